From an optimization exercise on the open Yosys and OpenROAD flow, aimed at small area, a short achievable clock period and few clock cycles per item; shortcuts taken in it are not production practice.
Only simulation tests tie the RTL to the original design; equivalence was not proved.
The runs stand in the order in which they began. Some may have run side by side, so a run need not build on the results above it, and the first need not be the original design.
The series may have gaps, and a smaller design here may also do less where the tests do not look.

`design/flow/run.sh`:
```
#!/bin/bash
# synth_recipe.tcl (not shown) runs the flow's synth.tcl, then flattens the netlist and writes it again
# the make line also repeats each setting of config.mk as NAME=value (left out here)
make -C /OpenROAD-flow-scripts/flow DESIGN_CONFIG=/design/flow/config.mk WORK_HOME=/design/flow/orfs CLKGATE_MAP_FILE= SYNTH_SCRIPT=/design/flow/synth_recipe.tcl finish
```
`design/flow/config.mk`:
```
export PLATFORM = sky130hd
export DESIGN_NAME = aud_chain
export DESIGN_NICKNAME = aud_chain
export VERILOG_FILES = /design/flow/design.v
export SDC_FILE = /design/flow/constraint.sdc
export NUM_CORES = 4
export LEC_CHECK = 0
export CAP_MARGIN = 20
export CORE_MARGIN = 2
export CORE_UTILIZATION = 25
export SLEW_MARGIN = 20
export SYNTH_MEMORY_MAX_BITS = 16384
```
`design/flow/constraint.sdc`:
```
create_clock -name core_clock -period 10.5 [get_ports {clk}]
set_input_delay 2.1000 -clock core_clock [delete_from_list [all_inputs] [get_ports {clk}]]
set_output_delay 2.1000 -clock core_clock [all_outputs]
set_load 0.01 [all_outputs]
```
`design/flow/design.v`:
```
module aud_chain (
    input  wire         clk,
    input  wire         rst,         
    input  wire         in_valid,
    output wire         in_ready,
    input  wire [255:0] in_rec,
    output reg          out_valid,
    output wire [383:0] chain
);
    localparam [1:0] S_IDLE  = 2'd0,
                     S_ROUND = 2'd1,
                     S_FINAL = 2'd2;
    localparam [63:0] IV0 = 64'hcbbb9d5dc1059ed8,
                      IV1 = 64'h629a292a367cd507,
                      IV2 = 64'h9159015a3070dd17,
                      IV3 = 64'h152fecd8f70e5939,
                      IV4 = 64'h67332667ffc00b31,
                      IV5 = 64'h8eb44a8768581511,
                      IV6 = 64'hdb0c2e0d64f98fa7,
                      IV7 = 64'h47b5481dbefa4fa4;
    reg [1:0]  state;
    reg [6:0]  round;
    reg [63:0] h_reg [0:5];         
    reg [63:0] a, b, c, d, e, f, g, h;
    reg [63:0] w [0:15];            
    assign in_ready = (state == S_IDLE);
    genvar gi, gj;
    generate
        for (gi = 0; gi < 6; gi = gi + 1) begin : g_out_word
            for (gj = 0; gj < 8; gj = gj + 1) begin : g_out_byte
                assign chain[8*(8*gi+gj) +: 8] = h_reg[gi][8*(7-gj) +: 8];
            end
        end
    endgenerate
    wire [63:0] rec_w [0:3];
    generate
        for (gi = 0; gi < 4; gi = gi + 1) begin : g_rec_word
            for (gj = 0; gj < 8; gj = gj + 1) begin : g_rec_byte
                assign rec_w[gi][8*(7-gj) +: 8] = in_rec[8*(8*gi+gj) +: 8];
            end
        end
    endgenerate
    localparam [80*64-1:0] K_TAB = {
        64'h6c44198c4a475817,
        64'h5fcb6fab3ad6faec,
        64'h597f299cfc657e2a,
        64'h4cc5d4becb3e42b6,
        64'h431d67c49c100d4c,
        64'h3c9ebe0a15c9bebc,
        64'h32caab7b40c72493,
        64'h28db77f523047d84,
        64'h1b710b35131c471b,
        64'h113f9804bef90dae,
        64'h0a637dc5a2c898a6,
        64'h06f067aa72176fba,
        64'hf57d4f7fee6ed178,
        64'heada7dd6cde0eb1e,
        64'hd186b8c721c0c207,
        64'hca273eceea26619c,
        64'hc67178f2e372532b,
        64'hbef9a3f7b2c67915,
        64'ha4506cebde82bde9,
        64'h90befffa23631e28,
        64'h8cc702081a6439ec,
        64'h84c87814a1f0ab72,
        64'h78a5636f43172f60,
        64'h748f82ee5defb2fc,
        64'h682e6ff3d6b2b8a3,
        64'h5b9cca4f7763e373,
        64'h4ed8aa4ae3418acb,
        64'h391c0cb3c5c95a63,
        64'h34b0bcb5e19b48a8,
        64'h2748774cdf8eeb99,
        64'h1e376c085141ab53,
        64'h19a4c116b8d2d0c8,
        64'h106aa07032bbd1b8,
        64'hf40e35855771202a,
        64'hd69906245565a910,
        64'hd192e819d6ef5218,
        64'hc76c51a30654be30,
        64'hc24b8b70d0f89791,
        64'ha81a664bbc423001,
        64'ha2bfe8a14cf10364,
        64'h92722c851482353b,
        64'h81c2c92e47edaee6,
        64'h766a0abb3c77b2a8,
        64'h650a73548baf63de,
        64'h53380d139d95b3df,
        64'h4d2c6dfc5ac42aed,
        64'h2e1b21385c26c926,
        64'h27b70a8546d22ffc,
        64'h142929670a0e6e70,
        64'h06ca6351e003826f,
        64'hd5a79147930aa725,
        64'hc6e00bf33da88fc2,
        64'hbf597fc7beef0ee4,
        64'hb00327c898fb213f,
        64'ha831c66d2db43210,
        64'h983e5152ee66dfab,
        64'h76f988da831153b5,
        64'h5cb0a9dcbd41fbd4,
        64'h4a7484aa6ea6e483,
        64'h2de92c6f592b0275,
        64'h240ca1cc77ac9c65,
        64'h0fc19dc68b8cd5b5,
        64'hefbe4786384f25e3,
        64'he49b69c19ef14ad2,
        64'hc19bf174cf692694,
        64'h9bdc06a725c71235,
        64'h80deb1fe3b1696b1,
        64'h72be5d74f27b896f,
        64'h550c7dc3d5ffb4e2,
        64'h243185be4ee4b28c,
        64'h12835b0145706fbe,
        64'hd807aa98a3030242,
        64'hab1c5ed5da6d8118,
        64'h923f82a4af194f9b,
        64'h59f111f1b605d019,
        64'h3956c25bf348b538,
        64'he9b5dba58189dbbc,
        64'hb5c0fbcfec4d3b2f,
        64'h7137449123ef65cd,
        64'h428a2f98d728ae22
    };
    reg [63:0] k_t;
    integer ki;
    always @* begin
        k_t = 64'h0;
        for (ki = 0; ki < 80; ki = ki + 1)
            k_t = k_t | ({64{round == ki}} & K_TAB[64*ki +: 64]);
    end
    wire [63:0] big_s0 = {a[27:0], a[63:28]} ^ {a[33:0], a[63:34]} ^ {a[38:0], a[63:39]};
    wire [63:0] big_s1 = {e[13:0], e[63:14]} ^ {e[17:0], e[63:18]} ^ {e[40:0], e[63:41]};
    wire [63:0] ch     = (e & f) ^ (~e & g);
    wire [63:0] maj    = (a & b) ^ (a & c) ^ (b & c);
    wire [63:0] t1     = h + big_s1 + ch + k_t + w[0];
    wire [63:0] t2     = big_s0 + maj;
    wire [63:0] sm_s0  = {w[1][0:0], w[1][63:1]} ^ {w[1][7:0], w[1][63:8]} ^ (w[1] >> 7);
    wire [63:0] sm_s1  = {w[14][18:0], w[14][63:19]} ^ {w[14][60:0], w[14][63:61]} ^ (w[14] >> 6);
    wire [63:0] w_next = sm_s1 + w[9] + sm_s0 + w[0];
    integer i;
    always @(posedge clk) begin
        if (rst) begin
            state     <= S_IDLE;
            out_valid <= 1'b0;
            round     <= 7'd0;
            for (i = 0; i < 6; i = i + 1)
                h_reg[i] <= 64'h0;
        end else begin
            out_valid <= 1'b0;
            case (state)
                S_IDLE: begin
                    if (in_valid) begin
                        for (i = 0; i < 6; i = i + 1)
                            w[i] <= h_reg[i];
                        for (i = 0; i < 4; i = i + 1)
                            w[6 + i] <= rec_w[i];
                        w[10] <= 64'h8000000000000000;
                        w[11] <= 64'h0;
                        w[12] <= 64'h0;
                        w[13] <= 64'h0;
                        w[14] <= 64'h0;
                        w[15] <= 64'd640;    
                        a <= IV0; b <= IV1; c <= IV2; d <= IV3;
                        e <= IV4; f <= IV5; g <= IV6; h <= IV7;
                        round <= 7'd0;
                        state <= S_ROUND;
                    end
                end
                S_ROUND: begin
                    h <= g;
                    g <= f;
                    f <= e;
                    e <= d + t1;
                    d <= c;
                    c <= b;
                    b <= a;
                    a <= t1 + t2;
                    for (i = 0; i < 15; i = i + 1)
                        w[i] <= w[i + 1];
                    w[15] <= w_next;
                    round <= round + 7'd1;
                    if (round == 7'd79)
                        state <= S_FINAL;
                end
                S_FINAL: begin
                    h_reg[0] <= IV0 + a;
                    h_reg[1] <= IV1 + b;
                    h_reg[2] <= IV2 + c;
                    h_reg[3] <= IV3 + d;
                    h_reg[4] <= IV4 + e;
                    h_reg[5] <= IV5 + f;
                    out_valid <= 1'b1;
                    state <= S_IDLE;
                end
                default: state <= S_IDLE;
            endcase
        end
    end
endmodule
```
==> results of run 1 <==
## timing repair
item | CTS | global route
pin swaps | 9 | 51
resized for setup | 69 | 156
endpoints found under the setup margin | 57 | 48
gates cloned | 0 | 0
hold buffers | 0 | 0
setup buffers | 8 | 17
## per-stage QoR
step	utilization, %	setup slack [ps]	cells
floorplan	-	-15130	11600
global placement	30.5	-2050	19200
detailed placement	30.5	-919	19200
CTS	32.2	2.62	19600
global route	32.4	-14.9	19600
finish	32.4	188	19700
## tightest hold or removal path: stages, from the launching register on
cell     delay (ps)
dfxtp_1         310
nand2_1          60
a21oi_1          50
## final timing paths
path | from | end | slack, ps | cells after the start
max reg2reg | round[1] | a[62] | 190 | 43
min reg2reg | h_reg[5][19] | h_reg[5][19] | 470 | 2
min | h_reg[5][19] | h_reg[5][19] | 470 | 2
max | round[1] | a[62] | 190 | 43
## cells in the mapped netlist, drive strengths merged (47+ instances only)
cell type / count
inv: 256
fa: 379
ha: 262
nor4: 80
nand3: 184
xor2: 277
buf: 88
nand4: 164
nor3: 154
nand2b: 241
o21a: 47
a211oi: 170
a21o: 230
edfxtp: 1536
or3: 47
dfxtp: 394
a21oi: 567
xnor2: 740
a31oi: 76
and3: 68
mux2: 61
nor2: 663
o21ai: 415
nor2b: 65
o21bai: 57
and2: 553
nand2: 2730
clkbuf: 588
## layer usage
layer	vias up	track usage (%)	part of all wire (%)
li1	43700	-	-
met2	4669	41.4	43
met3	1221	3.78	6.9
met5	-	0	0.030
met4	28	21.5	9.8
met1	49100	34.4	40
## kinds of logic (layout without fill, tap and decap cells)
| family | Yosys count | count (layout) | synth area share [%] |
|---|---|---|---|
| AND/OR/NAND/NOR | 5091 | 5091 | 20.5 |
| AO/OA/AOI/OAI | 1868 | 1868 | 10.5 |
| multiplexers | 72 | 72 | 0.701 |
| XOR/XNOR | 1017 | 1017 | 7.84 |
| adder cells (fa/ha/maj) | 667 | 667 | 9.79 |
| other | 0 | 66 | 0 |
| buffers and inverters | 932 | 2988 | 3.17 |
| flip-flops | 1930 | 1930 | 47.5 |
## area by class of cell
cell class                      count  area (µm²)
Fill cell                       46700      306000
Clock buffer                      288        6100
Clock inverter                    127        1390
Sequential cell                  1930       54000
Tap cell                         5976        7480
Inverter                          256         962
Multi-Input combinational cell   8715       57200
Antenna cell                       66         165
Timing Repair Buffer             2317       19500
==> notes.md, run 1 <==
highest net fanout along the worst path = 5
grt ovf = 0
vias in the first global route = 93800
Max-slew headroom = 13.8%
Placeable Area = 0.453 mm²
final worst-path cycle share = 98.2%
max reg flops = 1024
final net count = 14300
Die Span X = 678 µm
Pre-antenna DRT Iters = 6
synthesized area per cell = 9.82 µm²
commonest non-fill, non-tap cell in the layout = nand2_1
layout cell share with drive strength beyond 1 = 17.3%
# DRC = 0
Worst-Margin Slew = 1280 ps
Worst path top cell family by delay = simple AND/OR/NAND/NOR gates
clock insertion delay at the later pin of the skew report = 980 ps
Num CTS Buffers = 223
syn_nets = 12500
Final Hold Fails = 0
largest net degree at the start of global routing = 217
Wirelength per Cell = 32.8 µm
Worst Path Class, Setup = reg2reg
Initial Util = 25.1%
Crit path buffers/inverters = 14
synthesized area = 0.114 mm²
arrival time at the worst endpoint = 11040 ps
Clock Sinks = 1930
Area Overhead vs Synth = 29.2%
Min-Delay Path Class = reg2reg
GPL Wtd Cong = 1.02
Routed WL = 645000 µm
cell count after synthesis = 11600
final max-slew violation count = 0
Vias/cell = 5.02
Synth warnings = 3
most frequent cells in the layout = 2722 x nand2_1, 1620 x buf_4, 1536 x edfxtp_1
Tot GR Track Use = 27.1%
critical path's most frequent cell = buf_4
Async S/R FF share, synth = 0%
worst hold slack = 465 ps
slowest stage delay, CP = 800 ps
run status = finished clean
Max Clock Freq = 97.0 MHz
Clock Pin Slew Worst Setup and Hold Paths = 60 ps
top-area cell type share of the netlist area = 40.6%
DRT antenna net count = 0
slowest stage cell, crit path = nor4_1
# port buffers = 644
CP Capture Type = flip-flop
clock root cell = clkbuf_16
synth unique cells = 121
Post-synth EDFFs = 1536
WP data required = 11230 ps
CTS tree = built
placed instance area = 0.138 mm²
clk_skew = 105 ps
clock buffer depth = 4
DR iter-0 viols = 12600
H-tree depth = 4
Max Cap Violations = 0
Final min period = 10310 ps
total negative slack = 0 ps
antenna violations before repair = 106
I/O pin count = 645
Synth Flop Type = edfxtp_1
first-pass GRT wire length = 848000 µm
Die Y = 678 µm
critical path launch point type = flip-flop
register area share after synthesis = 47.5%
cell row count = 247
register bit total from synthesis = 1930
Setup Viol. Count Final = 0
Die ar. = 0.460 mm²
Final HPWL DP = 529000 µm
Synth area leader = edfxtp_1
post-route cell area = 0.147 mm²
DR vias = 98700
top area cells in the synthesized netlist = edfxtp_1 41%, nand2_1 9.0%, dfxtp_1 6.9%, fa_1 6.7%, xnor2_1 5.7%
Testbench counts, summed over its fixed seeds: cycles 31,496, items 384.
Power of run 1 is not shown: default switching activity piles up to over one toggle a cycle in this logic, so the estimate is an artifact.
==> run 2: changes to the inputs <==
==> design/flow/design.v (replaced) <==
module aud_chain (
    input  wire         clk,
    input  wire         rst,         
    input  wire         in_valid,
    output wire         in_ready,
    input  wire [255:0] in_rec,
    output reg          out_valid,
    output wire [383:0] chain
);
    localparam [63:0] IV0 = 64'hcbbb9d5dc1059ed8,
                      IV1 = 64'h629a292a367cd507,
                      IV2 = 64'h9159015a3070dd17,
                      IV3 = 64'h152fecd8f70e5939,
                      IV4 = 64'h67332667ffc00b31,
                      IV5 = 64'h8eb44a8768581511,
                      IV6 = 64'hdb0c2e0d64f98fa7,
                      IV7 = 64'h47b5481dbefa4fa4;
    localparam [63:0] K0  = 64'h428a2f98d728ae22;
    reg        busy;
    reg [6:0]  cnt;                 
    reg [63:0] a, b, c, d, e, f, g;
    reg [63:0] p;                   
    reg [63:0] w [0:15];            
    assign in_ready = ~busy;
    wire accept = in_valid & ~busy;
    wire [63:0] hv0 = IV0 + a;
    wire [63:0] hv1 = IV1 + b;
    wire [63:0] hv2 = IV2 + c;
    wire [63:0] hv3 = IV3 + d;
    wire [63:0] hv4 = IV4 + e;
    wire [63:0] hv5 = IV5 + f;
    wire [63:0] hv [0:5];
    assign hv[0] = hv0; assign hv[1] = hv1; assign hv[2] = hv2;
    assign hv[3] = hv3; assign hv[4] = hv4; assign hv[5] = hv5;
    genvar gi, gj;
    generate
        for (gi = 0; gi < 6; gi = gi + 1) begin : g_out_word
            for (gj = 0; gj < 8; gj = gj + 1) begin : g_out_byte
                assign chain[8*(8*gi+gj) +: 8] = hv[gi][8*(7-gj) +: 8];
            end
        end
    endgenerate
    wire [63:0] rec_w [0:3];
    generate
        for (gi = 0; gi < 4; gi = gi + 1) begin : g_rec_word
            for (gj = 0; gj < 8; gj = gj + 1) begin : g_rec_byte
                assign rec_w[gi][8*(7-gj) +: 8] = in_rec[8*(8*gi+gj) +: 8];
            end
        end
    endgenerate
    reg [63:0] k_n;
    always @* begin
        case (cnt)
            7'd0:  k_n = 64'h7137449123ef65cd;
            7'd1:  k_n = 64'hb5c0fbcfec4d3b2f;
            7'd2:  k_n = 64'he9b5dba58189dbbc;
            7'd3:  k_n = 64'h3956c25bf348b538;
            7'd4:  k_n = 64'h59f111f1b605d019;
            7'd5:  k_n = 64'h923f82a4af194f9b;
            7'd6:  k_n = 64'hab1c5ed5da6d8118;
            7'd7:  k_n = 64'hd807aa98a3030242;
            7'd8:  k_n = 64'h12835b0145706fbe;
            7'd9:  k_n = 64'h243185be4ee4b28c;
            7'd10: k_n = 64'h550c7dc3d5ffb4e2;
            7'd11: k_n = 64'h72be5d74f27b896f;
            7'd12: k_n = 64'h80deb1fe3b1696b1;
            7'd13: k_n = 64'h9bdc06a725c71235;
            7'd14: k_n = 64'hc19bf174cf692694;
            7'd15: k_n = 64'he49b69c19ef14ad2;
            7'd16: k_n = 64'hefbe4786384f25e3;
            7'd17: k_n = 64'h0fc19dc68b8cd5b5;
            7'd18: k_n = 64'h240ca1cc77ac9c65;
            7'd19: k_n = 64'h2de92c6f592b0275;
            7'd20: k_n = 64'h4a7484aa6ea6e483;
            7'd21: k_n = 64'h5cb0a9dcbd41fbd4;
            7'd22: k_n = 64'h76f988da831153b5;
            7'd23: k_n = 64'h983e5152ee66dfab;
            7'd24: k_n = 64'ha831c66d2db43210;
            7'd25: k_n = 64'hb00327c898fb213f;
            7'd26: k_n = 64'hbf597fc7beef0ee4;
            7'd27: k_n = 64'hc6e00bf33da88fc2;
            7'd28: k_n = 64'hd5a79147930aa725;
            7'd29: k_n = 64'h06ca6351e003826f;
            7'd30: k_n = 64'h142929670a0e6e70;
            7'd31: k_n = 64'h27b70a8546d22ffc;
            7'd32: k_n = 64'h2e1b21385c26c926;
            7'd33: k_n = 64'h4d2c6dfc5ac42aed;
            7'd34: k_n = 64'h53380d139d95b3df;
            7'd35: k_n = 64'h650a73548baf63de;
            7'd36: k_n = 64'h766a0abb3c77b2a8;
            7'd37: k_n = 64'h81c2c92e47edaee6;
            7'd38: k_n = 64'h92722c851482353b;
            7'd39: k_n = 64'ha2bfe8a14cf10364;
            7'd40: k_n = 64'ha81a664bbc423001;
            7'd41: k_n = 64'hc24b8b70d0f89791;
            7'd42: k_n = 64'hc76c51a30654be30;
            7'd43: k_n = 64'hd192e819d6ef5218;
            7'd44: k_n = 64'hd69906245565a910;
            7'd45: k_n = 64'hf40e35855771202a;
            7'd46: k_n = 64'h106aa07032bbd1b8;
            7'd47: k_n = 64'h19a4c116b8d2d0c8;
            7'd48: k_n = 64'h1e376c085141ab53;
            7'd49: k_n = 64'h2748774cdf8eeb99;
            7'd50: k_n = 64'h34b0bcb5e19b48a8;
            7'd51: k_n = 64'h391c0cb3c5c95a63;
            7'd52: k_n = 64'h4ed8aa4ae3418acb;
            7'd53: k_n = 64'h5b9cca4f7763e373;
            7'd54: k_n = 64'h682e6ff3d6b2b8a3;
            7'd55: k_n = 64'h748f82ee5defb2fc;
            7'd56: k_n = 64'h78a5636f43172f60;
            7'd57: k_n = 64'h84c87814a1f0ab72;
            7'd58: k_n = 64'h8cc702081a6439ec;
            7'd59: k_n = 64'h90befffa23631e28;
            7'd60: k_n = 64'ha4506cebde82bde9;
            7'd61: k_n = 64'hbef9a3f7b2c67915;
            7'd62: k_n = 64'hc67178f2e372532b;
            7'd63: k_n = 64'hca273eceea26619c;
            7'd64: k_n = 64'hd186b8c721c0c207;
            7'd65: k_n = 64'heada7dd6cde0eb1e;
            7'd66: k_n = 64'hf57d4f7fee6ed178;
            7'd67: k_n = 64'h06f067aa72176fba;
            7'd68: k_n = 64'h0a637dc5a2c898a6;
            7'd69: k_n = 64'h113f9804bef90dae;
            7'd70: k_n = 64'h1b710b35131c471b;
            7'd71: k_n = 64'h28db77f523047d84;
            7'd72: k_n = 64'h32caab7b40c72493;
            7'd73: k_n = 64'h3c9ebe0a15c9bebc;
            7'd74: k_n = 64'h431d67c49c100d4c;
            7'd75: k_n = 64'h4cc5d4becb3e42b6;
            7'd76: k_n = 64'h597f299cfc657e2a;
            7'd77: k_n = 64'h5fcb6fab3ad6faec;
            7'd78: k_n = 64'h6c44198c4a475817;
            default: k_n = 64'h0;
        endcase
    end
    wire [63:0] big_s0 = {a[27:0], a[63:28]} ^ {a[33:0], a[63:34]} ^ {a[38:0], a[63:39]};
    wire [63:0] big_s1 = {e[13:0], e[63:14]} ^ {e[17:0], e[63:18]} ^ {e[40:0], e[63:41]};
    wire [63:0] ch     = (e & f) ^ (~e & g);
    wire [63:0] maj    = (a & b) ^ (a & c) ^ (b & c);
    wire [63:0] a_rnd  = big_s0 + maj + big_s1 + ch + p;
    wire [63:0] e_rnd  = d + big_s1 + ch + p;
    wire [63:0] p_nxt  = g + k_n + w[1];
    wire [63:0] sm_s0  = {w[1][0:0], w[1][63:1]} ^ {w[1][7:0], w[1][63:8]} ^ (w[1] >> 7);
    wire [63:0] sm_s1  = {w[14][18:0], w[14][63:19]} ^ {w[14][60:0], w[14][63:61]} ^ (w[14] >> 6);
    wire [63:0] w_next = sm_s1 + w[9] + sm_s0 + w[0];
    wire last = (cnt == 7'd79);
    integer i;
    always @(posedge clk) begin
        if (rst) begin
            busy      <= 1'b0;
            out_valid <= 1'b0;
        end else begin
            out_valid <= busy & last;
            if (accept)
                busy <= 1'b1;
            else if (busy & last)
                busy <= 1'b0;
        end
    end
    always @(posedge clk) begin
        if (accept)
            cnt <= 7'd0;
        else if (busy)
            cnt <= cnt + 7'd1;
    end
    always @(posedge clk) begin
        if (rst) begin
            a <= -IV0; b <= -IV1; c <= -IV2; d <= -IV3; e <= -IV4; f <= -IV5;
        end else if (accept) begin
            a <= IV0; b <= IV1; c <= IV2; d <= IV3; e <= IV4; f <= IV5; g <= IV6;
        end else if (busy) begin
            a <= a_rnd;
            b <= a;
            c <= b;
            d <= c;
            e <= e_rnd;
            f <= e;
            g <= f;
        end
    end
    always @(posedge clk) begin
        if (accept) begin
            p <= IV7 + K0 + hv0;
        end else begin
            p <= p_nxt;
        end
    end
    always @(posedge clk) begin
        if (accept) begin
            for (i = 0; i < 6; i = i + 1)
                w[i] <= hv[i];
            for (i = 0; i < 4; i = i + 1)
                w[6 + i] <= rec_w[i];
            w[10] <= 64'h8000000000000000;
            w[11] <= 64'h0;
            w[12] <= 64'h0;
            w[13] <= 64'h0;
            w[14] <= 64'h0;
            w[15] <= 64'd640;    
        end else begin
            for (i = 0; i < 15; i = i + 1)
                w[i] <= w[i + 1];
            w[15] <= w_next;
        end
    end
endmodule
==> run 2 against run 1 <==
Still clean on timing, DRC and antenna. Setup slack better by 1300 ps. Via count is 11% lower. Worst hold slack worse by 100 ps. Largest cell class unchanged. Highest routed layer unchanged.
==> notes.md, run 2 <==
H-tree depth = 4 (unchanged)
grt ovf = 0 (unchanged)
dpl ws = 2830 ps (+3750 ps)
Resized Gates After CTS = 0 (-100%)
top-area cell type share of the netlist area = 32.1% (-8.5 points)
antenna violations before repair = 55 (-48%)
cell count after synthesis = 11500 (-0.92%)
critical path launch point type = flip-flop
synth unique cells = 123 (+1.7%)
DR vias = 87400 (-11%)
cell row count = 227 (-8.1%)
register bit total from synthesis = 1609 (-17%)
setup bufs post-CTS = 0 (-8)
clk_skew = 86.5 ps (-18.4 ps)
Num CTS Buffers = 188 (-16%)
Tot GR Track Use = 25.8% (-1.3 points)
final net count = 12800 (-10%)
Routed WL = 523000 µm (-19%)
# port buffers = 644 (unchanged)
first-pass GRT wire length = 699000 µm (-18%)
Synth warnings = 2 (-1)
final max-slew violation count = 0 (unchanged)
RSZ-0062 raised after global routing = no
Async S/R FF share, synth = 0% (unchanged)
Worst Path Class, Setup = reg2out
register area share after synthesis = 34.1% (-13 points)
WP data required = 8400 ps (-2830 ps)
Final Hold Fails = 0 (unchanged)
clock buffer depth = 4 (unchanged)
GPL Wtd Cong = 1.04 (+2.5%)
DR iter-0 viols = 9724 (-23%)
Final WS setup = 1520 ps (+1330 ps)
clock insertion delay at the later pin of the skew report = 920 ps (-60 ps)
Min-Delay Path Class = reg2reg
Initial Util = 25.2% (+0.056 points)
top area cells in the synthesized netlist = dfxtp_1 32%, fa_1 11%, nand2_1 8.6%, xnor2_1 7.4%, ha_1 3.6%
top cell types by occurrence after synthesis = 2219 x nand2_1, 1545 x dfxtp_1, 812 x xnor2_1, 685 x a21oi_1, 644 x nor2_1
Placeable Area = 0.383 mm² (-15%)
Post-synth EDFFs = 64 (-96%)
most frequent cells in the layout = 2218 x nand2_1, 1543 x dfxtp_1, 803 x xnor2_1
CTS tree = built
Pre-antenna DRT Iters = 8 (+2)
Vias/cell = 5.09 (+1.5%)
arrival time at the worst endpoint = 6880 ps (-4160 ps)
commonest non-fill, non-tap cell in the layout = nand2_1
most frequent cell after synthesis = nand2_1
Die Y = 625 µm (-7.9%)
final worst-path cycle share = 85.5% (-13 points)
synthesized area per cell = 8.40 µm² (-14%)
Max Cap Violations = 0 (unchanged)
Final HPWL DP = 421000 µm (-20%)
Worst-Margin Slew = 1420 ps (+132 ps)
clock root cell = clkbuf_16
setup slack, reg-to-reg = 2890 ps (+2700 ps)
largest net degree at the start of global routing = 222 (+2.3%)
Max-slew headroom = 5.64% (-8.2 points)
I/O pin count = 645 (unchanged)
Synth Flop Type = dfxtp_1
Max Clock Freq = 111 MHz (+15%)
synthesized area = 0.0963 mm² (-15%)
Die Span X = 625 µm (-7.9%)
Wirelength per Cell = 30.5 µm (-7.1%)
DRT antenna net count = 0 (unchanged)
Setup Viol. Count Final = 0 (unchanged)
Area Overhead vs Synth = 19.8%
Clock Pin Slew Worst Setup and Hold Paths = 70 ps (about the same)
syn_nets = 12500 (+0.30%)
max reg flops = 1024 (unchanged)
run status = finished clean
total negative slack = 0 ps (unchanged)
CP Capture Type = primary output
worst hold slack = 365 ps (-100 ps)
crit path cell chain = ha_1 -> a311oi_1 -> o21ai_0 -> a21oi_1 -> o31ai_1 -> a31oi_1 -> o21ai_1 -> a31oi_2 -> buf_4 -> o21ai_1 -> nand3_1 -> nand2_1 -> xor2_1 -> clkdlybuf4s50_1
# DRC = 0 (unchanged)
slowest stage delay, CP = 990 ps (+190 ps)
Synth area leader = dfxtp_1
hold buffer count at CTS = 0 (unchanged)
highest net fanout along the worst path = 9 (+4)
Clock Sinks = 1609 (-17%)
Final min period = 8980 ps (-1330 ps)
slowest stage cell, crit path = o31ai_1
critical path's most frequent cell = o21ai_1
Die ar. = 0.390 mm² (-15%)
layout cell share with drive strength beyond 1 = 6.89% (-10 points)
Largest Register = w
vias in the first global route = 82300 (-12%)
==> run 2: cell count changes in the layout (fill, tap and decap cells not counted), moves of 140 or more <==
cell	previous run	this run
a21oi_1	545	685
and2_1	548	44
buf_4	1620	239
dfxtp_1	388	1543
edfxtp_1	1536	64
inv_1	250	438
nand2_1	2722	2218
nor2b_1	61	405
nor3_1	145	366
o21ai_0	362	582
==> run 2: metal layers <==
metal  routed length, µm  vias up  share of wire [%]  global-route usage (%)
met5                 294        -              0.056                   0.358
met4               40100       16                7.7                    17.4
met3               42500      866                8.1                    5.32
met2              231000     3967                 44                    39.8
met1              210000    43400                 40                    32.4
li1                    -    39200                  -                       -
==> run 2: worst paths after layout <==
| path | from | endpoint | depth (start not counted) |
|---|---|---|---|
| setup / recovery | e[1] | chain[270] | 14 |
| hold / removal | w[10][63] | w[9][63] | 2 |
| setup reg to reg | a[39] | a[63] | 23 |
| hold reg to reg | w[10][63] | w[9][63] | 2 |
==> run 2: logic make-up (layout without fill, tap and decap cells) <==
family                     Yosys count  in the layout  share of synthesized area [%]
adders and majority gates          837            837                           14.7
other                                0            172                              0
AOI/OAI and AO/OA                 2253           2253                           14.6
xor gates and xnor gates          1116           1116                           10.2
muxes                              116            116                           1.33
DFF                               1609           1609                           34.1
and+or+nand+nor                   4343           4343                           20.4
buffers and inverters             1196           1680                           4.75
==> run 2: area by class of cell <==
| cell class | count | area, µm² |
|---|---|---|
| Antenna cell | 172 | 430 |
| Clock buffer | 259 | 5470 |
| Clock inverter | 81 | 1250 |
| Fill cell | 41000 | 267000 |
| Inverter | 449 | 1700 |
| Multi-Input combinational cell | 8665 | 59000 |
| Sequential cell | 1609 | 32900 |
| Tap cell | 5038 | 6300 |
| Timing Repair Buffer | 891 | 8390 |
==> run 2: per-stage QoR <==
step	cell area, µm²	std cells	utilization [%]
after floorplan	96300	11500	-
after global placement	108000	16700	28.3
after detailed placement	108000	16700	28.3
after CTS	115000	17000	30.0
after global routing	115000	17100	30.1
final	115000	17200	30.2
==> run 2: critical path, delay by kind of cell (launching register included) <==
kind	cells	cell delay (ps)
compound gates	8	3300
buf+inv	2	830
flops	1	710
simple gates	2	420
xor+xnor	1	360
fa+ha+maj	1	340
Testbench counts for the RTL of run 2, summed over its fixed seeds: cycles 31,112, items 384.
Power of run 2 is left out for the same reason.
==> run 3: changes to the inputs <==
==> design/flow/design.v (replaced) <==
module aud_chain (
    input  wire         clk,
    input  wire         rst,         
    input  wire         in_valid,
    output wire         in_ready,
    input  wire [255:0] in_rec,
    output reg          out_valid,
    output wire [383:0] chain
);
    localparam [63:0] IV0 = 64'hcbbb9d5dc1059ed8,
                      IV1 = 64'h629a292a367cd507,
                      IV2 = 64'h9159015a3070dd17,
                      IV3 = 64'h152fecd8f70e5939,
                      IV4 = 64'h67332667ffc00b31,
                      IV5 = 64'h8eb44a8768581511,
                      IV6 = 64'hdb0c2e0d64f98fa7,
                      IV7 = 64'h47b5481dbefa4fa4;
    localparam [63:0] K0  = 64'h428a2f98d728ae22,
                      K1  = 64'h7137449123ef65cd;
    reg        busy;
    reg [6:0]  cnt;                 
    reg [63:0] a, b, c, d, e, f, g;
    reg [63:0] p;                   
    reg [63:0] kr;                  
    reg [63:0] w [0:15];            
    assign in_ready = ~busy;
    wire accept = in_valid & ~busy & ~rst;
    wire [63:0] hv [0:5];
    assign hv[0] = a;     assign hv[1] = w[15]; assign hv[2] = w[14];
    assign hv[3] = w[13]; assign hv[4] = e;     assign hv[5] = p;
    genvar gi, gj;
    generate
        for (gi = 0; gi < 6; gi = gi + 1) begin : g_out_word
            for (gj = 0; gj < 8; gj = gj + 1) begin : g_out_byte
                assign chain[8*(8*gi+gj) +: 8] = hv[gi][8*(7-gj) +: 8];
            end
        end
    endgenerate
    wire [63:0] rec_w [0:3];
    generate
        for (gi = 0; gi < 4; gi = gi + 1) begin : g_rec_word
            for (gj = 0; gj < 8; gj = gj + 1) begin : g_rec_byte
                assign rec_w[gi][8*(7-gj) +: 8] = in_rec[8*(8*gi+gj) +: 8];
            end
        end
    endgenerate
    reg [63:0] k_n;
    always @* begin
        case (cnt)
            7'd0:  k_n = 64'hb5c0fbcfec4d3b2f;
            7'd1:  k_n = 64'he9b5dba58189dbbc;
            7'd2:  k_n = 64'h3956c25bf348b538;
            7'd3:  k_n = 64'h59f111f1b605d019;
            7'd4:  k_n = 64'h923f82a4af194f9b;
            7'd5:  k_n = 64'hab1c5ed5da6d8118;
            7'd6:  k_n = 64'hd807aa98a3030242;
            7'd7:  k_n = 64'h12835b0145706fbe;
            7'd8:  k_n = 64'h243185be4ee4b28c;
            7'd9:  k_n = 64'h550c7dc3d5ffb4e2;
            7'd10: k_n = 64'h72be5d74f27b896f;
            7'd11: k_n = 64'h80deb1fe3b1696b1;
            7'd12: k_n = 64'h9bdc06a725c71235;
            7'd13: k_n = 64'hc19bf174cf692694;
            7'd14: k_n = 64'he49b69c19ef14ad2;
            7'd15: k_n = 64'hefbe4786384f25e3;
            7'd16: k_n = 64'h0fc19dc68b8cd5b5;
            7'd17: k_n = 64'h240ca1cc77ac9c65;
            7'd18: k_n = 64'h2de92c6f592b0275;
            7'd19: k_n = 64'h4a7484aa6ea6e483;
            7'd20: k_n = 64'h5cb0a9dcbd41fbd4;
            7'd21: k_n = 64'h76f988da831153b5;
            7'd22: k_n = 64'h983e5152ee66dfab;
            7'd23: k_n = 64'ha831c66d2db43210;
            7'd24: k_n = 64'hb00327c898fb213f;
            7'd25: k_n = 64'hbf597fc7beef0ee4;
            7'd26: k_n = 64'hc6e00bf33da88fc2;
            7'd27: k_n = 64'hd5a79147930aa725;
            7'd28: k_n = 64'h06ca6351e003826f;
            7'd29: k_n = 64'h142929670a0e6e70;
            7'd30: k_n = 64'h27b70a8546d22ffc;
            7'd31: k_n = 64'h2e1b21385c26c926;
            7'd32: k_n = 64'h4d2c6dfc5ac42aed;
            7'd33: k_n = 64'h53380d139d95b3df;
            7'd34: k_n = 64'h650a73548baf63de;
            7'd35: k_n = 64'h766a0abb3c77b2a8;
            7'd36: k_n = 64'h81c2c92e47edaee6;
            7'd37: k_n = 64'h92722c851482353b;
            7'd38: k_n = 64'ha2bfe8a14cf10364;
            7'd39: k_n = 64'ha81a664bbc423001;
            7'd40: k_n = 64'hc24b8b70d0f89791;
            7'd41: k_n = 64'hc76c51a30654be30;
            7'd42: k_n = 64'hd192e819d6ef5218;
            7'd43: k_n = 64'hd69906245565a910;
            7'd44: k_n = 64'hf40e35855771202a;
            7'd45: k_n = 64'h106aa07032bbd1b8;
            7'd46: k_n = 64'h19a4c116b8d2d0c8;
            7'd47: k_n = 64'h1e376c085141ab53;
            7'd48: k_n = 64'h2748774cdf8eeb99;
            7'd49: k_n = 64'h34b0bcb5e19b48a8;
            7'd50: k_n = 64'h391c0cb3c5c95a63;
            7'd51: k_n = 64'h4ed8aa4ae3418acb;
            7'd52: k_n = 64'h5b9cca4f7763e373;
            7'd53: k_n = 64'h682e6ff3d6b2b8a3;
            7'd54: k_n = 64'h748f82ee5defb2fc;
            7'd55: k_n = 64'h78a5636f43172f60;
            7'd56: k_n = 64'h84c87814a1f0ab72;
            7'd57: k_n = 64'h8cc702081a6439ec;
            7'd58: k_n = 64'h90befffa23631e28;
            7'd59: k_n = 64'ha4506cebde82bde9;
            7'd60: k_n = 64'hbef9a3f7b2c67915;
            7'd61: k_n = 64'hc67178f2e372532b;
            7'd62: k_n = 64'hca273eceea26619c;
            7'd63: k_n = 64'hd186b8c721c0c207;
            7'd64: k_n = 64'heada7dd6cde0eb1e;
            7'd65: k_n = 64'hf57d4f7fee6ed178;
            7'd66: k_n = 64'h06f067aa72176fba;
            7'd67: k_n = 64'h0a637dc5a2c898a6;
            7'd68: k_n = 64'h113f9804bef90dae;
            7'd69: k_n = 64'h1b710b35131c471b;
            7'd70: k_n = 64'h28db77f523047d84;
            7'd71: k_n = 64'h32caab7b40c72493;
            7'd72: k_n = 64'h3c9ebe0a15c9bebc;
            7'd73: k_n = 64'h431d67c49c100d4c;
            7'd74: k_n = 64'h4cc5d4becb3e42b6;
            7'd75: k_n = 64'h597f299cfc657e2a;
            7'd76: k_n = 64'h5fcb6fab3ad6faec;
            7'd77: k_n = 64'h6c44198c4a475817 + IV0;
            7'd78: k_n = IV5;
            default: k_n = IV7 + K0;
        endcase
    end
    wire [63:0] big_s0 = {a[27:0], a[63:28]} ^ {a[33:0], a[63:34]} ^ {a[38:0], a[63:39]};
    wire [63:0] big_s1 = {e[13:0], e[63:14]} ^ {e[17:0], e[63:18]} ^ {e[40:0], e[63:41]};
    wire [63:0] ch     = (e & f) ^ (~e & g);
    wire [63:0] maj    = (a & b) ^ (a & c) ^ (b & c);
    function [127:0] csa(input [63:0] x, input [63:0] y, input [63:0] z);
        csa = {((x & y) | (x & z) | (y & z)) << 1, x ^ y ^ z};
    endfunction
    wire [127:0] t1_cs = csa(big_s1, ch, p);
    wire [127:0] a_cs1 = csa(big_s0, maj, t1_cs[63:0]);
    wire [127:0] a_cs2 = csa(a_cs1[63:0], a_cs1[127:64], t1_cs[127:64]);
    wire [63:0] a_rnd  = a_cs2[63:0] + a_cs2[127:64];
    wire        last = (cnt == 7'd79);
    wire        fin  = busy & (cnt[6:2] == 5'd19);    
    wire [63:0] e_d    = last ? w[13] : d;
    wire [127:0] e_cs  = csa(e_d, t1_cs[63:0], t1_cs[127:64]);
    wire [63:0] e_rnd  = e_cs[63:0] + e_cs[127:64];
    wire [63:0] p_x    = ~busy ? a : last ? e : g;
    wire [63:0] p_w    = (~busy | last) ? 64'h0 : w[1];
    wire [63:0] p_nxt  = p_x + kr + p_w;
    wire [63:0] sm_s0  = {w[1][0:0], w[1][63:1]} ^ {w[1][7:0], w[1][63:8]} ^ (w[1] >> 7);
    wire [63:0] sm_s1  = {w[14][18:0], w[14][63:19]} ^ {w[14][60:0], w[14][63:61]} ^ (w[14] >> 6);
    reg  [63:0] fin_c;
    always @* begin
        case (cnt[1:0])
            2'd0:    fin_c = IV4 - IV0;
            2'd1:    fin_c = IV3;
            2'd2:    fin_c = IV2;
            default: fin_c = IV1;
        endcase
    end
    wire [63:0] w_next = (fin ? 64'h0 : sm_s1) + (fin ? a : w[9])
                       + (fin ? 64'h0 : sm_s0) + (fin ? fin_c : w[0]);
    integer i;
    always @(posedge clk) begin
        if (rst) begin
            busy      <= 1'b0;
            out_valid <= 1'b0;
        end else begin
            out_valid <= busy & last;
            if (accept)
                busy <= 1'b1;
            else if (busy & last)
                busy <= 1'b0;
        end
    end
    always @(posedge clk) begin
        if (rst)
            cnt <= 7'd80;
        else if (accept)
            cnt <= 7'd0;
        else if (busy)
            cnt <= cnt + 7'd1;
    end
    always @(posedge clk) begin
        if (rst) begin
            a <= 64'h0; e <= 64'h0;
        end else if (accept) begin
            a <= IV0; b <= IV1; c <= IV2; d <= IV3; e <= IV4; f <= IV5; g <= IV6;
        end else if (busy) begin
            a <= a_rnd;
            b <= a;
            c <= b;
            d <= c;
            e <= e_rnd;
            f <= e;
            g <= f;
        end
    end
    always @(posedge clk) begin
        if (rst)
            kr <= IV7 + K0;
        else if (accept)
            kr <= K1;
        else
            kr <= k_n;
    end
    always @(posedge clk) begin
        if (rst)
            p <= 64'h0;
        else if (accept | busy)
            p <= p_nxt;
    end
    always @(posedge clk) begin
        if (accept) begin
            for (i = 0; i < 6; i = i + 1)
                w[i] <= hv[i];
            for (i = 0; i < 4; i = i + 1)
                w[6 + i] <= rec_w[i];
            w[10] <= 64'h8000000000000000;
            w[11] <= 64'h0;
            w[12] <= 64'h0;
            w[13] <= 64'h0;
            w[14] <= 64'h0;
            w[15] <= 64'd640;    
        end else begin
            for (i = 0; i < 13; i = i + 1)
                w[i] <= w[i + 1];
            if (rst) begin
                w[13] <= 64'h0;
                w[14] <= 64'h0;
                w[15] <= 64'h0;
            end else if (busy) begin
                w[13] <= w[14];
                w[14] <= w[15];
                w[15] <= w_next;
            end
        end
    end
endmodule
--- a/design/flow/config.mk
+++ b/design/flow/config.mk
@@ -8,5 +8,5 @@
 export CAP_MARGIN = 20
 export CORE_MARGIN = 2
-export CORE_UTILIZATION = 25
+export CORE_UTILIZATION = 40
 export SLEW_MARGIN = 20
 export SYNTH_MEMORY_MAX_BITS = 16384
==> run 3 against run 2 <==
Largest cell class unchanged. Worst hold slack lost 1.5 ps. Critical endpoint is now w[15][63]. Sequential share of layout area grew 3.3 points. First-iteration DRC count grew 21%. Critical path type is now reg2reg. Fmax grew 16%.
==> notes.md, run 3 <==
cell count after synthesis = 11200 (-2.6%)
# DRC = 0 (unchanged)
Pre-antenna DRT Iters = 6 (-2)
clock insertion delay at the later pin of the skew report = 890 ps (-30 ps)
top cell types by occurrence after synthesis = 2558 x nand2_1, 1289 x dfxtp_1, 758 x inv_1, 737 x clkbuf_1, 731 x nor2_1
Die ar. = 0.241 mm² (-38%)
Die Span X = 491 µm (-21%)
CP Launch Point = cnt[2]
total negative slack = 0 ps (unchanged)
Tot GR Track Use = 43.2% (+17 points)
Largest Register = w
met3 Use GR = 10.6% (+5.3 points)
global routing usage on met2 = 62.8% (+23 points)
final worst-path cycle share = 73.7% (-12 points)
Worst R2R Start = cnt[2]
Wirelength per Cell = 36.2 µm (+19%)
top-area cell type share of the netlist area = 27.2% (-4.9 points)
register bit total from synthesis = 1609 (unchanged)
first-pass GRT wire length = 718000 µm (+2.7%)
GR Layer Usage met1 = 56.7% (+24 points)
Worst-Margin Slew = 1270 ps (-149 ps)
Max Cap Violations = 0 (unchanged)
# port buffers = 644 (unchanged)
Die Y = 491 µm (-21%)
layout cell share with drive strength beyond 1 = 7.03% (+0.14 points)
DR vias = 86800 (-0.75%)
Final HPWL DP = 417000 µm (-0.92%)
clock buffer depth = 3 (-1)
Most Crowded Layer GR = met2
DRT antenna net count = 0 (unchanged)
highest net fanout along the worst path = 43 (+34)
arrival time at the worst endpoint = 8410 ps (+1530 ps)
cell row count = 178 (-22%)
Max-slew headroom = 15.5% (+9.8 points)
most frequent cell after synthesis = nand2_1
largest net degree at the start of global routing = 181 (-18%)
clk_skew = 76.0 ps (-10.5 ps)
final max-slew violation count = 0 (unchanged)
register area share after synthesis = 37.3% (+3.2 points)
critical hold path startpoint = w[2][18]
Placeable Area = 0.236 mm² (-38%)
Fill cells = 23100 (-44%)
DR iter-0 viols = 11800 (+21%)
critical path launch point type = flip-flop
antenna violations before repair = 78 (+42%)
grt ovf = 0 (unchanged)
clock root cell = clkbuf_16
commonest non-fill, non-tap cell in the layout = nand2_1
hold buffer count at CTS = 0 (unchanged)
Resized Gates After CTS = 0 (unchanged)
Setup Viol. Count Final = 0 (unchanged)
I/O pin count = 645 (unchanged)
syn_nets = 12200 (-2.9%)
H-tree depth = 4 (unchanged)
max reg flops = 1024 (unchanged)
Synth warnings = 2 (unchanged)
Clock Sinks = 1609 (unchanged)
synthesized area per cell = 8.49 µm² (+1.1%)
synth unique cells = 118 (-4.1%)
Synth area leader = dfxtp_1
Synth Flop Type = dfxtp_1
synthesized area = 0.0949 mm² (-1.5%)
Max Clock Freq = 129 MHz (+16%)
Final min period = 7730 ps (-1250 ps)
Async S/R FF share, synth = 0% (unchanged)
Min-Delay Path Class = reg2reg
CTS tree = built
vias in the first global route = 82800 (+0.55%)
Vias/cell = 5.85 (+15%)
top area cells in the synthesized netlist = dfxtp_1 27%, edfxtp_1 10%, nand2_1 10%, fa_1 9.4%, xnor2_1 4.4%
Initial Util = 40.3% (+15 points)
R2R cell count = 21 (-8.7%)
Post-synth EDFFs = 320 (+400%)
setup bufs post-CTS = 0 (unchanged)
run status = finished clean
Final Hold Fails = 0 (unchanged)
final net count = 12500 (-2.8%)
most frequent cells in the layout = 2554 x nand2_1, 1277 x dfxtp_1, 758 x inv_1
WP data required = 11180 ps (+2780 ps)
hold depth = 2 (unchanged)
Num CTS Buffers = 182 (-3.2%)
Area Overhead vs Synth = 17.5%
CP Capture Type = flip-flop
Worst Path Class, Setup = reg2reg
RSZ-0062 raised after global routing = no
Routed WL = 537000 µm (+2.7%)
Clock Pin Slew Worst Setup and Hold Paths = 70 ps (about the same)
GPL Wtd Cong = 1.04 (about the same)
## run 3: layout make-up
type | count | area (µm²) | share of cell area, %
multi-input combinational | 7953 | 53400 | 47.9
clock buffer | 244 | 5090 | 4.57
sequential | 1609 | 35400 | 31.8
antenna | 20 | 50.0 | 0.0449
clock inverter | 95 | 1300 | 1.16
tap | 3150 | 3940 | 3.54
inverter | 766 | 2890 | 2.60
timing repair buffer | 1005 | 9320 | 8.36
## run 3: critical path: stages (launching register included)
cell      delay [ps]
dfxtp_4          660
clkinv_2         410
nor2_1           570
nand2_1          360
nor2_4           390
buf_12           320
nand2_1          620
o21ai_0          400
fa_1             460
inv_1             70
ha_1             290
and4_1           270
and3_1           190
a211oi_1         420
o211ai_2         260
a22o_1           350
a31o_2           280
a21oi_1          440
o31a_1           240
o21ai_1          110
xnor2_1          180
o21ai_1           70
## run 3: cell families after synthesis
family                     synth area share, %
AOI/OAI and AO/OA                         11.8
buffers and inverters                     6.52
muxes                                     4.48
xor gates and xnor gates                  6.91
adders and majority gates                 13.7
DFF                                       37.3
and+or+nand+nor                           19.3
## run 3: worst paths after layout
| path | slack, ps | to |
|---|---|---|
| setup / recovery | 2770 | w[15][63] |
| hold / removal | 360 | w[1][18] |
| setup reg to reg | 2770 | w[15][63] |
| hold reg to reg | 360 | w[1][18] |
## run 3: through the flow
step / cell area [µm²] / hold slack, ps / std cells / setup slack (ps) / utilization [%]
after global routing: 111000 / 366 / 14800 / 2530 / 47.3
after CTS: 111000 / 367 / 14800 / 2960 / 47.3
after global placement: 105000 / 390 / 14500 / 2920 / 44.5
final: 111000 / 363 / 14800 / 2770 / 47.3
after floorplan: 94900 / 386 / 11200 / 3470 / -
after detailed placement: 105000 / 405 / 14500 / 2980 / 44.6
## run 3: per-layer routing
| metal | up-vias | wire (µm) | share of wire (%) |
|---|---|---|---|
| li1 | 37000 | - | - |
| met1 | 43100 | 213000 | 40 |
| met2 | 5416 | 224000 | 42 |
| met3 | 1264 | 56700 | 11 |
| met4 | 12 | 43600 | 8.1 |
| met5 | - | 90 | 0.017 |
Testbench counts for the RTL of run 3, summed over its fixed seeds: cycles 31,112, items 384.
Power of run 3 is not shown: the default activity estimate is doubtful for this run.
==> run 4: changes to the inputs <==
--- a/design/flow/design.v
+++ b/design/flow/design.v
@@ -134,4 +134,25 @@
     wire [63:0] ch     = (e & f) ^ (~e & g);
     wire [63:0] maj    = (a & b) ^ (a & c) ^ (b & c);
+    function [63:0] add_sk(input [63:0] x, input [63:0] y);
+        reg [63:0] g, p, gn, pn;
+        integer l, i, j;
+        begin
+            g = x & y;
+            p = x ^ y;
+            for (l = 0; l < 6; l = l + 1) begin
+                gn = g;
+                pn = p;
+                for (i = 0; i < 64; i = i + 1)
+                    if ((i >> l) & 1) begin
+                        j = ((i >> l) << l) - 1;
+                        gn[i] = g[i] | (p[i] & g[j]);
+                        pn[i] = p[i] & p[j];
+                    end
+                g = gn;
+                p = pn;
+            end
+            add_sk = x ^ y ^ {g[62:0], 1'b0};
+        end
+    endfunction
     function [127:0] csa(input [63:0] x, input [63:0] y, input [63:0] z);
         csa = {((x & y) | (x & z) | (y & z)) << 1, x ^ y ^ z};
@@ -140,13 +161,14 @@
     wire [127:0] a_cs1 = csa(big_s0, maj, t1_cs[63:0]);
     wire [127:0] a_cs2 = csa(a_cs1[63:0], a_cs1[127:64], t1_cs[127:64]);
-    wire [63:0] a_rnd  = a_cs2[63:0] + a_cs2[127:64];
-    wire        last = (cnt == 7'd79);
-    wire        fin  = busy & (cnt[6:2] == 5'd19);    
+    wire [63:0] a_rnd  = add_sk(a_cs2[63:0], a_cs2[127:64]);
+    reg         last;               
+    reg         fin;                
     wire [63:0] e_d    = last ? w[13] : d;
     wire [127:0] e_cs  = csa(e_d, t1_cs[63:0], t1_cs[127:64]);
-    wire [63:0] e_rnd  = e_cs[63:0] + e_cs[127:64];
+    wire [63:0] e_rnd  = add_sk(e_cs[63:0], e_cs[127:64]);
     wire [63:0] p_x    = ~busy ? a : last ? e : g;
     wire [63:0] p_w    = (~busy | last) ? 64'h0 : w[1];
-    wire [63:0] p_nxt  = p_x + kr + p_w;
+    wire [127:0] p_cs  = csa(p_x, kr, p_w);
+    wire [63:0] p_nxt  = add_sk(p_cs[63:0], p_cs[127:64]);
     wire [63:0] sm_s0  = {w[1][0:0], w[1][63:1]} ^ {w[1][7:0], w[1][63:8]} ^ (w[1] >> 7);
     wire [63:0] sm_s1  = {w[14][18:0], w[14][63:19]} ^ {w[14][60:0], w[14][63:61]} ^ (w[14] >> 6);
@@ -160,6 +182,7 @@
         endcase
     end
-    wire [63:0] w_next = (fin ? 64'h0 : sm_s1) + (fin ? a : w[9])
-                       + (fin ? 64'h0 : sm_s0) + (fin ? fin_c : w[0]);
+    wire [127:0] w_cs1 = csa(fin ? 64'h0 : sm_s1, fin ? a : w[9], fin ? 64'h0 : sm_s0);
+    wire [127:0] w_cs2 = csa(w_cs1[63:0], w_cs1[127:64], fin ? fin_c : w[0]);
+    wire [63:0] w_next = add_sk(w_cs2[63:0], w_cs2[127:64]);
     integer i;
     always @(posedge clk) begin
@@ -167,5 +190,9 @@
             busy      <= 1'b0;
             out_valid <= 1'b0;
+            last      <= 1'b0;
+            fin       <= 1'b0;
         end else begin
+            last      <= busy & (cnt == 7'd78);
+            fin       <= busy & (cnt >= 7'd75) & (cnt <= 7'd78);
             out_valid <= busy & last;
             if (accept)
--- a/design/flow/config.mk
+++ b/design/flow/config.mk
@@ -9,4 +9,5 @@
 export CORE_MARGIN = 2
 export CORE_UTILIZATION = 40
+export SETUP_SLACK_MARGIN = 4.5
 export SLEW_MARGIN = 20
 export SYNTH_MEMORY_MAX_BITS = 16384
==> run 4 against run 3 <==
Final area down 4.1%. Still clean. Worst hold slack better by 58 ps. Final cell count is 16% lower. Register-to-register slack improved by 1500 ps. Critical path type unchanged.
==> notes.md, run 4 <==
Synth warnings = 2 (unchanged)
# DRC = 0 (unchanged)
GPL Wtd Cong = 1.08 (+3.6%)
cell row count = 173 (-2.8%)
layout cell share with drive strength beyond 1 = 17.4% (+10 points)
compound-gate portion of the synthesized area = 9.83% (-2.0 points)
register area share after synthesis = 39.7% (+2.3 points)
Final Hold Fails = 0 (unchanged)
simple-gate share of the synthesized area = 10.8% (-8.5 points)
final net count = 10300 (-18%)
CP Capture Type = flip-flop
Reg area = 0.0355 mm² (+0.18%)
Pre-antenna DRT Iters = 9 (+3)
commonest non-fill, non-tap cell in the layout = dfxtp_1
Worst Path Class, Setup = reg2reg
max reg flops = 1024 (unchanged)
Initial Util = 40.2% (about the same)
antenna violations before repair = 88 (+13%)
Final min period = 6180 ps (-1550 ps)
most frequent cells in the layout = 1268 x dfxtp_1, 721 x mux2_2, 654 x nor2_1
post-synthesis adder-cell area fraction = 14.3% (+0.61 points)
cell count after synthesis = 8791 (-21%)
synth unique cells = 92 (-22%)
hold buffer count at CTS = 0 (unchanged)
Hold Crit Endpoint = w[10][63]
Vias/cell = 5.85 (about the same)
Min-Delay Path Class = reg2reg
Area Overhead vs Synth = 19.6%
DRT antenna net count = 0 (unchanged)
Async S/R FF share, synth = 0% (unchanged)
post-synthesis mux area share = 13.1% (+8.6 points)
crit path cell chain = buf_4 -> xor2_1 -> xnor2_2 -> fa_2 -> buf_4 -> fa_1 -> inv_1 -> ha_1 -> a21oi_1 -> o21ai_0 -> a21oi_1 -> o21ai_0 -> o221ai_4 -> a2111oi_4 -> buf_4 -> o2111ai_1 -> a31oi_1 -> xnor2_1 -> a211oi_4
highest net fanout along the worst path = 8 (-81%)
DR iter-0 viols = 9362 (-21%)
arrival time at the worst endpoint = 6880 ps (-1530 ps)
RSZ-0062 raised after global routing = yes
Post-synth EDFFs = 320 (unchanged)
Final HPWL DP = 347000 µm (-17%)
# port buffers = 644 (unchanged)
clock insertion delay at the later pin of the skew report = 920 ps (+30 ps)
synthesized area = 0.0894 mm² (-5.8%)
critical path launch point type = flip-flop
Max Cap Violations = 0 (unchanged)
Clock Pin Slew Worst Setup and Hold Paths = 60 ps (about the same)
Fill cells = 20600 (-11%)
R2R cell count = 19 (-9.5%)
WP data required = 11200 ps (+20 ps)
Worst R2R Start = e[33]
Die ar. = 0.227 mm² (-5.7%)
setup slack, reg-to-reg = 4320 ps (+1550 ps)
Num CTS Buffers = 178 (-2.2%)
hold depth = 1 (-1)
Routed WL = 459000 µm (-15%)
I/O pin count = 645 (unchanged)
Placeable Area = 0.222 mm² (-5.7%)
clock root cell = clkbuf_16
Synth Flop Type = dfxtp_1
CTS tree = built
H-tree depth = 4 (unchanged)
Clock Sinks = 1611 (+0.12%)
clk_skew = 80.1 ps (+4.16 ps)
Wirelength per Cell = 36.9 µm (+1.8%)
main combinational cell family by area after synthesis = adder cells
XOR/XNOR Fraction of Synth Area = 7.13% (+0.23 points)
total negative slack = 0 ps (unchanged)
Tot GR Track Use = 39.2% (-4.0 points)
Setup Viol. Count Final = 0 (unchanged)
top-area cell type share of the netlist area = 28.9% (+1.7 points)
Max-slew headroom = 13.1% (-2.4 points)
top area cells in the synthesized netlist = dfxtp_1 29%, edfxtp_1 11%, fa_1 10%, mux2_2 9.1%, xnor2_1 4.2%
Max Clock Freq = 162 MHz (+25%)
Worst-Margin Slew = 1290 ps (+21.0 ps)
top cell types by occurrence after synthesis = 1291 x dfxtp_1, 721 x mux2_2, 669 x nor2_1, 599 x inv_1, 561 x clkbuf_1
largest net degree at the start of global routing = 184 (+1.7%)
DR vias = 72800 (-16%)
final max-slew violation count = 0 (unchanged)
Die Y = 477 µm (-2.9%)
critical hold path startpoint = w[11][63]
final worst-path cycle share = 58.9% (-15 points)
register bit total from synthesis = 1611 (+0.12%)
area of the multi-input gates = 0.0499 mm² (-6.6%)
most frequent cell after synthesis = dfxtp_1
clock buffer depth = 3 (unchanged)
grt ovf = 0 (unchanged)
Largest Register = w
r2r endpoint = e[53]
run status = finished clean
first-pass GRT wire length = 611000 µm (-15%)
Synth area leader = dfxtp_1
Die Span X = 477 µm (-2.9%)
synthesized area per cell = 10.2 µm² (+20%)
slowest stage cell, crit path = fa_2
slowest stage delay, CP = 600 ps (-60 ps)
vias in the first global route = 69600 (-16%)
syn_nets = 9785 (-19%)
critical path's most frequent cell = buf_4
-- run 4: cell count changes after synthesis, sizes merged, moves of 73 or more --
cell / previous run / this run
a21o: 193 / 120
a21oi: 521 / 436
and2: 377 / 70
clkbuf: 740 / 562
inv: 760 / 602
mux2: 19 / 721
nand2: 2559 / 414
nand2b: 188 / 28
nor2b: 48 / 392
o21ai: 441 / 349
or2: 14 / 164
-- run 4: layer usage --
layer,track usage (%),up-vias,share of wire [%]
met1,49.8,36300,39
met5,0.882,-,0.10
met2,56.7,4720,42
met4,27.5,20,8.6
li1,-,30600,-
met3,11.9,1195,11
-- run 4: area by class of cell --
| type | instances | share of cell area (%) |
|---|---|---|
| inverter | 605 | 2.15 |
| clock buffer | 240 | 4.68 |
| antenna | 32 | 0.0749 |
| tap | 2975 | 3.48 |
| sequential | 1611 | 33.2 |
| timing repair buffer | 955 | 8.52 |
| multi-input combinational | 5948 | 46.7 |
| clock inverter | 93 | 1.16 |
-- run 4: cells by family (layout without fill, tap and decap cells) --
group | after synthesis | in the layout
AO/OA/AOI/OAI | 1392 | 1392
XOR/XNOR | 728 | 728
adder cells (fa/ha/maj) | 743 | 743
buffers and inverters | 1232 | 1893
flip-flops | 1611 | 1611
multiplexers | 1079 | 1079
other | 0 | 32
AND/OR/NAND/NOR | 2006 | 2006
-- run 4: critical path: cells and delay by family, from the launching register on --
family          cells  cell delay, ps
fa+ha+maj           3            1200
flops               1             300
xor+xnor            3             980
buf+inv             4             710
compound gates      9            2810
-- run 4: how the worst max path moves through the flow --
stage | start | end | slack, ps | cells past startpoint
6_report | e[33] | e[53] | 4320 | 19
5_1_grt | e[58] | a[63] | 4360 | 23
4_1_cts | fin | w[15][61] | 4470 | 19
3_5_place_dp | cnt[1] | w[15][61] | 3160 | 20
3_3_place_gp | cnt[1] | w[15][61] | 3160 | 20
2_1_floorplan | cnt[1] | w[15][61] | 4830 | 23
-- run 4: what timing repair did --
action / 4_1_cts / 5_1_grt
setup endpoints to repair: 106 / 55
setup buffers: 10 / 13
gates resized for setup: 54 / 86
gates cloned: 0 / 1
pin swaps: 9 / 16
-- run 4: stage by stage --
stage	setup WS (ps)	area, µm²	utilization, %	hold WS, ps	instances
floorplan	4830	89400	-	393	8791
global placement	3160	99600	44.8	413	12100
detailed placement	3160	99600	44.8	410	12100
CTS	4470	106000	47.8	414	12400
global route	4360	107000	48.1	420	12400
finish	4320	107000	48.1	421	12500
Testbench counts for the RTL of run 4, summed over its fixed seeds: cycles 31,112, items 384.
Power of run 4 is not shown: the default activity estimate is doubtful for this run.
==> run 5: changes to the inputs <==
--- a/design/flow/design.v
+++ b/design/flow/design.v
@@ -163,5 +163,6 @@
     wire [63:0] a_rnd  = add_sk(a_cs2[63:0], a_cs2[127:64]);
     reg         last;               
-    reg         fin;                
+    reg  [3:0]  fsel;               
+    wire        fin = |fsel;
     wire [63:0] e_d    = last ? w[13] : d;
     wire [127:0] e_cs  = csa(e_d, t1_cs[63:0], t1_cs[127:64]);
@@ -173,13 +174,6 @@
     wire [63:0] sm_s0  = {w[1][0:0], w[1][63:1]} ^ {w[1][7:0], w[1][63:8]} ^ (w[1] >> 7);
     wire [63:0] sm_s1  = {w[14][18:0], w[14][63:19]} ^ {w[14][60:0], w[14][63:61]} ^ (w[14] >> 6);
-    reg  [63:0] fin_c;
-    always @* begin
-        case (cnt[1:0])
-            2'd0:    fin_c = IV4 - IV0;
-            2'd1:    fin_c = IV3;
-            2'd2:    fin_c = IV2;
-            default: fin_c = IV1;
-        endcase
-    end
+    wire [63:0] fin_c = ({64{fsel[0]}} & (IV4 - IV0)) | ({64{fsel[1]}} & IV3)
+                      | ({64{fsel[2]}} & IV2) | ({64{fsel[3]}} & IV1);
     wire [127:0] w_cs1 = csa(fin ? 64'h0 : sm_s1, fin ? a : w[9], fin ? 64'h0 : sm_s0);
     wire [127:0] w_cs2 = csa(w_cs1[63:0], w_cs1[127:64], fin ? fin_c : w[0]);
@@ -191,8 +185,8 @@
             out_valid <= 1'b0;
             last      <= 1'b0;
-            fin       <= 1'b0;
+            fsel      <= 4'b0;
         end else begin
             last      <= busy & (cnt == 7'd78);
-            fin       <= busy & (cnt >= 7'd75) & (cnt <= 7'd78);
+            fsel      <= {4{busy}} & {cnt == 7'd78, cnt == 7'd77, cnt == 7'd76, cnt == 7'd75};
             out_valid <= busy & last;
             if (accept)
@@ -214,11 +208,17 @@
             a <= 64'h0; e <= 64'h0;
         end else if (accept) begin
-            a <= IV0; b <= IV1; c <= IV2; d <= IV3; e <= IV4; f <= IV5; g <= IV6;
+            a <= IV0; e <= IV4;
         end else if (busy) begin
             a <= a_rnd;
+            e <= e_rnd;
+        end
+    end
+    always @(posedge clk) begin
+        if (~busy) begin
+            b <= IV1; c <= IV2; d <= IV3; f <= IV5; g <= IV6;
+        end else begin
             b <= a;
             c <= b;
             d <= c;
-            e <= e_rnd;
             f <= e;
             g <= f;
@@ -240,5 +240,5 @@
     end
     always @(posedge clk) begin
-        if (accept) begin
+        if (~busy) begin
             for (i = 0; i < 6; i = i + 1)
                 w[i] <= hv[i];
@@ -248,19 +248,22 @@
             w[11] <= 64'h0;
             w[12] <= 64'h0;
+        end else begin
+            for (i = 0; i < 13; i = i + 1)
+                w[i] <= w[i + 1];
+        end
+    end
+    always @(posedge clk) begin
+        if (rst) begin
+            w[13] <= 64'h0;
+            w[14] <= 64'h0;
+            w[15] <= 64'h0;
+        end else if (accept) begin
             w[13] <= 64'h0;
             w[14] <= 64'h0;
             w[15] <= 64'd640;    
-        end else begin
-            for (i = 0; i < 13; i = i + 1)
-                w[i] <= w[i + 1];
-            if (rst) begin
-                w[13] <= 64'h0;
-                w[14] <= 64'h0;
-                w[15] <= 64'h0;
-            end else if (busy) begin
-                w[13] <= w[14];
-                w[14] <= w[15];
-                w[15] <= w_next;
-            end
+        end else if (busy) begin
+            w[13] <= w[14];
+            w[14] <= w[15];
+            w[15] <= w_next;
         end
     end
==> design/flow/flow/run.sh (new file) <==
#!/bin/bash
# Standard layout, with these changes to the layout's buffering:
#  - repair aims for 5.5 ns of setup slack;
#  - the port buffers that ORFS inserts use the smallest buffer cell;
#  - clock tree synthesis uses clkbuf_8 buffers with sink clusters of up to
#    15 flip-flops, and adds no dummy loads.
set -euo pipefail
cat >> config.mk <<'EOC'
export SETUP_SLACK_MARGIN = 5.5
export BUFFER_PORTS_ARGS = -buffer_cell sky130_fd_sc_hd__buf_1
export CTS_ARGS = -sink_clustering_enable -repair_clock_nets -sink_clustering_size 15 -sink_clustering_max_diameter 50 -buf_list "sky130_fd_sc_hd__clkbuf_8" -dont_use_dummy_load
EOC
bash standard.sh > standard.log 2>&1
==> design/flow/standard.sh (new file) <==
#!/bin/bash
# synth_recipe.tcl (not shown) runs the flow's synth.tcl, then flattens the netlist and writes it again
# the make line also repeats each setting of config.mk as NAME=value (left out here)
make -C /OpenROAD-flow-scripts/flow DESIGN_CONFIG=/design/flow/config.mk WORK_HOME=/design/flow/orfs CLKGATE_MAP_FILE= SYNTH_SCRIPT=/design/flow/synth_recipe.tcl "${@:-finish}"
--- a/design/flow/config.mk
+++ b/design/flow/config.mk
@@ -7,7 +7,9 @@
 export LEC_CHECK = 0
 export CAP_MARGIN = 20
-export CORE_MARGIN = 2
-export CORE_UTILIZATION = 40
-export SETUP_SLACK_MARGIN = 4.5
+export CORE_AREA = 2.3 2.72 470.5 470.1
+export DIE_AREA = 0 0 472.8 472.8
 export SLEW_MARGIN = 20
 export SYNTH_MEMORY_MAX_BITS = 16384
+export SETUP_SLACK_MARGIN = 5.5
+export BUFFER_PORTS_ARGS = -buffer_cell sky130_fd_sc_hd__buf_1
+export CTS_ARGS = -sink_clustering_enable -repair_clock_nets -sink_clustering_size 15 -sink_clustering_max_diameter 50 -buf_list "sky130_fd_sc_hd__clkbuf_8" -dont_use_dummy_load
removed: design/flow/run.sh
==> run 5 against run 4 <==
Still clean. Synthesized cell count rose by 5.5%. Count of clock-buffer cells in the layout is 67 lower. Final cell count increased by 2.6%. Setup slack improved by 600 ps. Sequential share of layout area is 0.59 points lower. Critical endpoint is now a[62]. Largest cell class unchanged.
==> notes.md, run 5 <==
top area cells in the synthesized netlist = dfxtp_1 38%, fa_1 11%, nand2_1 5.9%, mux2_2 5.8%, xnor2_1 4.4%
arrival time at the worst endpoint = 6470 ps (-410 ps)
Tot GR Track Use = 39.3% (+0.096 points)
Worst Path Class, Setup = reg2reg
slowest stage delay, CP = 880 ps (+280 ps)
run status = finished clean
H-tree depth = 4 (unchanged)
clock root cell = clkbuf_8
synthesized area per cell = 9.20 µm² (-9.5%)
syn_nets = 10300 (+4.9%)
Final min period = 5580 ps (-605 ps)
R2R cell count = 18 (-1)
Max Cap Violations = 0 (unchanged)
register bit total from synthesis = 1613 (+0.12%)
most frequent cell after synthesis = dfxtp_1
top-area cell type share of the netlist area = 37.8% (+8.9 points)
Min-Delay Path Class = reg2reg
Initial Util = 39.2% (-1.0 points)
vias in the first global route = 70600 (+1.4%)
Die ar. = 0.224 mm² (-1.6%)
Synth area leader = dfxtp_1
Crit path buffers/inverters = 2 (-2)
r2r endpoint = a[62]
Metal-1 WL = 179000 µm (+0.69%)
Max Clock Freq = 179 MHz (+11%)
Synth Flop Type = dfxtp_1
DR vias = 75000 (+2.9%)
synth unique cells = 97 (+5.4%)
layout cell share with drive strength beyond 1 = 17.2% (-0.21 points)
clock buffer depth = 3 (unchanged)
grt ovf = 0 (unchanged)
post-route cell area = 0.0998 mm² (-6.6%)
Routed WL = 455000 µm (-0.88%)
cell count after synthesis = 9276 (+5.5%)
first-pass GRT wire length = 603000 µm (-1.3%)
met2 wire len = 184000 µm (-3.9%)
CTS tree = built
RSZ-0062 raised after global routing = yes
register area share after synthesis = 37.8% (-1.8 points)
Final Hold Fails = 0 (unchanged)
Post-synth EDFFs = 0 (-100%)
critical path launch point type = flip-flop
commonest non-fill, non-tap cell in the layout = dfxtp_1
Async S/R FF share, synth = 0% (unchanged)
Top Layer Used = met5
Vias/cell = 5.87 (+0.34%)
GPL Wtd Cong = 1.07 (-1.1%)
final worst-path cycle share = 53.1% (-5.8 points)
crit path cell chain = buf_4 -> xor2_1 -> xnor2_1 -> fa_1 -> fa_1 -> inv_1 -> ha_1 -> a21o_1 -> a21o_1 -> a2111oi_4 -> o311a_1 -> o22ai_2 -> a41oi_4 -> a21oi_4 -> a21o_1 -> a21oi_2 -> xor2_1 -> a211oi_1
Clock Pin Slew Worst Setup and Hold Paths = 100 ps (+40 ps)
max reg flops = 1024 (unchanged)
I/O pin count = 645 (unchanged)
Max-slew headroom = 24.3% (+11 points)
# port buffers = 644 (unchanged)
Placeable Area = 0.218 mm² (-2.0%)
Area Overhead vs Synth = 16.9%
antenna violations before repair = 66 (-25%)
Die Y = 473 µm (-0.81%)
setup slack, reg-to-reg = 4920 ps (+600 ps)
Worst path top cell family by delay = compound AO/OA/AOI/OAI gates
most frequent cells in the layout = 1501 x dfxtp_1, 1318 x nand2_1, 642 x buf_1
DR iter-0 viols = 9621 (+2.8%)
WP data required = 11390 ps (+190 ps)
Hold Crit Endpoint = w[2][35]
final max-slew violation count = 0 (unchanged)
largest net degree at the start of global routing = 134 (-27%)
highest net fanout along the worst path = 6 (-2)
total negative slack = 0 ps (unchanged)
top cell types by occurrence after synthesis = 1613 x dfxtp_1, 1340 x nand2_1, 596 x clkbuf_1, 542 x inv_1, 533 x a21oi_1
slowest stage cell, crit path = xnor2_1
met3 WL = 52100 µm (+2.7%)
Pre-antenna DRT Iters = 8 (-1)
fin util = 45.8% (-2.3 points)
Synth warnings = 2 (unchanged)
CP Capture Type = flip-flop
dpl ws = 3720 ps (+565 ps)
clock insertion delay at the later pin of the skew report = 1050 ps (+130 ps)
hold depth = 2 (+1)
Setup Viol. Count Final = 0 (unchanged)
# DRC = 0 (unchanged)
synthesized area = 0.0853 mm² (-4.5%)
clk_skew = 152 ps (+72.1 ps)
placed instance area = 0.0907 mm² (-8.9%)
Largest Register = w
critical hold path startpoint = w[3][35]
final net count = 10900 (+5.8%)
Clock Sinks = 1613 (+0.12%)
Worst R2R Start = a[18]
critical path's most frequent cell = a21o_1
Die Span X = 473 µm (-0.81%)
Num CTS Buffers = 173 (-2.8%)
Final HPWL DP = 336000 µm (-3.0%)
DRT antenna net count = 0 (unchanged)
cell row count = 171 (-1.2%)
Worst-Margin Slew = 1130 ps (-160 ps)
Final WS setup = 4920 ps (+605 ps)
Wirelength per Cell = 35.6 µm (-3.3%)
[run 5: changes by cell type in the layout (fill, tap and decap cells not counted), sizes merged, moves of 313 or more]
| cell | change |
|---|---|
| and2 | +313 |
| buf | +767 |
| clkdlybuf4s50 | -643 |
| dfxtp | +322 |
| edfxtp | -320 |
| nand2 | +930 |
| nor2b | -360 |
[run 5: cell type report]
cell class	instances	area, µm²
Fill cell	21000	118000
Antenna cell	29	72.6
Tap cell	2854	3570
Timing Repair inverter	2	17.5
Inverter	545	2080
Timing Repair Buffer	1101	7400
Multi-Input combinational cell	6460	51700
Sequential cell	1613	32600
Clock buffer	173	2380
[run 5: worst max path at each step]
stage | slack (ps) | start | cells after the start | endpoint
finish | 4920 | a[18] | 18 | a[62]
floorplan | 5500 | e[22] | 18 | a[44]
global placement | 3770 | fsel[3] | 21 | w[15][63]
CTS | 5130 | e[45] | 18 | a[44]
detailed placement | 3720 | fsel[3] | 21 | w[15][63]
global route | 4970 | e[45] | 19 | a[62]
[run 5: worst reg2reg max path, delay by kind of cell, from the launching register on]
kind            cells  cell delay, ps
xor+xnor            3            1170
fa+ha+maj           3            1280
buf+inv             2             400
flops               1             580
compound gates     10            2060
[run 5: logic make-up after synthesis]
| group | Yosys count | synth area share, % |
|---|---|---|
| mux | 633 | 8.12 |
| simple gates | 2773 | 14.8 |
| flops | 1613 | 37.8 |
| fa+ha+maj | 742 | 14.9 |
| compound gates | 1593 | 11.7 |
| xor+xnor | 715 | 7.34 |
| buf+inv | 1207 | 5.31 |
[run 5: metal layers]
layer / track usage [%] / vias up
li1: - / 31700
met1: 51.2 / 37000
met2: 55.5 / 4957
met3: 11.0 / 1258
met4: 28.6 / 16
met5: 0 / -
[run 5: what timing repair did]
item / CTS / global route
hold endpoints to repair: 0 / 0
setup endpoints to repair: 209 / 118
setup buffers: 129 / 91
cloned: 27 / 8
pin swaps: 134 / 156
hold buffers: 0 / 0
resized for setup: 492 / 364
[run 5: through the flow]
stage | hold slack (ps) | std cells
floorplan | 386 | 9276
global placement | 406 | 12300
detailed placement | 409 | 12300
CTS | 380 | 12600
global route | 399 | 12800
finish | 386 | 12800
Testbench counts for the RTL of run 5, summed over its fixed seeds: cycles 31,112, items 384.
Power of run 5 is not shown: the default activity estimate is doubtful for this run.
==> run 6: changes to the inputs <==
==> design/flow/flow/run.sh (replaced) <==
#!/bin/bash
# Standard layout, with these changes to the layout's buffering:
#  - the port buffers that ORFS inserts use the smallest buffer cell;
#  - clock tree synthesis uses clkbuf_8 buffers with sink clusters of up to
#    15 flip-flops, and adds no dummy loads.
set -euo pipefail
cat >> config.mk <<'EOC'
export BUFFER_PORTS_ARGS = -buffer_cell sky130_fd_sc_hd__buf_1
export CTS_ARGS = -sink_clustering_enable -repair_clock_nets -sink_clustering_size 15 -sink_clustering_max_diameter 50 -buf_list "sky130_fd_sc_hd__clkbuf_8" -dont_use_dummy_load
EOC
bash standard.sh > standard.log 2>&1
--- a/design/flow/config.mk
+++ b/design/flow/config.mk
@@ -7,9 +7,9 @@
 export LEC_CHECK = 0
 export CAP_MARGIN = 20
-export CORE_AREA = 2.3 2.72 470.5 470.1
-export DIE_AREA = 0 0 472.8 472.8
+export CORE_AREA = 2.3 2.72 429.8 429.4
+export DIE_AREA = 0 0 432.1 432.1
+export SETUP_SLACK_MARGIN = 5.0
 export SLEW_MARGIN = 20
 export SYNTH_MEMORY_MAX_BITS = 16384
-export SETUP_SLACK_MARGIN = 5.5
 export BUFFER_PORTS_ARGS = -buffer_cell sky130_fd_sc_hd__buf_1
 export CTS_ARGS = -sink_clustering_enable -repair_clock_nets -sink_clustering_size 15 -sink_clustering_max_diameter 50 -buf_list "sky130_fd_sc_hd__clkbuf_8" -dont_use_dummy_load
==> run 6 against run 5 <==
First-iteration DRC count grew 12%. Fmax shrank 1.2%. Wire length shrank 4.3%. Sequential cell count is the same. Final area shrank 4.6%. Global-route usage grew 5.9 points. Worst hold slack lost 38 ps. The layout now fails its checks (max-slew violations). Register-to-register slack lost 70 ps. Count of clock-buffer cells in the layout shrank 1.
==> notes.md, run 6 <==
Pre-antenna DRT Iters = 6 (-2)
Max-slew headroom = -17.8% (-42 points)
Final Hold Fails = 0 (unchanged)
most frequent cell after synthesis = dfxtp_1
hold depth = 1 (-1)
Die ar. = 0.187 mm² (-16%)
Worst R2R Start = a[46]
setup slack, reg-to-reg = 4850 ps (-70 ps)
Fill cells = 17200 (-18%)
Final min period = 5650 ps (+69.5 ps)
hold buffer count at CTS = 0 (unchanged)
Die Span X = 432 µm (-8.6%)
DRT antenna net count = 0 (unchanged)
Post-Place Cells = 11900 (-3.8%)
Final HPWL DP = 333000 µm (-1.0%)
run status = finished with violations
Largest Register = w
top area cells in the synthesized netlist = dfxtp_1 38%, fa_1 11%, nand2_1 5.9%, mux2_2 5.8%, xnor2_1 4.4%
final max-slew violation count = 92 (+92)
R2R cell count = 16 (-2)
clock buffer depth = 3 (unchanged)
Fail Reasons = max-slew violations
Setup Viol. Count Final = 0 (unchanged)
grt ovf = 0 (unchanged)
Initial Util = 47.1% (+7.8 points)
Synth Flop Type = dfxtp_1
non-filler cells, final = 12100 (-5.0%)
max reg flops = 1024 (unchanged)
H-tree depth = 4 (unchanged)
register area share after synthesis = 37.8% (unchanged)
# port buffers = 644 (unchanged)
DR iter-0 viols = 10800 (+12%)
Worst-Margin Slew = 1770 ps (+639 ps)
synthesized area per cell = 9.20 µm² (unchanged)
Hold Crit Endpoint = g[20]
Max Clock Freq = 177 MHz (-1.2%)
commonest non-fill, non-tap cell in the layout = dfxtp_1
cell row count = 156 (-8.8%)
Worst Path Class, Setup = reg2reg
final worst-path cycle share = 53.8% (+0.66 points)
Routed WL = 436000 µm (-4.3%)
Min-Delay Path Class = reg2reg
Area Overhead vs Synth = 11.6%
total negative slack = 0 ps (unchanged)
DR vias = 74000 (-1.3%)
GPL Wtd Cong = 1.09 (+1.9%)
top-area cell type share of the netlist area = 37.8% (unchanged)
most frequent cells in the layout = 1553 x dfxtp_1, 1336 x nand2_1, 642 x buf_1
synth unique cells = 97 (unchanged)
RSZ-0062 raised after global routing = yes
# DRC = 0 (unchanged)
r2r endpoint = a[44]
Synth warnings = 2 (unchanged)
I/O pin count = 645 (unchanged)
Tot GR Track Use = 45.2% (+5.9 points)
Clock Sinks = 1613 (unchanged)
clk_skew = 177 ps (+25.1 ps)
largest net degree at the start of global routing = 165 (+23%)
CTS tree = built
final net count = 10700 (-1.5%)
top cell types by occurrence after synthesis = 1613 x dfxtp_1, 1340 x nand2_1, 596 x clkbuf_1, 542 x inv_1, 533 x a21oi_1
arrival time at the worst endpoint = 6530 ps (+60 ps)
Vias/cell = 6.10 (+3.9%)
register bit total from synthesis = 1613 (unchanged)
layout cell share with drive strength beyond 1 = 12.5% (-4.7 points)
critical hold path startpoint = f[20]
Wirelength per Cell = 35.9 µm (+0.76%)
Placeable Area = 0.181 mm² (-17%)
Async S/R FF share, synth = 0% (unchanged)
antenna violations before repair = 74 (+12%)
clock root cell = clkbuf_8
Clock Pin Slew Worst Setup and Hold Paths = 80 ps (-20 ps)
CP Capture Type = flip-flop
Max Cap Violations = 0 (unchanged)
syn_nets = 10300 (unchanged)
Die Y = 432 µm (-8.6%)
Post-synth EDFFs = 0 (unchanged)
first-pass GRT wire length = 578000 µm (-4.1%)
cell count after synthesis = 9276 (unchanged)
critical path launch point type = flip-flop
highest net fanout along the worst path = 6 (unchanged)
clock insertion delay at the later pin of the skew report = 1010 ps (-40 ps)
WP data required = 11380 ps (about the same)
Num CTS Buffers = 172 (-0.58%)
Synth area leader = dfxtp_1
synthesized area = 0.0853 mm² (unchanged)
vias in the first global route = 68300 (-3.2%)
-- run 6: cell counts after synthesis --
Identical to the previous run, type by type.
-- run 6: worst max-delay path by stage --
| stage | from | endpoint | slack, ps | cells past startpoint |
|---|---|---|---|---|
| floorplan | fsel[3] | w[15][33] | 5170 | 20 |
| global placement | fsel[3] | w[15][63] | 3690 | 20 |
| detailed placement | fsel[3] | w[15][63] | 3650 | 20 |
| CTS | e[20] | a[44] | 4980 | 21 |
| global route | e[43] | a[44] | 4810 | 21 |
| finish | a[46] | a[44] | 4850 | 16 |
-- run 6: timing repair --
item | in CTS | in global routing
resized for setup | 186 | 193
setup endpoints to repair | 152 | 87
pin swaps | 28 | 87
cloned | 9 | 4
setup buffers | 17 | 50
-- run 6: cell families (layout without fill, tap and decap cells) --
kind of cell             after synthesis  count (layout)  share of synthesized area (%)
XOR/XNOR                             715             715                           7.34
adder cells (fa/ha/maj)              742             742                           14.9
flip-flops                          1613            1613                           37.8
other                                  0              32                              0
multiplexers                         633             633                           8.12
AO/OA/AOI/OAI                       1593            1593                           11.7
AND/OR/NAND/NOR                     2773            2774                           14.8
buffers and inverters               1207            1666                           5.31
-- run 6: layout make-up --
| cell class | count | area [µm²] | share of cell area, % |
|---|---|---|---|
| inverters | 545 | 2080 | 2.18 |
| diodes | 32 | 80.1 | 0.0841 |
| multi-input cells | 6457 | 49800 | 52.3 |
| flip-flops and latches | 1613 | 32400 | 34.1 |
| clock buffers | 172 | 2370 | 2.49 |
| well taps | 2370 | 2970 | 3.11 |
| repair inverters | 1 | 11.3 | 0.0118 |
| repair buffers | 948 | 5440 | 5.72 |
-- run 6: critical path, stage by stage (launching register included) --
cell and delay (ps):
dfxtp_1 910, xor2_1 210, xnor2_2 710, fa_1 560, fa_1 490, inv_1 50, ha_1 190, or2_2 290
o2111a_2 320, o211a_4 320, o31a_1 350, a41oi_4 330, o21bai_4 130, a2111oi_4 320, nor3_2 80, xnor2_1 130
a211oi_1 190
-- run 6: stage by stage --
step	cell area (µm²)	worst slack [ps]	util, %	hold slack [ps]
floorplan	85300	5170	-	386
global placement	90100	3690	49.7	407
detailed placement	90100	3650	49.7	410
CTS	93700	4980	51.7	355
global route	95100	4810	52.5	379
finish	95200	4850	52.5	348
-- run 6: routing by layer --
layer	vias to the layer above	wire, µm	track usage (%)
met2	4984	178000	64.6
met3	1194	52300	13.1
met5	-	106	0
met4	18	35700	29.3
li1	31400	-	-
met1	36400	169000	59.4
Power of run 6 is not shown: the default activity estimate is doubtful for this run.
==> run 7: changes to the inputs <==
--- a/design/flow/design.v
+++ b/design/flow/design.v
@@ -161,5 +161,5 @@
     wire [127:0] a_cs1 = csa(big_s0, maj, t1_cs[63:0]);
     wire [127:0] a_cs2 = csa(a_cs1[63:0], a_cs1[127:64], t1_cs[127:64]);
-    wire [63:0] a_rnd  = add_sk(a_cs2[63:0], a_cs2[127:64]);
+    wire [63:0] a_rnd  = a_cs2[63:0] + a_cs2[127:64];
     reg         last;               
     reg  [3:0]  fsel;               
@@ -167,5 +167,5 @@
     wire [63:0] e_d    = last ? w[13] : d;
     wire [127:0] e_cs  = csa(e_d, t1_cs[63:0], t1_cs[127:64]);
-    wire [63:0] e_rnd  = add_sk(e_cs[63:0], e_cs[127:64]);
+    wire [63:0] e_rnd  = e_cs[63:0] + e_cs[127:64];
     wire [63:0] p_x    = ~busy ? a : last ? e : g;
     wire [63:0] p_w    = (~busy | last) ? 64'h0 : w[1];
==> design/flow/flow/run.sh (replaced) <==
#!/bin/bash
# Standard layout, with these changes to the layout's buffering:
#  - repair aims for 5.5 ns of setup slack;
#  - the port buffers that ORFS inserts use the smallest buffer cell;
#  - clock tree synthesis uses clkbuf_8 buffers with sink clusters of up to
#    15 flip-flops, and adds no dummy loads.
set -euo pipefail
cat >> config.mk <<'EOC'
export SETUP_SLACK_MARGIN = 5.5
export BUFFER_PORTS_ARGS = -buffer_cell sky130_fd_sc_hd__buf_1
export CTS_ARGS = -sink_clustering_enable -repair_clock_nets -sink_clustering_size 15 -sink_clustering_max_diameter 50 -buf_list "sky130_fd_sc_hd__clkbuf_8" -dont_use_dummy_load
EOC
bash standard.sh > standard.log 2>&1
--- a/design/flow/config.mk
+++ b/design/flow/config.mk
@@ -7,9 +7,9 @@
 export LEC_CHECK = 0
 export CAP_MARGIN = 20
-export CORE_AREA = 2.3 2.72 429.8 429.4
-export DIE_AREA = 0 0 432.1 432.1
-export SETUP_SLACK_MARGIN = 5.0
+export CORE_AREA = 2.3 2.72 470.5 470.1
+export DIE_AREA = 0 0 472.8 472.8
 export SLEW_MARGIN = 20
 export SYNTH_MEMORY_MAX_BITS = 16384
+export SETUP_SLACK_MARGIN = 5.5
 export BUFFER_PORTS_ARGS = -buffer_cell sky130_fd_sc_hd__buf_1
 export CTS_ARGS = -sink_clustering_enable -repair_clock_nets -sink_clustering_size 15 -sink_clustering_max_diameter 50 -buf_list "sky130_fd_sc_hd__clkbuf_8" -dont_use_dummy_load
==> run 7 against run 6 <==
Now clean on timing, DRC and antenna. Utilization shrank 6.2 points. Global-route usage down 4.5 points. Clock skew shrank 20 ps. Non-clock buffer count increased by 160. Count of clock-buffer cells in the layout is 1 higher. Worst hold slack gained 27 ps. Synthesized cell count is 3.2% higher.
==> notes.md, run 7 <==
hold buffer count at CTS = 0 (unchanged)
commonest non-fill, non-tap cell in the layout = dfxtp_1
RSZ-0062 raised after global routing = yes
Clock Sinks = 1613 (unchanged)
top cell types by occurrence after synthesis = 1613 x dfxtp_1, 1398 x nand2_1, 631 x clkbuf_1, 591 x a21oi_1, 527 x nor2_1
Final WS setup = 5110 ps (+262 ps)
most frequent cells in the layout = 1560 x dfxtp_1, 1369 x nand2_1, 643 x buf_1
Vias/cell = 5.89 (-3.4%)
most frequent cell after synthesis = dfxtp_1
synthesized area = 0.0869 mm² (+1.8%)
Tot GR Track Use = 40.7% (-4.5 points)
Setup Viol. Count Final = 0 (unchanged)
final net count = 11200 (+3.9%)
run status = finished clean
r2r endpoint = a[54]
Final HPWL DP = 360000 µm (+8.1%)
Synth Flop Type = dfxtp_1
highest net fanout along the worst path = 3 (-3)
antenna violations before repair = 56 (-24%)
Worst R2R Start = e[53]
Min-Delay Path Class = reg2reg
critical hold path startpoint = w[5][32]
top area cells in the synthesized netlist = dfxtp_1 37%, fa_1 10%, nand2_1 6.0%, mux2_2 5.4%, xnor2_1 4.7%
synth unique cells = 87 (-10%)
clock buffer depth = 3 (unchanged)
Initial Util = 39.9% (-7.1 points)
Async S/R FF share, synth = 0% (unchanged)
Worst-Margin Slew = 1250 ps (-517 ps)
Die ar. = 0.224 mm² (+20%)
Area Overhead vs Synth = 16.0%
clock root cell = clkbuf_8
Largest Register = w
Max Cap Violations = 0 (unchanged)
Num CTS Buffers = 173 (+0.58%)
syn_nets = 10600 (+2.8%)
Post-synth EDFFs = 0 (unchanged)
Wirelength per Cell = 36.1 µm (+0.60%)
WP data required = 11440 ps (+60 ps)
H-tree depth = 4 (unchanged)
hold depth = 1 (unchanged)
GPL Wtd Cong = 1.09 (about the same)
grt ovf = 0 (unchanged)
final worst-path cycle share = 51.3% (-2.5 points)
Placeable Area = 0.218 mm² (+20%)
Clock Pin Slew Worst Setup and Hold Paths = 90 ps (about the same)
vias in the first global route = 73000 (+6.8%)
DR vias = 76800 (+3.7%)
Pre-antenna DRT Iters = 6 (unchanged)
Worst Path Class, Setup = reg2reg
cell row count = 171 (+9.6%)
critical path launch point type = flip-flop
Fill cells = 21100 (+23%)
CP Capture Type = flip-flop
# DRC = 0 (unchanged)
synthesized area per cell = 9.08 µm² (-1.3%)
Max Clock Freq = 186 MHz (+4.9%)
setup slack, reg-to-reg = 5110 ps (+260 ps)
dpl ws = 3350 ps (-295 ps)
Final min period = 5390 ps (-262 ps)
Die Span X = 473 µm (+9.4%)
DR iter-0 viols = 10300 (-4.5%)
Max-slew headroom = 16.0% (+34 points)
clock insertion delay at the later pin of the skew report = 1030 ps (+20 ps)
Post-Place Cells = 12600 (+6.5%)
register area share after synthesis = 37.2% (-0.68 points)
I/O pin count = 645 (unchanged)
Die Y = 473 µm (+9.4%)
total negative slack = 0 ps (unchanged)
top-area cell type share of the netlist area = 37.2% (-0.68 points)
non-filler cells, final = 13000 (+7.4%)
Synth warnings = 2 (unchanged)
Final Hold Fails = 0 (unchanged)
layout cell share with drive strength beyond 1 = 15.8% (+3.3 points)
register bit total from synthesis = 1613 (unchanged)
Routed WL = 471000 µm (+8.1%)
DRT antenna net count = 0 (unchanged)
first-pass GRT wire length = 625000 µm (+8.2%)
Synth area leader = dfxtp_1
Hold Crit Endpoint = w[4][32]
# port buffers = 644 (unchanged)
largest net degree at the start of global routing = 115 (-30%)
max reg flops = 1024 (unchanged)
final max-slew violation count = 0 (-100%)
cell count after synthesis = 9574 (+3.2%)
arrival time at the worst endpoint = 6320 ps (-210 ps)
CTS tree = built
clk_skew = 157 ps (-20.4 ps)
R2R cell count = 20 (+4)
[run 7: layout make-up]
| class | count | area, µm² | share of cell area (%) |
|---|---|---|---|
| clock buffers | 173 | 2380 | 2.36 |
| repair inverters | 2 | 17.5 | 0.0174 |
| well taps | 2854 | 3570 | 3.54 |
| multi-input cells | 6753 | 53200 | 52.8 |
| diodes | 21 | 52.6 | 0.0522 |
| flip-flops and latches | 1613 | 32400 | 32.2 |
| inverters | 516 | 1960 | 1.94 |
| repair buffers | 1108 | 7200 | 7.15 |
[run 7: cells by family after synthesis]
kind of cell    synth area share, %
flops                          37.2
mux                            7.61
simple gates                   15.2
buf+inv                        5.24
xor+xnor                       7.22
compound gates                 12.5
fa+ha+maj                      15.1
[run 7: per-layer routing]
metal	track usage, %	share of wire, %	up-vias
met3	10.3	11	1135
li1	-	-	32800
met5	1.23	0.090	-
met1	53.4	40	38100
met2	58.4	41	4734
met4	28.0	8.4	10
[run 7: worst max path at each step]
stage / startpoint / slack, ps / cells past startpoint / end
floorplan: fsel[3] / 5500 / 20 / w[15][63]
global placement: fsel[1] / 3480 / 20 / w[15][63]
detailed placement: fsel[1] / 3350 / 20 / w[15][63]
CTS: e[43] / 5120 / 20 / a[56]
global route: e[53] / 5030 / 20 / a[54]
finish: e[53] / 5110 / 20 / a[54]
[run 7: worst max-delay path, stage by stage, from the launching register on]
cell     delay (ps)
dfxtp_2         340
buf_8           120
buf_12          130
xor2_4          170
xnor2_4         200
fa_1            570
inv_2            50
fa_1            560
fa_2            480
ha_4            190
a21o_1          170
a21o_1          170
a211o_1         330
a311o_2         430
a21o_4          270
a41oi_4         250
o21ai_4         160
a21oi_4         210
nor2_2           60
or4_1           400
nand3_1          80
[run 7: timing repair]
action	4_1_cts	5_1_grt
gates cloned	23	3
setup endpoints to repair	210	129
setup buffers	131	63
resized for setup	475	319
pin swaps	126	189
[run 7: stage by stage]
stage | hold WS [ps] | area [µm²] | utilization (%)
5_1_grt | 372 | 101000 | 46.3
3_3_place_gp | 393 | 92400 | 42.5
4_1_cts | 353 | 98800 | 45.4
2_1_floorplan | 386 | 87100 | -
3_5_place_dp | 397 | 92500 | 42.5
6_report | 376 | 101000 | 46.3
Testbench counts for the RTL of run 7, summed over its fixed seeds: cycles 31,112, items 384.
Power of run 7 is not shown: default switching activity piles up to over one toggle a cycle in this logic, so the estimate is an artifact.
==> run 8: changes to the inputs <==
--- a/design/flow/design.v
+++ b/design/flow/design.v
@@ -161,5 +161,5 @@
     wire [127:0] a_cs1 = csa(big_s0, maj, t1_cs[63:0]);
     wire [127:0] a_cs2 = csa(a_cs1[63:0], a_cs1[127:64], t1_cs[127:64]);
-    wire [63:0] a_rnd  = a_cs2[63:0] + a_cs2[127:64];
+    wire [63:0] a_rnd  = add_sk(a_cs2[63:0], a_cs2[127:64]);
     reg         last;               
     reg  [3:0]  fsel;               
@@ -167,5 +167,5 @@
     wire [63:0] e_d    = last ? w[13] : d;
     wire [127:0] e_cs  = csa(e_d, t1_cs[63:0], t1_cs[127:64]);
-    wire [63:0] e_rnd  = e_cs[63:0] + e_cs[127:64];
+    wire [63:0] e_rnd  = add_sk(e_cs[63:0], e_cs[127:64]);
     wire [63:0] p_x    = ~busy ? a : last ? e : g;
     wire [63:0] p_w    = (~busy | last) ? 64'h0 : w[1];
==> design/flow/flow/run.sh (replaced) <==
#!/bin/bash
# Standard layout, with these changes to the layout's buffering:
#  - repair aims for 6.0 ns of setup slack;
#  - the port buffers that ORFS inserts use the smallest buffer cell;
#  - clock tree synthesis uses clkbuf_8 buffers with sink clusters of up to
#    15 flip-flops, and adds no dummy loads.
set -euo pipefail
cat >> config.mk <<'EOC'
export SETUP_SLACK_MARGIN = 6.0
export BUFFER_PORTS_ARGS = -buffer_cell sky130_fd_sc_hd__buf_1
export CTS_ARGS = -sink_clustering_enable -repair_clock_nets -sink_clustering_size 15 -sink_clustering_max_diameter 50 -buf_list "sky130_fd_sc_hd__clkbuf_8" -dont_use_dummy_load
EOC
bash standard.sh > standard.log 2>&1
--- a/design/flow/config.mk
+++ b/design/flow/config.mk
@@ -11,5 +11,5 @@
 export SLEW_MARGIN = 20
 export SYNTH_MEMORY_MAX_BITS = 16384
-export SETUP_SLACK_MARGIN = 5.5
+export SETUP_SLACK_MARGIN = 6.0
 export BUFFER_PORTS_ARGS = -buffer_cell sky130_fd_sc_hd__buf_1
 export CTS_ARGS = -sink_clustering_enable -repair_clock_nets -sink_clustering_size 15 -sink_clustering_max_diameter 50 -buf_list "sky130_fd_sc_hd__clkbuf_8" -dont_use_dummy_load
==> run 8 against run 7 <==
Highest routed layer unchanged. Count of clock-buffer cells in the layout shrank 8. Synthesized cell count shrank 3.1%. Final cell count is 1.2% lower. Utilization increased by 0.83 points. Critical path type unchanged. Sequential share of layout area fell by 0.49 points. Setup slack worse by 92 ps. Critical endpoint is now a[37].
==> notes.md, run 8 <==
run status = finished clean
Synth area leader = dfxtp_1
max reg flops = 1024 (unchanged)
top area cells in the synthesized netlist = dfxtp_1 38%, fa_1 11%, nand2_1 5.9%, mux2_2 5.8%, xnor2_1 4.4%
I/O pin count = 645 (unchanged)
GPL Wtd Cong = 1.10 (+0.77%)
Num CTS Buffers = 165 (-4.6%)
critical path launch point type = flip-flop
Pre-antenna DRT Iters = 8 (+2)
WP data required = 11350 ps (-90 ps)
slowest stage cell, crit path = xnor2_1
Synth Flop Type = dfxtp_1
register area share after synthesis = 37.8% (+0.68 points)
total negative slack = 0 ps (unchanged)
final max-slew violation count = 0 (unchanged)
clock buffer depth = 3 (unchanged)
Post-synth EDFFs = 0 (unchanged)
Max-slew headroom = 17.7% (+1.6 points)
Final Hold Fails = 0 (unchanged)
DRT antenna net count = 0 (unchanged)
Initial Util = 39.2% (-0.72 points)
Worst-Margin Slew = 1240 ps (-15.0 ps)
Min-Delay Path Class = reg2reg
most frequent cells in the layout = 1546 x dfxtp_1, 1295 x nand2_1, 642 x buf_1
placed instance area = 0.0910 mm² (-1.6%)
slowest stage delay, CP = 690 ps (+120 ps)
H-tree depth = 4 (unchanged)
Area Overhead vs Synth = 20.2%
largest net degree at the start of global routing = 147 (+28%)
Placeable Area = 0.218 mm² (unchanged)
dpl ws = 3870 ps (+514 ps)
DR vias = 74900 (-2.5%)
cell row count = 171 (unchanged)
Fill cells = 20700 (-2.1%)
Clock Sinks = 1613 (unchanged)
first-pass GRT wire length = 595000 µm (-4.9%)
grt ovf = 0 (unchanged)
Setup Viol. Count Final = 0 (unchanged)
Clock Pin Slew Worst Setup and Hold Paths = 90 ps (about the same)
commonest non-fill, non-tap cell in the layout = dfxtp_1
Tot GR Track Use = 38.6% (-2.1 points)
most frequent cell after synthesis = dfxtp_1
Die Span X = 473 µm (unchanged)
register bit total from synthesis = 1613 (unchanged)
top-area cell type share of the netlist area = 37.8% (+0.68 points)
Synth warnings = 2 (unchanged)
highest net fanout along the worst path = 9 (+6)
top cell types by occurrence after synthesis = 1613 x dfxtp_1, 1340 x nand2_1, 596 x clkbuf_1, 542 x inv_1, 533 x a21oi_1
final net count = 11000 (-1.2%)
Crit path buffers/inverters = 3 (unchanged)
Max Clock Freq = 183 MHz (-1.7%)
cell count after synthesis = 9276 (-3.1%)
Routed WL = 448000 µm (-4.9%)
Largest Register = w
Worst Path Class, Setup = reg2reg
arrival time at the worst endpoint = 6330 ps (about the same)
post-route cell area = 0.103 mm² (+1.8%)
synthesized area = 0.0853 mm² (-1.8%)
Async S/R FF share, synth = 0% (unchanged)
Die Y = 473 µm (unchanged)
# port buffers = 644 (unchanged)
Wirelength per Cell = 34.7 µm (-3.8%)
DR iter-0 viols = 9431 (-8.5%)
clk_skew = 147 ps (-9.63 ps)
layout cell share with drive strength beyond 1 = 20.2% (+4.4 points)
# DRC = 0 (unchanged)
Final WS setup = 5020 ps (-91.9 ps)
syn_nets = 10300 (-2.8%)
Vias/cell = 5.81 (-1.3%)
Final min period = 5480 ps (+91.9 ps)
vias in the first global route = 70700 (-3.1%)
Die ar. = 0.224 mm² (unchanged)
Final HPWL DP = 332000 µm (-7.7%)
RSZ-0062 raised after global routing = yes
final worst-path cycle share = 52.2% (+0.87 points)
CP Capture Type = flip-flop
Worst path top cell family by delay = compound AO/OA/AOI/OAI gates
clock insertion delay at the later pin of the skew report = 1060 ps (+30 ps)
Max Cap Violations = 0 (unchanged)
antenna violations before repair = 42 (-25%)
CTS tree = built
synth unique cells = 97 (+11%)
crit path cell chain = buf_4 -> xor2_1 -> xnor2_1 -> fa_1 -> fa_1 -> inv_1 -> ha_1 -> or2_2 -> o2111a_2 -> o211a_4 -> o31a_1 -> buf_4 -> o21a_1 -> o21ai_2 -> and2b_2 -> o21bai_1 -> xnor2_1 -> o21ai_1
synthesized area per cell = 9.20 µm² (+1.4%)
clock root cell = clkbuf_8
[run 8: final cells by class]
type	instances	area [µm²]	share of cell area [%]
clock buffer	165	2270	2.21
inverter	545	2080	2.02
timing repair buffer	1235	8610	8.39
timing repair inverter	1	8.76	0.00854
sequential	1613	32500	31.7
antenna	14	35.0	0.0342
multi-input combinational	6461	53500	52.2
tap	2854	3570	3.48
[run 8: path summary, 6_finish.rpt]
path,from,endpoint,slack [ps],depth (start not counted)
hold reg to reg,w[3][39],w[2][39],370,2
hold / removal,w[3][39],w[2][39],370,2
setup / recovery,a[40],a[37],5020,18
setup reg to reg,a[40],a[37],5020,18
[run 8: layer usage]
| layer | vias to the layer above | track usage (%) | wire length [µm] |
|---|---|---|---|
| li1 | 32000 | - | - |
| met1 | 37000 | 49.2 | 174000 |
| met4 | 14 | 28.1 | 40200 |
| met2 | 4610 | 54.7 | 182000 |
| met5 | - | 0 | 95 |
| met3 | 1279 | 12.3 | 51300 |
[run 8: logic make-up (layout without fill, tap and decap cells)]
logic type               after synthesis  in the layout  synth area share [%]
multiplexers                         633            633                  8.12
AND/OR/NAND/NOR                     2773           2778                  14.8
AO/OA/AOI/OAI                       1593           1593                  11.7
XOR/XNOR                             715            715                  7.34
adder cells (fa/ha/maj)              742            742                  14.9
buffers and inverters               1207           1946                  5.31
other                                  0             14                     0
flip-flops                          1613           1613                  37.8
[run 8: what timing repair did]
action | CTS | global route
endpoints found under the setup margin | 317 | 209
gates cloned | 28 | 0
setup buffers | 166 | 191
gates resized for setup | 646 | 529
hold buffers | 0 | 0
pin swaps | 264 | 348
[run 8: metrics by stage]
| step | utilization, % | hold slack, ps | std cells |
|---|---|---|---|
| after floorplan | - | 386 | 9276 |
| after global placement | 41.8 | 403 | 12300 |
| after detailed placement | 41.8 | 395 | 12300 |
| after CTS | 45.2 | 369 | 12700 |
| after global routing | 47.1 | 401 | 12900 |
| final | 47.1 | 374 | 12900 |
[run 8: worst min-delay path: cells and delay by family, from the launching register on]
kind / cells / cell delay (ps)
flops: 1 / 300
simple gates: 2 / 90
Testbench counts for the RTL of run 8, summed over its fixed seeds: cycles 31,112, items 384.
Power of run 8 is not shown: the default activity estimate is doubtful for this run.
==> run 9: changes to the inputs <==
--- a/design/flow/design.v
+++ b/design/flow/design.v
@@ -161,5 +161,5 @@
     wire [127:0] a_cs1 = csa(big_s0, maj, t1_cs[63:0]);
     wire [127:0] a_cs2 = csa(a_cs1[63:0], a_cs1[127:64], t1_cs[127:64]);
-    wire [63:0] a_rnd  = add_sk(a_cs2[63:0], a_cs2[127:64]);
+    wire [63:0] a_rnd  = a_cs2[63:0] + a_cs2[127:64];
     reg         last;               
     reg  [3:0]  fsel;               
@@ -167,5 +167,5 @@
     wire [63:0] e_d    = last ? w[13] : d;
     wire [127:0] e_cs  = csa(e_d, t1_cs[63:0], t1_cs[127:64]);
-    wire [63:0] e_rnd  = add_sk(e_cs[63:0], e_cs[127:64]);
+    wire [63:0] e_rnd  = e_cs[63:0] + e_cs[127:64];
     wire [63:0] p_x    = ~busy ? a : last ? e : g;
     wire [63:0] p_w    = (~busy | last) ? 64'h0 : w[1];
==> design/flow/flow/run.sh (replaced) <==
#!/bin/bash
# Standard layout, with these changes to the layout's buffering:
#  - repair aims for 5.5 ns of setup slack;
#  - the port buffers that ORFS inserts use the smallest buffer cell;
#  - clock tree synthesis uses clkbuf_8 buffers with sink clusters of up to
#    15 flip-flops, and adds no dummy loads.
set -euo pipefail
cat >> config.mk <<'EOC'
export SETUP_SLACK_MARGIN = 5.5
export BUFFER_PORTS_ARGS = -buffer_cell sky130_fd_sc_hd__buf_1
export CTS_ARGS = -sink_clustering_enable -repair_clock_nets -sink_clustering_size 15 -sink_clustering_max_diameter 50 -buf_list "sky130_fd_sc_hd__clkbuf_8" -dont_use_dummy_load
EOC
bash standard.sh > standard.log 2>&1
--- a/design/flow/config.mk
+++ b/design/flow/config.mk
@@ -7,9 +7,9 @@
 export LEC_CHECK = 0
 export CAP_MARGIN = 20
-export CORE_AREA = 2.3 2.72 470.5 470.1
-export DIE_AREA = 0 0 472.8 472.8
+export CORE_AREA = 2.3 2.72 456.9 456.5
+export DIE_AREA = 0 0 459.2 459.2
 export SLEW_MARGIN = 20
 export SYNTH_MEMORY_MAX_BITS = 16384
-export SETUP_SLACK_MARGIN = 6.0
+export SETUP_SLACK_MARGIN = 5.5
 export BUFFER_PORTS_ARGS = -buffer_cell sky130_fd_sc_hd__buf_1
 export CTS_ARGS = -sink_clustering_enable -repair_clock_nets -sink_clustering_size 15 -sink_clustering_max_diameter 50 -buf_list "sky130_fd_sc_hd__clkbuf_8" -dont_use_dummy_load
==> run 9 against run 8 <==
Register-to-register slack got worse by 150 ps. Worst hold slack got worse by 13 ps. Highest routed layer unchanged. First-iteration DRC count rose by 13%. Setup slack got worse by 150 ps. Largest cell class unchanged. Synthesized cell count rose by 3.2%. Count of clock-buffer cells in the layout rose by 14. Final area fell by 1.0%. Final cell count rose by 0.25%. Area after synthesis rose by 1.8%. Fmax fell by 2.7%. Utilization rose by 2.3 points.
==> notes.md, run 9 <==
run status = finished clean
Min-Delay Path Class = reg2reg
most frequent cells in the layout = 1547 x dfxtp_1, 1377 x nand2_1, 643 x buf_1
r2r endpoint = a[38]
top-area cell type share of the netlist area = 37.2% (-0.68 points)
Pre-antenna DRT Iters = 9 (+1)
H-tree depth = 4 (unchanged)
# port buffers = 644 (unchanged)
Worst Path Class, Setup = reg2reg
Die Y = 459 µm (-2.9%)
synth unique cells = 87 (-10%)
Post-synth EDFFs = 0 (unchanged)
critical path launch point type = flip-flop
Final HPWL DP = 363000 µm (+9.4%)
Worst R2R Start = a[37]
clock buffer depth = 3 (unchanged)
Clock Sinks = 1613 (unchanged)
Worst-Margin Slew = 1370 ps (+137 ps)
cell row count = 166 (-2.9%)
Wirelength per Cell = 37.4 µm (+7.8%)
most frequent cell after synthesis = dfxtp_1
CP Launch Point = a[37]
hold depth = 2 (unchanged)
commonest non-fill, non-tap cell in the layout = dfxtp_1
antenna violations before repair = 66 (+57%)
Die ar. = 0.211 mm² (-5.7%)
vias in the first global route = 73500 (+4.0%)
setup slack, reg-to-reg = 4870 ps (-150 ps)
area of the multi-input gates = 0.0537 mm² (+0.36%)
largest net degree at the start of global routing = 143 (-2.7%)
Synth Flop Type = dfxtp_1
Clock Pin Slew Worst Setup and Hold Paths = 100 ps (about the same)
R2R cell count = 17 (-1)
Setup Viol. Count Final = 0 (unchanged)
Die Span X = 459 µm (-2.9%)
Placeable Area = 0.205 mm² (-5.7%)
clk_skew = 140 ps (-7.88 ps)
Num CTS Buffers = 179 (+8.5%)
CTS tree = built
RSZ-0062 raised after global routing = yes
Fill cells = 19600 (-5.4%)
final worst-path cycle share = 53.6% (+1.4 points)
syn_nets = 10600 (+2.8%)
Synth warnings = 2 (unchanged)
Vias/cell = 6.08 (+4.7%)
register bit total from synthesis = 1613 (unchanged)
Max Clock Freq = 178 MHz (-2.7%)
layout cell share with drive strength beyond 1 = 16.9% (-3.3 points)
GPL Wtd Cong = 1.10 (+0.41%)
clock root cell = clkbuf_8
DR iter-0 viols = 10700 (+13%)
Final min period = 5630 ps (+150 ps)
DR vias = 78600 (+4.9%)
final max-slew violation count = 0 (unchanged)
top cell types by occurrence after synthesis = 1613 x dfxtp_1, 1398 x nand2_1, 631 x clkbuf_1, 591 x a21oi_1, 527 x nor2_1
WP data required = 11260 ps (-90 ps)
Reg area = 0.0324 mm² (-0.15%)
final net count = 11200 (+1.5%)
register area share after synthesis = 37.2% (-0.68 points)
Initial Util = 42.3% (+3.1 points)
Max-slew headroom = 7.96% (-9.7 points)
arrival time at the worst endpoint = 6390 ps (+60 ps)
Synth area leader = dfxtp_1
total negative slack = 0 ps (unchanged)
Async S/R FF share, synth = 0% (unchanged)
max reg flops = 1024 (unchanged)
CP Capture Type = flip-flop
cell count after synthesis = 9574 (+3.2%)
Tot GR Track Use = 44.1% (+5.5 points)
Routed WL = 484000 µm (+8.0%)
# DRC = 0 (unchanged)
Largest Register = w
synthesized area per cell = 9.08 µm² (-1.3%)
I/O pin count = 645 (unchanged)
Max Cap Violations = 0 (unchanged)
Area Overhead vs Synth = 16.9%
Final Hold Fails = 0 (unchanged)
first-pass GRT wire length = 636000 µm (+7.0%)
DRT antenna net count = 0 (unchanged)
synthesized area = 0.0869 mm² (+1.8%)
Critical Path Sink = a[38]
top area cells in the synthesized netlist = dfxtp_1 37%, fa_1 10%, nand2_1 6.0%, mux2_2 5.4%, xnor2_1 4.7%
grt ovf = 0 (unchanged)
clock insertion delay at the later pin of the skew report = 1020 ps (-40 ps)
highest net fanout along the worst path = 5 (-4)
## run 9: cells by family after synthesis
| logic type | after synthesis | synth area share, % |
|---|---|---|
| compound gates | 1733 | 12.5 |
| xor+xnor | 716 | 7.22 |
| buf+inv | 1210 | 5.24 |
| simple gates | 2909 | 15.2 |
| fa+ha+maj | 788 | 15.1 |
| flops | 1613 | 37.2 |
| mux | 605 | 7.61 |
## run 9: how the worst min path moves through the flow
stage                     startpoint         to  slack [ps]
after floorplan            w[11][63]  w[10][63]         390
final                        w[3][5]    w[2][5]         360
after CTS                    w[3][5]    w[2][5]         350
after global placement     w[11][63]  w[10][63]         390
after detailed placement   w[11][63]  w[10][63]         400
after global routing         w[3][5]    w[2][5]         380
## run 9: critical path, stage by stage (launching register included)
cell and delay (ps):
dfxtp_1 380, buf_4 220, xnor2_1 140, xnor2_1 620, fa_1 550, fa_1 500
fa_2 380, a21o_1 200, a21oi_2 210, o21ai_2 110, a311o_2 500, a21o_1 270
a41oi_4 270, buf_4 170, nor2_1 40, nor3_2 200, xor2_1 150, a211oi_2 440
## run 9: metrics by stage
stage | hold WS (ps) | cells | worst slack (ps) | area, µm² | utilization [%]
floorplan | 386 | 9574 | 5500 | 87100 | -
global placement | 393 | 12500 | 3520 | 92200 | 44.9
detailed placement | 401 | 12500 | 3490 | 92200 | 44.9
CTS | 351 | 12800 | 5060 | 98700 | 48.1
global route | 385 | 12900 | 4920 | 101000 | 49.5
finish | 361 | 12900 | 4870 | 102000 | 49.5
## run 9: area by class of cell
class                   count  area share, %
flip-flops and latches   1613           31.9
diodes                     40         0.0986
inverters                 516           1.96
repair inverters            1        0.00862
clock buffers             179           2.43
repair buffers           1128           7.37
multi-input cells        6755           52.9
well taps                2688           3.31
## run 9: routing by layer
metal	part of all wire [%]	GRT usage, %	routed length, µm
met2	40	62.3	196000
met4	9.0	32.2	43600
met3	12	13.0	56500
met5	0.031	0	151
met1	39	56.9	188000
## run 9: timing repair
item	CTS	global route
cloned	21	9
setup endpoints to repair	210	128
resized for setup	553	381
hold buffers	0	0
setup buffers	111	101
pin swaps	134	179
Testbench counts for the RTL of run 9, summed over its fixed seeds: cycles 31,112, items 384.
Power of run 9 is left out: the tool's default activity adds up to more than one toggle a clock period on the data nets, which glitch-free logic cannot reach.
==> run 10: changes to the inputs <==
==> design/flow/flow/run.sh (replaced) <==
#!/bin/bash
# Standard layout, with these changes to the layout's buffering:
#  - repair aims for 6.0 ns of setup slack;
#  - the port buffers that ORFS inserts use the smallest buffer cell;
#  - clock tree synthesis uses clkbuf_8 buffers with sink clusters of up to
#    15 flip-flops, and adds no dummy loads.
set -euo pipefail
cat >> config.mk <<'EOC'
export SETUP_SLACK_MARGIN = 6.0
export BUFFER_PORTS_ARGS = -buffer_cell sky130_fd_sc_hd__buf_1
export CTS_ARGS = -sink_clustering_enable -repair_clock_nets -sink_clustering_size 15 -sink_clustering_max_diameter 50 -buf_list "sky130_fd_sc_hd__clkbuf_8" -dont_use_dummy_load
EOC
bash standard.sh > standard.log 2>&1
--- a/design/flow/config.mk
+++ b/design/flow/config.mk
@@ -7,9 +7,9 @@
 export LEC_CHECK = 0
 export CAP_MARGIN = 20
-export CORE_AREA = 2.3 2.72 456.9 456.5
-export DIE_AREA = 0 0 459.2 459.2
+export CORE_AREA = 2.3 2.72 470.5 470.1
+export DIE_AREA = 0 0 472.8 472.8
 export SLEW_MARGIN = 20
 export SYNTH_MEMORY_MAX_BITS = 16384
-export SETUP_SLACK_MARGIN = 5.5
+export SETUP_SLACK_MARGIN = 6.0
 export BUFFER_PORTS_ARGS = -buffer_cell sky130_fd_sc_hd__buf_1
 export CTS_ARGS = -sink_clustering_enable -repair_clock_nets -sink_clustering_size 15 -sink_clustering_max_diameter 50 -buf_list "sky130_fd_sc_hd__clkbuf_8" -dont_use_dummy_load
==> run 10 against run 9 <==
Wire length decreased by 3.3%. Utilization decreased by 1.7 points. Fmax increased by 4.3%. Final cell count increased by 1.8%. Synthesized cell count unchanged. Count of clock-buffer cells in the layout decreased by 7. Die area increased by 6.0%. Sequential share of layout area decreased by 0.67 points.
==> notes.md, run 10 <==
run status = finished clean
final net count = 11300 (+0.80%)
Max Cap Violations = 0 (unchanged)
Tot GR Track Use = 40.4% (-3.7 points)
arrival time at the worst endpoint = 6360 ps (-30 ps)
synthesized area = 0.0869 mm² (unchanged)
clock buffer depth = 3 (unchanged)
antenna violations before repair = 49 (-26%)
DR iter-0 viols = 10900 (+2.1%)
R2R cell count = 16 (-1)
# port buffers = 644 (unchanged)
CTS tree = built
DRT antenna net count = 0 (unchanged)
synth unique cells = 87 (unchanged)
Pre-antenna DRT Iters = 8 (-1)
critical path launch point type = flip-flop
hold depth = 1 (-1)
Synth area leader = dfxtp_1
slowest stage delay, CP = 880 ps (+260 ps)
Worst Path Class, Setup = reg2reg
Largest Register = w
Num CTS Buffers = 172 (-3.9%)
Wirelength per Cell = 35.6 µm (-5.0%)
largest net degree at the start of global routing = 108 (-24%)
Clock Pin Slew Worst Setup and Hold Paths = 100 ps (about the same)
Async S/R FF share, synth = 0% (unchanged)
clk_skew = 116 ps (-23.2 ps)
RSZ-0062 raised after global routing = yes
WP depth = 16 (-1)
GPL Wtd Cong = 1.08 (-2.4%)
Die Span X = 473 µm (+3.0%)
final worst-path cycle share = 51.4% (-2.2 points)
# DRC = 0 (unchanged)
Synth Flop Type = dfxtp_1
Setup Viol. Count Final = 0 (unchanged)
Synth warnings = 2 (unchanged)
Worst-Margin Slew = 1240 ps (-135 ps)
total negative slack = 0 ps (unchanged)
Die ar. = 0.224 mm² (+6.0%)
slowest stage cell, crit path = xnor2_1
CP Capture Type = flip-flop
Final Hold Fails = 0 (unchanged)
WP data required = 11460 ps (+200 ps)
Post-synth EDFFs = 0 (unchanged)
top-area cell type share of the netlist area = 37.2% (unchanged)
crit path cell chain = buf_4 -> xnor2_1 -> xnor2_1 -> fa_1 -> fa_1 -> ha_1 -> a21oi_1 -> o21ai_2 -> a311o_2 -> a21o_4 -> a41oi_4 -> o21ai_4 -> a21oi_4 -> nor2_2 -> or4_1 -> nand3_1
syn_nets = 10600 (unchanged)
most frequent cells in the layout = 1524 x dfxtp_1, 1363 x nand2_1, 643 x buf_1
Vias/cell = 5.93 (-2.5%)
top cell types by occurrence after synthesis = 1613 x dfxtp_1, 1398 x nand2_1, 631 x clkbuf_1, 591 x a21oi_1, 527 x nor2_1
Worst path top cell family by delay = compound AO/OA/AOI/OAI gates
commonest non-fill, non-tap cell in the layout = dfxtp_1
Placeable Area = 0.218 mm² (+6.0%)
Final min period = 5400 ps (-233 ps)
grt ovf = 0 (unchanged)
top area cells in the synthesized netlist = dfxtp_1 37%, fa_1 10%, nand2_1 6.0%, mux2_2 5.4%, xnor2_1 4.7%
Die Y = 473 µm (+3.0%)
Initial Util = 39.9% (-2.4 points)
first-pass GRT wire length = 622000 µm (-2.3%)
clock insertion delay at the later pin of the skew report = 1050 ps (+30 ps)
DR vias = 78000 (-0.69%)
Routed WL = 468000 µm (-3.3%)
synthesized area per cell = 9.08 µm² (unchanged)
Clock Sinks = 1613 (unchanged)
most frequent cell after synthesis = dfxtp_1
cell count after synthesis = 9574 (unchanged)
Max-slew headroom = 17.1% (+9.2 points)
final max-slew violation count = 0 (unchanged)
H-tree depth = 4 (unchanged)
register bit total from synthesis = 1613 (unchanged)
vias in the first global route = 73500 (-0.048%)
register area share after synthesis = 37.2% (unchanged)
Max Clock Freq = 185 MHz (+4.3%)
Crit path buffers/inverters = 1 (-1)
I/O pin count = 645 (unchanged)
layout cell share with drive strength beyond 1 = 19.2% (+2.4 points)
Area Overhead vs Synth = 19.6%
Final HPWL DP = 350000 µm (-3.7%)
max reg flops = 1024 (unchanged)
clock root cell = clkbuf_8
cell row count = 171 (+3.0%)
highest net fanout along the worst path = 6 (+1)
Min-Delay Path Class = reg2reg
[run 10: repair_timing]
action                     in CTS  in global routing
setup buffers                 221                104
resized for setup             866                361
pin swaps                     286                239
gates cloned                   31                  2
hold buffers                    0                  0
setup endpoints to repair     296                194
[run 10: path summary, 6_finish.rpt]
kind | start | endpoint | slack [ps]
max | a[46] | a[54] | 5100
min | w[11][49] | w[10][49] | 380
max reg2reg | a[46] | a[54] | 5100
min reg2reg | w[11][49] | w[10][49] | 380
[run 10: worst reg2reg max path, cell delays in order (launching register included)]
cell and delay (ps):
dfxtp_1 470, buf_4 240, xnor2_1 100, xnor2_1 880, fa_1 580, fa_1 450
ha_1 420, a21oi_1 220, o21ai_2 100, a311o_2 510, a21o_4 270, a41oi_4 260
o21ai_4 140, a21oi_4 240, nor2_2 70, or4_1 410, nand3_1 80
[run 10: cell families after synthesis]
logic type / after synthesis / share of synthesized area (%)
adder cells (fa/ha/maj): 788 / 15.1
multiplexers: 605 / 7.61
buffers and inverters: 1210 / 5.24
flip-flops: 1613 / 37.2
AND/OR/NAND/NOR: 2909 / 15.2
AO/OA/AOI/OAI: 1733 / 12.5
XOR/XNOR: 716 / 7.22
[run 10: stage by stage]
step           util [%]  setup slack, ps  hold WS [ps]  instances  instance area (µm²)
2_1_floorplan         -             5580           386       9574                87500
3_3_place_gp       42.5             3540           394      12600                92400
3_5_place_dp       42.5             3530           394      12600                92400
4_1_cts            46.6             5150           365      13000               101000
5_1_grt            47.7             5010           396      13100               104000
6_report           47.8             5100           376      13200               104000
[run 10: routing by layer]
layer  vias to the layer above  part of all wire (%)  global-route usage, %  wire length [µm]
met5                         -                 0.018                      0                82
met4                        12                   8.6                   27.8             40300
met3                      1243                    11                   9.98             51700
met2                      5116                    41                   57.8            191000
met1                     38600                    40                   53.4            185000
li1                      33000                     -                      -                 -
[run 10: final cells by class]
type	count	area (µm²)
fillers	20700	114000
multi-input cells	6755	54700
flip-flops and latches	1613	32500
repair buffers	1225	8740
well taps	2854	3570
clock buffers	172	2370
inverters	516	1970
diodes	19	47.5
Power of run 10 is left out for the same reason.

## port drivers added, routing unchanged
How much do the figures lean on ideal ports? The routed layouts below were timed once more, with nothing changed but the port constraints.
Step 1 sets driving cells, clkbuf_16 on the clock port and buf_2 on the other inputs (assumed; they add their load-dependent delay and slew).
Step 2, shift: input delay + t, output delay - t, t = (earliest + latest rising clock arrival at the registers) / 2. This alone moves slack from input paths to output paths.
a / b / c = ideal ports / drivers / drivers and shift; a / b = the first two.
run | t (ns) | setup WS [ns] | worst setup path after step 2
run 1 | 1.034 | 0.188 / 0.188 / 0.188 | register to register
run 2 | 0.978 | 1.520 / 1.420 / 2.398 | register to output
run 3 | 0.942 | 2.767 / 2.767 / 2.767 | register to register
run 4 | 0.966 | 4.315 / 4.315 / 3.643 | input to register
run 5 | 1.068 | 4.920 / 4.920 / 4.920 | register to register
run 6 | 1.008 | 4.850 / 4.850 / 4.673 | input to register
run 7 | 1.038 | 5.113 / 5.113 / 5.113 | register to register
run 8 | 1.076 | 5.021 / 5.021 / 5.021 | register to register
run 9 | 1.038 | 4.870 / 4.870 / 4.809 | input to register
run 10 | 1.083 | 5.104 / 5.104 / 5.094 | input to register
For run 4, which loses most, drivers alone change the setup slack by 0.000 ns; drivers and shift together by -0.672 ns.
